Background: an optimization exercise with open tools, aiming at small area, a short achievable clock period and few clock cycles. Do not read the settings as production practice.
In this exercise RTL edits were held to simulation tests only and were not proved equivalent to the original.
Order is by start time. A run may have started before the one above it ended, and the first run may already hold edits.
Some runs may be left out. An edit can pass the tests and still lose a function that they never use.
Power and IR drop assume default switching activity.

$ cat design/flow/run.sh
#!/bin/bash
# synth_recipe.tcl (not shown) runs the flow's synth.tcl, then flattens the netlist and writes it again
# the make line also repeats each setting of config.mk as NAME=value (left out here)
make -C /OpenROAD-flow-scripts/flow DESIGN_CONFIG=/design/flow/config.mk WORK_HOME=/design/flow/orfs CLKGATE_MAP_FILE= SYNTH_SCRIPT=/design/flow/synth_recipe.tcl finish
$ cat design/flow/config.mk
export PLATFORM = sky130hd
export DESIGN_NAME = paltein_core
export DESIGN_NICKNAME = paltein_core
export VERILOG_FILES = /design/flow/design.v
export SDC_FILE = /design/flow/constraint.sdc
export NUM_CORES = 4
export LEC_CHECK = 0
export CAP_MARGIN = 40
export CORE_MARGIN = 2
export CORE_UTILIZATION = 30
export SLEW_MARGIN = 40
$ cat design/flow/constraint.sdc
create_clock -name core_clock -period 22.0 [get_ports {clk}]
set_input_delay 4.4000 -clock core_clock [delete_from_list [all_inputs] [get_ports {clk}]]
set_output_delay 4.4000 -clock core_clock [all_outputs]
set_load 0.01 [all_outputs]
$ cat design/flow/design.v
module paltein_core (
    input  wire        clk,
    input  wire        rst,           
    input  wire        start,
    input  wire [13:0] start_pc,
    input  wire [31:0] bound,
    input  wire [31:0] evt_time,
    input  wire [2:0]  port_idx,
    output wire        ready,
    output reg         done,
    output reg  [3:0]  fault,
    output reg  [14:0] end_pc,
    output reg  [31:0] steps,
    output wire        imem_en,
    output wire [13:0] imem_addr,
    input  wire [31:0] imem_rdata,
    output reg         dmem_en,
    output reg         dmem_we,
    output reg  [31:0] dmem_addr,
    output reg  [3:0]  dmem_be,
    output reg  [31:0] dmem_wdata,
    input  wire [31:0] dmem_rdata
);
    localparam [14:0] CODE_WORDS = 15'd12288;
    localparam [14:0] NO_ADDR    = 15'h7FFF;
    localparam [3:0] F_NONE     = 4'd0;
    localparam [3:0] F_ILLEGAL  = 4'd1;
    localparam [3:0] F_MISALIGN = 4'd2;
    localparam [3:0] F_BADADDR  = 4'd3;
    localparam [3:0] F_WPROT    = 4'd4;
    localparam [3:0] F_STACK    = 4'd5;
    localparam [3:0] F_OVERSTEP = 4'd6;
    localparam [3:0] E_RUN  = 4'd0;    
    localparam [3:0] E_LD1  = 4'd1;    
    localparam [3:0] E_LD2  = 4'd2;    
    localparam [3:0] E_MUL  = 4'd3;    
    localparam [3:0] E_MULW = 4'd4;    
    localparam [3:0] E_DIV1 = 4'd5;    
    localparam [3:0] E_DIV2 = 4'd6;    
    localparam [3:0] E_DIVW = 4'd7;    
    localparam [3:0] E_LEND = 4'd8;    
    localparam [3:0] E_BPOP = 4'd9;    
    localparam [3:0] E_RPOP = 4'd10;   
    localparam [3:0] E_TF1  = 4'd11;   
    localparam [3:0] E_TF2  = 4'd12;
    localparam [5:0] OP_ADD   = 6'h01, OP_SUB   = 6'h02, OP_AND   = 6'h03,
                     OP_OR    = 6'h04, OP_XOR   = 6'h05, OP_SHL   = 6'h06,
                     OP_SHR   = 6'h07, OP_SAR   = 6'h08, OP_SLT   = 6'h09,
                     OP_SLTU  = 6'h0A, OP_MIN   = 6'h0B, OP_MAX   = 6'h0C,
                     OP_MINU  = 6'h0D, OP_MAXU  = 6'h0E, OP_ADDSU = 6'h0F,
                     OP_SUBSU = 6'h10, OP_MUL   = 6'h11, OP_MULH  = 6'h12,
                     OP_MULHU = 6'h13, OP_DIV   = 6'h14, OP_DIVU  = 6'h15,
                     OP_REM   = 6'h16, OP_REMU  = 6'h17, OP_ADDI  = 6'h18,
                     OP_ANDI  = 6'h19, OP_ORI   = 6'h1A, OP_XORI  = 6'h1B,
                     OP_SHLI  = 6'h1C, OP_SHRI  = 6'h1D, OP_SARI  = 6'h1E,
                     OP_LUI   = 6'h1F, OP_SLTI  = 6'h20, OP_SLTIU = 6'h21,
                     OP_MULI  = 6'h22, OP_LDW   = 6'h23, OP_LDH   = 6'h24,
                     OP_LDHS  = 6'h25, OP_LDB   = 6'h26, OP_LDBS  = 6'h27,
                     OP_STW   = 6'h28, OP_STH   = 6'h29, OP_STB   = 6'h2A,
                     OP_EXT   = 6'h2B, OP_EXTS  = 6'h2C, OP_INS   = 6'h2D,
                     OP_BR    = 6'h2E, OP_LOOP  = 6'h2F, OP_CALL  = 6'h30,
                     OP_RET   = 6'h31, OP_END   = 6'h32, OP_TEVT  = 6'h36;
    reg        run;
    reg [3:0]  es;
    reg [31:0] left;                  
    reg [31:0] evt_time_r;
    reg [2:0]  port_r;
    reg [14:0] lpc;                   
    reg [14:0] tgt;                   
    reg [3:0]  tf_ret;                
    reg [31:0] rf [1:15];             
    reg [15:1] gv;                    
    reg [14:0] fa;                    
    reg [14:0] da;                    
    reg        dv;
    reg [14:0] exp;                   
    reg        q0v, q1v;
    reg [14:0] q0a, q1a;
    reg [31:0] q0w, q1w;
    reg [13:0] rs_ret [0:7];
    reg [5:0]  rs_fb  [0:7];
    reg [3:0]  rsp;
    reg [5:0]  fbase;                 
    reg [13:0] ls_start [0:30];
    reg [9:0]  ls_rem   [0:30];
    reg [5:0]  lsp;
    reg [13:0] t_start;               
    reg [9:0]  t_rem;
    reg [13:0] t_end;
    reg [3:0]  t_reg;
    reg        t_ok;                  
    reg [13:0] c1_end, c2_end;        
    reg [3:0]  c1_reg, c2_reg;        
    reg        c1_ok, c2_ok;
    reg [33:0] x0;                    
    reg [32:0] x1;                    
    reg [31:0] x2;                    
    reg        xs;                    
    reg [2:0]  xn;                    
    reg [4:0]  xc;                    
    reg        xhi;                   
    reg        xqn, xrn;              
    reg [3:0]  xd;                    
    reg [2:0]  ld_op;
    reg [1:0]  ld_lane;
    assign ready     = !run;
    assign imem_en   = run;
    assign imem_addr = fa[13:0];
    wire [31:0] ir    = q0w;
    wire [14:0] pc    = q0a;
    wire [5:0]  op    = ir[31:26];
    wire [3:0]  fd    = ir[25:22];
    wire [3:0]  fa_f  = ir[21:18];
    wire [3:0]  fb    = ir[17:14];
    wire [13:0] fsub  = ir[13:0];
    wire [17:0] imm18 = ir[17:0];
    wire [31:0] imm_s = {{14{imm18[17]}}, imm18};
    wire [31:0] imm_z = {14'd0, imm18};
    wire is_load  = (op >= OP_LDW) && (op <= OP_LDBS);
    wire is_store = (op >= OP_STW) && (op <= OP_STB);
    wire use_gd   = is_store || (op == OP_INS) || (op == OP_LOOP);
    wire [3:0] rb = use_gd ? fd : fb;
    wire [31:0] ga = (fa_f != 4'd0 && gv[fa_f]) ? rf[fa_f] : 32'd0;
    wire [31:0] r2 = (rb   != 4'd0 && gv[rb])   ? rf[rb]   : 32'd0;
    wire [31:0] gb = r2;
    wire [31:0] gd = r2;
    wire use_imm = (op >= OP_ADDI) && (op <= OP_STB);
    wire [31:0] opb = (op == OP_ANDI || op == OP_ORI || op == OP_XORI || op == OP_SLTIU) ? imm_z :
                      use_imm ? imm_s : gb;
    wire [4:0]  shamt = opb[4:0];
    wire do_sub = !(op == OP_ADD || op == OP_ADDI || op == OP_ADDSU || is_load || is_store);
    wire [32:0] as_y = {1'b0, ga} + {1'b0, opb ^ {32{do_sub}}} + {32'd0, do_sub};
    wire        lt_u = !as_y[32];
    wire        lt_s = (ga[31] ^ opb[31]) ? ga[31] : as_y[31];
    wire [4:0]  f_pos  = fsub[9:5];
    wire [4:0]  f_wm1  = fsub[4:0];
    wire [5:0]  f_top  = {1'b0, f_pos} + {1'b0, f_wm1};
    reg  [31:0] f_mask, f_fmask;
    integer k;
    always @(*) begin
        for (k = 0; k < 32; k = k + 1) begin
            f_mask[k]  = (k[4:0] <= f_wm1);
            f_fmask[k] = (k[4:0] >= f_pos) && (k[5:0] <= f_top);
        end
    end
    wire        sh_ext  = (op == OP_EXT) || (op == OP_EXTS);
    wire        sh_ins  = (op == OP_INS);
    wire [4:0]  rsh_amt = sh_ext ? f_pos : shamt;
    wire        rsh_ar  = (op == OP_SAR) || (op == OP_SARI);
    wire [63:0] rsh_in  = {{32{rsh_ar & ga[31]}}, ga};
    wire [63:0] rsh_o   = rsh_in >> rsh_amt;
    wire [31:0] rsh_y   = rsh_o[31:0];
    wire [4:0]  lsh_amt = sh_ins ? f_pos : shamt;
    wire [31:0] lsh_y   = ga << lsh_amt;
    wire [31:0] f_ext  = rsh_y & f_mask;
    wire        f_sign = ga[f_top[4:0]];
    wire [31:0] f_exts = f_ext | ((f_sign) ? ~f_mask : 32'd0);
    wire [31:0] f_ins  = (gd & ~f_fmask) | (lsh_y & f_fmask);
    wire [9:0]  lp_max   = ir[21:12];
    wire [11:0] lp_len   = ir[11:0];
    wire        lp_zero  = (gd == 32'd0);
    wire [9:0]  lp_count = (gd[31:10] == 22'd0 && gd[9:0] < lp_max) ? gd[9:0] : lp_max;
    reg [31:0] alu_y;
    always @(*) begin
        case (op)
            OP_ADD, OP_ADDI,
            OP_SUB:            alu_y = as_y[31:0];
            OP_AND, OP_ANDI:   alu_y = ga & opb;
            OP_OR,  OP_ORI:    alu_y = ga | opb;
            OP_XOR, OP_XORI:   alu_y = ga ^ opb;
            OP_SHL, OP_SHLI:   alu_y = lsh_y;
            OP_SHR, OP_SHRI,
            OP_SAR, OP_SARI:   alu_y = rsh_y;
            OP_SLT, OP_SLTI:   alu_y = {31'd0, lt_s};
            OP_SLTU, OP_SLTIU: alu_y = {31'd0, lt_u};
            OP_MIN:            alu_y = lt_s ? ga : opb;
            OP_MAX:            alu_y = lt_s ? opb : ga;
            OP_MINU:           alu_y = lt_u ? ga : opb;
            OP_MAXU:           alu_y = lt_u ? opb : ga;
            OP_ADDSU:          alu_y = as_y[32] ? 32'hFFFF_FFFF : as_y[31:0];
            OP_SUBSU:          alu_y = lt_u ? 32'd0 : as_y[31:0];
            OP_LUI:            alu_y = {imm18, 14'd0};
            OP_EXT:            alu_y = f_ext;
            OP_EXTS:           alu_y = f_exts;
            OP_INS:            alu_y = f_ins;
            OP_TEVT:           alu_y = evt_time_r;
            OP_LOOP:           alu_y = {22'd0, lp_count};
            default:           alu_y = 32'd0;
        endcase
    end
    wire [3:0] cond = fd;
    wire       eq_ab = (ga == gb);
    reg br_take;
    always @(*) begin
        case (cond)
            4'h0:    br_take = 1'b1;
            4'h1:    br_take = eq_ab;
            4'h2:    br_take = !eq_ab;
            4'h3:    br_take = lt_s;
            4'h4:    br_take = !lt_s;
            4'h5:    br_take = lt_u;
            4'h6:    br_take = !lt_u;
            4'h7:    br_take = ((ga & gb) != 32'd0);
            4'h8:    br_take = ((ga & gb) == 32'd0);
            default: br_take = 1'b0;
        endcase
    end
    wire [14:0] br_target = pc + {1'b0, fsub};
    wire is_word  = (op == OP_LDW) || (op == OP_STW);
    wire is_half  = (op == OP_LDH) || (op == OP_LDHS) || (op == OP_STH);
    wire [31:0] maddr = as_y[31:0];
    wire m_misalign = (is_word && maddr[1:0] != 2'b00) || (is_half && maddr[0]);
    wire r_ram    = (maddr[31:14] == 18'd0);
    wire r_evt    = (maddr[31:5]  == 27'h0002000);
    wire r_shared = (maddr[31:19] == 13'h0001);
    wire r_dev    = (maddr[31:16] == 16'h0010);
    wire m_mapped = r_ram | r_evt | r_shared | r_dev;
    wire own_shared = r_shared && (maddr[18:15] == {1'b0, port_r});
    wire own_dev    = r_dev && (maddr[15:10] == (6'd4 + {3'd0, port_r}));
    wire m_wprot  = is_store && !(r_ram || own_shared || own_dev);
    wire [3:0] m_be = is_word ? 4'b1111 :
                      is_half ? (maddr[1] ? 4'b1100 : 4'b0011) :
                      (4'b0001 << maddr[1:0]);
    wire [31:0] m_wdata = is_word ? gd :
                          is_half ? {2{gd[15:0]}} :
                          {4{gd[7:0]}};
    reg illegal;
    reg [3:0] cost;
    always @(*) begin
        illegal = 1'b0;
        cost    = 4'd1;
        case (op)
            OP_ADD, OP_SUB, OP_AND, OP_OR, OP_XOR, OP_SHL, OP_SHR, OP_SAR,
            OP_SLT, OP_SLTU, OP_MIN, OP_MAX, OP_MINU, OP_MAXU, OP_ADDSU,
            OP_SUBSU: begin
                illegal = (fsub != 14'd0);
            end
            OP_MUL, OP_MULH, OP_MULHU: begin
                illegal = (fsub != 14'd0);
                cost    = 4'd2;
            end
            OP_DIV, OP_DIVU, OP_REM, OP_REMU: begin
                illegal = (fsub != 14'd0);
                cost    = 4'd12;
            end
            OP_ADDI, OP_ANDI, OP_ORI, OP_XORI, OP_SLTI, OP_SLTIU: ;
            OP_SHLI, OP_SHRI, OP_SARI: illegal = (imm18[17:5] != 13'd0);
            OP_LUI:  illegal = (fa_f != 4'd0);
            OP_MULI: cost = 4'd2;
            OP_LDW, OP_LDH, OP_LDHS, OP_LDB, OP_LDBS,
            OP_STW, OP_STH, OP_STB: cost = 4'd2;
            OP_EXT, OP_EXTS, OP_INS:
                illegal = (fsub[13:10] != 4'd0) || (fb != 4'd0) || f_top[5];
            OP_BR: begin
                illegal = (cond > 4'h8) || (fsub == 14'd0) ||
                          (cond == 4'h0 && (fa_f != 4'd0 || fb != 4'd0));
                cost    = br_take ? 4'd2 : 4'd1;
            end
            OP_LOOP: begin
                illegal = (fd == 4'd0) || (lp_max == 10'd0) || (lp_len == 12'd0);
                cost    = lp_zero ? 4'd3 : 4'd1;
            end
            OP_CALL: begin
                illegal = (fd != 4'd0) || (fa_f != 4'd0);
                cost    = 4'd3;
            end
            OP_RET: begin
                illegal = (ir[25:0] != 26'd0);
                cost    = 4'd3;
            end
            OP_END:  illegal = (ir[25:0] != 26'd0);
            OP_TEVT: illegal = (fa_f != 4'd0) || (fb != 4'd0) || (fsub != 14'd0);
            default: illegal = 1'b1;
        endcase
    end
    wire left_hi0  = (left[31:4] == 28'd0);
    wire overstep  = left_hi0 && (left[3:0] < cost);
    wire lend_over = left_hi0 && (left[3:0] < 4'd2);
    wire        in_frame = (lsp > fbase);
    wire [4:0]  lsp_m1   = lsp[4:0] - 5'd1;
    wire [4:0]  lsp_m2   = lsp[4:0] - 5'd2;
    wire [13:0] below_start = ls_start[lsp_m2];
    wire [9:0]  below_rem   = ls_rem[lsp_m2];
    function [14:0] pred;
        input [14:0] a;
        begin
            if (in_frame && t_ok && a == {1'b0, t_end} && t_rem > 10'd1)
                pred = {1'b0, t_start};
            else
                pred = a + 15'd1;
        end
    endfunction
    function [5:0] clz32;
        input [31:0] v;
        integer j;
        begin
            clz32 = 6'd32;
            for (j = 0; j < 32; j = j + 1)
                if (v[j]) clz32 = 6'd31 - j[5:0];
        end
    endfunction
    function [2:0] mchunks;
        input [32:0] v;
        begin
            if (v[31:8] == {24{v[32]}})       mchunks = 3'd1;
            else if (v[31:16] == {16{v[32]}}) mchunks = 3'd2;
            else if (v[31:24] == {8{v[32]}})  mchunks = 3'd3;
            else                              mchunks = 3'd4;
        end
    endfunction
    wire        m_signed = (op == OP_MULH);
    wire [32:0] m_a  = {m_signed & ga[31], ga};
    wire [32:0] m_b  = {m_signed & opb[31], opb};
    wire [2:0]  m_na = mchunks(m_a);
    wire [2:0]  m_nb = mchunks(m_b);
    wire        m_sw = (m_na < m_nb);
    wire        d_signed = (op == OP_DIV) || (op == OP_REM);
    wire [31:0] d_a = (d_signed & ga[31]) ? (32'd0 - ga) : ga;
    wire [31:0] d_b = (d_signed & gb[31]) ? (32'd0 - gb) : gb;
    wire [8:0]  mul_c9 = {(xc == 5'd1) ? xs : 1'b0, x2[7:0]};
    wire [41:0] mul_t  = $signed({{8{x0[33]}}, x0}) + $signed(x1) * $signed(mul_c9);
    wire [87:0] mul_v  = {{22{x0[33]}}, x0, x2};
    wire [5:0]  mul_off = {xhi, 5'd0} + 6'd32 - {xn, 3'd0};
    wire [31:0] mul_res = mul_v[mul_off +: 32];
    wire [5:0]  dclz_a = clz32(x0[31:0]);
    wire [5:0]  dclz_b = clz32(x1[31:0]);
    wire [4:0]  d_i0   = dclz_b[4:0] - dclz_a[4:0];
    wire        d_small = (x1[31:0] == 32'd0) || (x0[31:0] < x1[31:0]);
    wire [32:0] d_trial = {1'b0, x0[31:0]} - {1'b0, x1[31:0]};
    wire        d_ge    = !d_trial[32];
    wire [31:0] div_res = xhi ? (xqn ? 32'd0 - x2 : x2)
                              : (xrn ? 32'd0 - x0[31:0] : x0[31:0]);
    wire [31:0] ld_shft = dmem_rdata >> {ld_lane, 3'b000};
    wire [7:0]  ld_byte = ld_shft[7:0];
    wire [15:0] ld_half = ld_lane[1] ? dmem_rdata[31:16] : dmem_rdata[15:0];
    reg  [31:0] ld_val;
    always @(*) begin
        case (ld_op)
            3'd1:    ld_val = {16'd0, ld_half};
            3'd2:    ld_val = {{16{ld_half[15]}}, ld_half};
            3'd3:    ld_val = {24'd0, ld_byte};
            3'd4:    ld_val = {{24{ld_byte[7]}}, ld_byte};
            default: ld_val = dmem_rdata;
        endcase
    end
    wire [14:0] cpc      = (es == E_RUN) ? pc : lpc;
    wire        at_end   = in_frame && (!t_ok || {1'b0, t_end} == cpc);
    wire [14:0] nx_addr  = (es == E_RUN) ? (q1v ? q1a : exp) : (q0v ? q0a : exp);
    reg        c_fin;                  
    reg [3:0]  c_fcode;
    reg [14:0] c_fpc;
    reg        c_go;                   
    reg [14:0] c_npc;
    reg        c_lend;                 
    reg [14:0] c_lpc;
    reg        c_wr;                   
    reg [3:0]  c_wreg;
    reg [31:0] c_wdata;
    reg [3:0]  c_cost;                 
    reg [3:0]  c_es;                   
    reg        c_push, c_pop;
    reg        c_tf;                   
    reg        c_mem;                  
    always @(*) begin
        c_fin   = 1'b0;
        c_fcode = F_NONE;
        c_fpc   = pc;
        c_go    = 1'b0;
        c_npc   = cpc + 15'd1;
        c_lend  = 1'b0;
        c_lpc   = cpc;
        c_wr    = 1'b0;
        c_wreg  = fd;
        c_wdata = alu_y;
        c_cost  = 4'd0;
        c_es    = es;
        c_push  = 1'b0;
        c_pop   = 1'b0;
        c_tf    = 1'b0;
        c_mem   = 1'b0;
        case (es)
        E_RUN: if (q0v) begin
            if (pc >= CODE_WORDS) begin
                c_fin = 1'b1; c_fcode = F_BADADDR;
            end else if (illegal) begin
                c_fin = 1'b1; c_fcode = F_ILLEGAL;
            end else if (overstep) begin
                c_fin = 1'b1; c_fcode = F_OVERSTEP;
            end else begin
                case (op)
                OP_MUL, OP_MULH, OP_MULHU, OP_MULI: begin
                    c_cost = cost;
                    c_es   = E_MUL;
                end
                OP_DIV, OP_DIVU, OP_REM, OP_REMU: begin
                    c_cost = cost;
                    c_es   = E_DIV1;
                end
                OP_LDW, OP_LDH, OP_LDHS, OP_LDB, OP_LDBS,
                OP_STW, OP_STH, OP_STB: begin
                    if (m_misalign) begin
                        c_fin = 1'b1; c_fcode = F_MISALIGN;
                    end else if (!m_mapped) begin
                        c_fin = 1'b1; c_fcode = F_BADADDR;
                    end else if (m_wprot) begin
                        c_fin = 1'b1; c_fcode = F_WPROT;
                    end else begin
                        c_cost = cost;
                        c_mem  = 1'b1;
                        if (is_load)
                            c_es = E_LD1;
                        else if (at_end)
                            c_lend = 1'b1;
                        else
                            c_go = 1'b1;
                    end
                end
                OP_BR: begin
                    c_cost = cost;
                    if (br_take) begin
                        if (in_frame && (!t_ok || {1'b0, t_end} < br_target))
                            c_es = E_BPOP;
                        else begin
                            c_go  = 1'b1;
                            c_npc = br_target;
                        end
                    end else if (at_end)
                        c_lend = 1'b1;
                    else
                        c_go = 1'b1;
                end
                OP_LOOP: begin
                    if (lp_zero) begin
                        c_cost = cost;
                        c_lend = 1'b1;
                        c_lpc  = pc + {3'd0, lp_len};
                    end else if (lsp == 6'd32) begin
                        c_fin = 1'b1; c_fcode = F_STACK;
                    end else begin
                        c_cost = cost;
                        c_wr   = 1'b1;
                        c_push = 1'b1;
                        c_go   = 1'b1;
                    end
                end
                OP_CALL: begin
                    if (rsp == 4'd8) begin
                        c_fin = 1'b1; c_fcode = F_STACK;
                    end else if ({1'b0, imm18} >= {4'd0, CODE_WORDS}) begin
                        c_fin = 1'b1; c_fcode = F_BADADDR;
                    end else begin
                        c_cost = cost;
                        c_go   = 1'b1;
                        c_npc  = imm18[14:0];
                    end
                end
                OP_RET: begin
                    if (rsp == 4'd0) begin
                        c_fin = 1'b1; c_fcode = F_STACK;
                    end else begin
                        c_cost = cost;
                        c_es   = E_RPOP;
                    end
                end
                OP_END: begin
                    c_cost = cost;
                    c_fin  = 1'b1;
                    c_fcode = F_NONE;
                end
                default: begin
                    c_cost = cost;
                    c_wr   = 1'b1;
                    if (at_end)
                        c_lend = 1'b1;
                    else
                        c_go = 1'b1;
                end
                endcase
            end
        end
        E_LD1: c_es = E_LD2;
        E_LD2: begin
            c_wr    = 1'b1;
            c_wreg  = xd;
            c_wdata = ld_val;
            if (at_end) c_lend = 1'b1; else c_go = 1'b1;
        end
        E_MUL: if (xc == 5'd1) c_es = E_MULW;
        E_MULW: begin
            c_wr    = 1'b1;
            c_wreg  = xd;
            c_wdata = mul_res;
            if (at_end) c_lend = 1'b1; else c_go = 1'b1;
        end
        E_DIV1: c_es = d_small ? E_DIVW : E_DIV2;
        E_DIV2: if (xc == 5'd0) c_es = E_DIVW;
        E_DIVW: begin
            c_wr    = 1'b1;
            c_wreg  = xd;
            c_wdata = div_res;
            if (at_end) c_lend = 1'b1; else c_go = 1'b1;
        end
        E_LEND: begin
            c_fpc = lpc;
            if (in_frame && !t_ok)
                c_tf = 1'b1;
            else if (in_frame && {1'b0, t_end} == lpc) begin
                if (lend_over) begin
                    c_fin = 1'b1; c_fcode = F_OVERSTEP;
                end else begin
                    c_cost  = 4'd2;
                    c_wr    = 1'b1;
                    c_wreg  = t_reg;
                    if (t_rem > 10'd1) begin
                        c_wdata = {22'd0, t_rem - 10'd1};
                        c_go    = 1'b1;
                        c_npc   = {1'b0, t_start};
                    end else begin
                        c_wdata = 32'd0;
                        c_pop   = 1'b1;
                    end
                end
            end else
                c_go = 1'b1;
        end
        E_BPOP: begin
            if (in_frame && !t_ok)
                c_tf = 1'b1;
            else if (in_frame && {1'b0, t_end} < tgt)
                c_pop = 1'b1;
            else begin
                c_go  = 1'b1;
                c_npc = tgt;
            end
        end
        E_RPOP: begin
            if (in_frame)
                c_pop = 1'b1;
            else begin
                c_lend = 1'b1;
                c_lpc  = {1'b0, rs_ret[rsp[2:0] - 3'd1]} - 15'd1;
            end
        end
        default: ;
        endcase
    end
    wire redirect = c_go && (c_npc != nx_addr);
    wire flush    = redirect || c_tf;
    wire consume = (es == E_RUN) && q0v;
    wire in_v    = dv && (da == exp);
    wire take    = !flush && in_v && (consume || !q0v || !q1v);
    wire [14:0] exp_n = redirect ? c_npc : c_tf ? NO_ADDR : take ? pred(da) : exp;
    wire [14:0] fa_n  = redirect ? c_npc :
                        c_tf     ? {1'b0, t_start} - 15'd1 :
                        (fa == exp_n) ? pred(fa) : exp_n;
    always @(posedge clk) begin
        if (rst) begin
            run     <= 1'b0;
            done    <= 1'b0;
            fault   <= F_NONE;
            end_pc  <= 15'd0;
            steps   <= 32'd0;
            dmem_en <= 1'b0;
            dmem_we <= 1'b0;
            es      <= E_RUN;
            q0v     <= 1'b0;
            q1v     <= 1'b0;
            dv      <= 1'b0;
        end else begin
            done    <= 1'b0;
            dmem_en <= 1'b0;
            dmem_we <= 1'b0;
            if (!run) begin
                q0v <= 1'b0;
                q1v <= 1'b0;
                dv  <= 1'b0;
                es  <= E_RUN;
                if (start) begin
                    run        <= 1'b1;
                    fa         <= {1'b0, start_pc};
                    exp        <= {1'b0, start_pc};
                    left       <= bound;
                    evt_time_r <= evt_time;
                    port_r     <= port_idx;
                    steps      <= 32'd0;
                    gv         <= 15'd0;
                    rsp        <= 4'd0;
                    fbase      <= 6'd0;
                    lsp        <= 6'd0;
                    t_ok       <= 1'b0;
                    c1_ok      <= 1'b0;
                    c2_ok      <= 1'b0;
                end
            end else if (c_fin) begin
                run    <= 1'b0;
                done   <= 1'b1;
                fault  <= c_fcode;
                end_pc <= c_fpc;
                steps  <= steps + {28'd0, c_cost};
                q0v    <= 1'b0;
                q1v    <= 1'b0;
                dv     <= 1'b0;
            end else begin
                dv  <= 1'b1;
                da  <= fa;
                fa  <= fa_n;
                exp <= exp_n;
                if (flush) begin
                    q0v <= 1'b0;
                    q1v <= 1'b0;
                end else if (consume || !q0v) begin
                    if (q1v) begin
                        q0v <= 1'b1;
                        q0a <= q1a;
                        q0w <= q1w;
                        q1v <= take;
                        q1a <= da;
                        q1w <= imem_rdata;
                    end else begin
                        q0v <= take;
                        q0a <= da;
                        q0w <= imem_rdata;
                    end
                end else if (!q1v) begin
                    q1v <= take;
                    q1a <= da;
                    q1w <= imem_rdata;
                end
                steps <= steps + {28'd0, c_cost};
                left  <= left - {28'd0, c_cost};
                if (c_wr && c_wreg != 4'd0) begin
                    rf[c_wreg] <= c_wdata;
                    gv[c_wreg] <= 1'b1;
                end
                if (c_go)
                    es <= E_RUN;
                else if (c_lend) begin
                    es  <= E_LEND;
                    lpc <= c_lpc;
                end else if (c_tf) begin
                    es     <= E_TF1;
                    tf_ret <= es;
                end
                else
                    es <= c_es;
                if (c_mem) begin
                    dmem_en    <= 1'b1;
                    dmem_we    <= is_store;
                    dmem_addr  <= maddr;
                    dmem_be    <= m_be;
                    dmem_wdata <= m_wdata;
                end
                if (c_push) begin
                    if (lsp != 6'd0) begin
                        ls_start[lsp_m1] <= t_start;
                        ls_rem[lsp_m1]   <= t_rem;
                    end
                    c1_end  <= t_end;
                    c1_reg  <= t_reg;
                    c1_ok   <= t_ok;
                    c2_end  <= c1_end;
                    c2_reg  <= c1_reg;
                    c2_ok   <= c1_ok;
                    t_start <= pc[13:0] + 14'd1;
                    t_end   <= pc[13:0] + {2'd0, lp_len};
                    t_reg   <= fd;
                    t_rem   <= lp_count;
                    t_ok    <= 1'b1;
                    lsp     <= lsp + 6'd1;
                end else if (c_pop) begin
                    t_start <= below_start;
                    t_rem   <= below_rem;
                    t_end   <= c1_end;
                    t_reg   <= c1_reg;
                    t_ok    <= c1_ok;
                    c1_end  <= c2_end;
                    c1_reg  <= c2_reg;
                    c1_ok   <= c2_ok;
                    c2_ok   <= 1'b0;
                    lsp     <= lsp - 6'd1;
                end else if (es == E_LEND && c_go && c_wr)
                    t_rem <= t_rem - 10'd1;
                if (es == E_RUN && q0v && op == OP_CALL && c_go) begin
                    rs_ret[rsp[2:0]] <= pc[13:0] + 14'd1;
                    rs_fb[rsp[2:0]]  <= fbase;
                    rsp   <= rsp + 4'd1;
                    fbase <= lsp;
                end
                if (es == E_RPOP && !in_frame) begin
                    rsp   <= rsp - 4'd1;
                    fbase <= rs_fb[rsp[2:0] - 3'd1];
                end
                if (es == E_RUN)
                    tgt <= br_target;
                if (es == E_TF1)
                    es <= E_TF2;
                if (es == E_TF2) begin
                    t_end <= t_start - 14'd1 + {2'd0, imem_rdata[11:0]};
                    t_reg <= imem_rdata[25:22];
                    t_ok  <= 1'b1;
                    es    <= tf_ret;
                end
                case (es)
                E_RUN: begin
                    lpc <= (c_lend) ? c_lpc : pc;
                    xd  <= fd;
                    if (is_load) begin
                        ld_lane <= maddr[1:0];
                        case (op)
                            OP_LDH:  ld_op <= 3'd1;
                            OP_LDHS: ld_op <= 3'd2;
                            OP_LDB:  ld_op <= 3'd3;
                            OP_LDBS: ld_op <= 3'd4;
                            default: ld_op <= 3'd0;
                        endcase
                    end
                    if (op == OP_DIV || op == OP_DIVU || op == OP_REM || op == OP_REMU) begin
                        x0  <= {2'd0, d_a};
                        x1  <= {1'b0, d_b};
                        x2  <= 32'd0;
                        xhi <= (op == OP_DIV) || (op == OP_DIVU);
                        xqn <= d_signed & (ga[31] ^ gb[31]);
                        xrn <= d_signed & ga[31];
                    end else begin
                        x0  <= 34'd0;
                        x1  <= m_sw ? m_b : m_a;
                        x2  <= m_sw ? m_a[31:0] : m_b[31:0];
                        xs  <= m_sw ? m_a[32] : m_b[32];
                        xn  <= m_sw ? m_na : m_nb;
                        xc  <= {2'd0, m_sw ? m_na : m_nb};
                        xhi <= (op == OP_MULH) || (op == OP_MULHU);
                    end
                end
                E_MUL: begin
                    x0 <= mul_t[41:8];
                    x2 <= {mul_t[7:0], x2[31:8]};
                    xc <= xc - 5'd1;
                end
                E_DIV1: begin
                    x1 <= {1'b0, x1[31:0] << d_i0};
                    xc <= d_i0;
                end
                E_DIV2: begin
                    if (d_ge)
                        x0 <= {2'd0, d_trial[31:0]};
                    x2 <= {x2[30:0], d_ge};
                    x1 <= {1'b0, 1'b0, x1[31:1]};
                    xc <= xc - 5'd1;
                end
                default: ;
                endcase
            end
        end
    end
endmodule
==> out/summary.txt, run 1 <==
outcome = timing/DRC/antenna clean
global route total overflow = 0
r2r setup slk = 5.57 ns
Max-Cap Viols = 0
Req. time, crit path = 22.73 ns
yosys warns = 1
starting density of the core = 30.2%
CP max stage cell = o21a_1
Relative slew margins = 36.8%
fmax = 0.0608 GHz
Die H = 657 µm
post-route ant nets = 0
worst hold path class = register to register
hpwl dp = 413 mm
setup_tns = 0 ns
largest registers = rf: 480 flops, ls_start: 434 flops, ls_rem: 310 flops
clk root buf = clkbuf_16
Setup CP Type = register to register
Comb pwr share = 33.4%
EDFF count, synth = 1924
share of layout cells above drive strength 1 = 13.9%
most frequent cells in the layout = edfxtp_1 (1924), nand2_1 (1368), nor2_1 (892)
I/O pin cnt = 286
Cell Pwr Density = 82.6 nW/µm²
Clock Latency Late Sink = 0.99 ns
sw power = 4.34 mW
Placer Congestion = 1.06
Final setup viols = 0
Global Route Usage Sum = 25.4%
reg2reg path depth = 48
Synth Instances = 11800
core box area = 424000 µm²
Clk pin slew, worst setup/hold paths = 0.07 ns
post-synthesis cell type count = 119
fin util = 34.8%
DRC = 0
CTS tree = done
fin cells = 17800
row cnt = 239
H-tree Lvls = 4
worst hold slack = 0.444 ns
hold path depth = 0
dpl cells = 17400
Min-Delay Startpoint = c1_reg[1]
Nets = 12800
commonest non-fill, non-tap cell in the layout = edfxtp_1
quantity of I/O buffers inserted on ports = 284
Routed WL per cell = 31.8 µm
Net Sw Frac = 35.6%
sequential cell area fraction in the yosys report = 46.2%
Die ar. = 432000 µm²
clock network power share = 31.4%
Largest Register = rf
hold-fix buffers at CTS = 0
Post-CTS Setup Repair Bufs = 0
number of flip-flops in the largest register = 480
static leakage = 51.8 nW
first drt pass iteration count = 9
total CTS buffers = 216
Avg Inst Size Synth = 10.9 µm²
DR iter-0 viols = 15000
wirelength, routed = 568 mm
fillers = 42300
Max FO, Critical Path = 99
Tcrit/Tclk final = 74.7%
CTS-repair resized insts = 0
VDD IR max = 0.0000833 V
Pint = 7.85 mW
via count = 105000
RSZ-0062 raised after global routing = no
first-pass GRT wire length = 786 mm
vias in the first global route = 99300
syn_nets = 12600
flops & latches, synth = 1989
Reg2Reg Launch Point = q0w[28]
Clock Sinks = 1989
worst-margin pin slew = 0.942 ns
area of the multi-input gates = 64600 µm²
sequential share of power = 35.2%
width of the die = 657 µm
Crit Reg-Reg Endpoint = fa[12]
synth-to-layout area growth = 15.3%
Worst Path Arrival = 17.16 ns
Critical Path Sink Type = register
synthesized area = 128000 µm²
largest net degree at the start of global routing = 120
Slew Limit Fails = 0
Hold Path End = c2_reg[1]
vias per inst = 5.87
clock period minus worst slack = 16.43 ns
Synth top area share = 45.2%
CP max stage delay = 0.69 ns
initial antenna violation count = 59
Clock Skew = 0.108 ns
top cells by area, synth = edfxtp_1 (45%), mux4_2 (7.1%), fa_1 (4.5%)
ys flop type = edfxtp_1
Register Area = 59100 µm²
CP startpoint kind = register
Final Power = 12.2 mW
dominant cell type by area after synthesis = edfxtp_1
clk buf depth = 4
fraction of registers with async set or reset after synthesis = 0%
final hold violations = 0
[worst max-delay path, delay by kind of cell, from the launching register on]
kind,cells,cell delay [ns]
AND/OR/NAND/NOR,13,4.50
XOR/XNOR,1,0.10
buffers and inverters,7,2.54
flip-flops,1,0.32
multiplexers,1,0.39
adder cells (fa/ha/maj),3,0.95
AO/OA/AOI/OAI,23,7.15
[cell families after synthesis]
family | count (synthesis) | share of synthesized area (%)
AOI/OAI and AO/OA | 2720 | 13.9
xor gates and xnor gates | 502 | 3.46
adders and majority gates | 685 | 8.37
buffers and inverters | 1416 | 4.28
DFF | 1989 | 46.2
muxes | 924 | 11.3
other | 1 | 0.00293
and+or+nand+nor | 3536 | 12.5
[layout make-up]
| type | count | share of cell area, % |
|---|---|---|
| antenna | 32 | 0.0543 |
| inverter | 575 | 1.47 |
| tap | 5663 | 4.80 |
| clock inverter | 156 | 1.14 |
| clock buffer | 246 | 3.79 |
| timing repair buffer | 803 | 4.85 |
| multi-input combinational | 8368 | 43.8 |
| sequential | 1989 | 40.1 |
[worst max path at each step]
stage / start / to / slack, ns / cells past startpoint
after floorplan: q0w[27] / register / 8.70 / 53
after global placement: q0w[27] / fa[12] / 5.72 / 43
after detailed placement: q0w[27] / fa[12] / 5.92 / 47
after CTS: q0w[27] / fa[12] / 5.78 / 47
after global routing: q0w[28] / fa[12] / 5.00 / 50
final: q0w[28] / fa[12] / 5.57 / 48
[cell usage after synthesis, types with 24 or more instances]
cell type  count
o22ai_1       74
nand3_1      241
dfxtp_1       65
or4_1         33
inv_1        564
clkbuf_1     648
a211oi_1     226
a311oi_1      88
o2111ai_1     48
xor2_1       189
o21ai_0      642
mux2_2       120
edfxtp_1    1924
a211o_1       27
nor2_1       962
o31ai_1       63
o21bai_1      41
xnor2_1      311
ha_1         400
a31oi_1      106
mux2i_1      397
or3_1         70
or2_2         50
a221o_1       24
nor3_1       200
a22oi_1      109
and2_1       145
fa_1         285
nand4_1       79
o21ai_1       29
o21a_1        55
nor2b_1       43
buf_2         51
nand2_1     1373
and3_1       142
o211ai_1     138
a21oi_1      635
a221oi_1      48
nand2b_1      56
a21o_1        87
nor4_1        80
buf_1        120
mux4_2       406
o221ai_1      49
[per-layer routing]
metal	global-route usage (%)	routed length [µm]	part of all wire, %
met4	16.0	43300	7.6
met1	31.9	215000	38
met3	5.90	56600	10
met2	39.4	252000	44
met5	0	92	0.016
[through the flow]
| step | setup slack (ns) | instance area (µm²) |
|---|---|---|
| floorplan | 8.70 | 128000 |
| global placement | 5.72 | 139000 |
| detailed placement | 5.92 | 140000 |
| CTS | 5.78 | 147000 |
| global route | 5.00 | 147000 |
| finish | 5.57 | 147000 |
[power groups by stage]
stage	clock (mW)	combinational, mW	sequential [mW]
floorplan	0	2.60	4.31
global placement	0	3.91	4.37
detailed placement	0	3.94	4.37
CTS	3.88	3.97	4.29
global route	4.01	4.37	4.29
finish	3.83	4.07	4.29
Testbench counts, summed over its fixed seeds: cycles 200,851.
==> run 2, diff against run 1 <==
==> design/flow/design.v (replaced) <==
module paltein_core (
    input  wire        clk,
    input  wire        rst,           
    input  wire        start,
    input  wire [13:0] start_pc,
    input  wire [31:0] bound,
    input  wire [31:0] evt_time,
    input  wire [2:0]  port_idx,
    output wire        ready,
    output reg         done,
    output reg  [3:0]  fault,
    output reg  [14:0] end_pc,
    output reg  [31:0] steps,
    output wire        imem_en,
    output wire [13:0] imem_addr,
    input  wire [31:0] imem_rdata,
    output reg         dmem_en,
    output reg         dmem_we,
    output reg  [31:0] dmem_addr,
    output reg  [3:0]  dmem_be,
    output reg  [31:0] dmem_wdata,
    input  wire [31:0] dmem_rdata
);
    localparam [14:0] CODE_WORDS = 15'd12288;
    localparam [14:0] NO_ADDR    = 15'h7FFF;
    localparam [3:0] F_NONE     = 4'd0;
    localparam [3:0] F_ILLEGAL  = 4'd1;
    localparam [3:0] F_MISALIGN = 4'd2;
    localparam [3:0] F_BADADDR  = 4'd3;
    localparam [3:0] F_WPROT    = 4'd4;
    localparam [3:0] F_STACK    = 4'd5;
    localparam [3:0] F_OVERSTEP = 4'd6;
    localparam [3:0] E_RUN  = 4'd0;    
    localparam [3:0] E_LD1  = 4'd1;    
    localparam [3:0] E_LD2  = 4'd2;    
    localparam [3:0] E_MUL  = 4'd3;    
    localparam [3:0] E_MULW = 4'd4;    
    localparam [3:0] E_DIV1 = 4'd5;    
    localparam [3:0] E_DIV2 = 4'd6;    
    localparam [3:0] E_DIVW = 4'd7;    
    localparam [3:0] E_LEND = 4'd8;    
    localparam [3:0] E_BPOP = 4'd9;    
    localparam [3:0] E_RPOP = 4'd10;   
    localparam [3:0] E_TF1  = 4'd11;   
    localparam [3:0] E_TF2  = 4'd12;
    localparam [5:0] OP_ADD   = 6'h01, OP_SUB   = 6'h02, OP_AND   = 6'h03,
                     OP_OR    = 6'h04, OP_XOR   = 6'h05, OP_SHL   = 6'h06,
                     OP_SHR   = 6'h07, OP_SAR   = 6'h08, OP_SLT   = 6'h09,
                     OP_SLTU  = 6'h0A, OP_MIN   = 6'h0B, OP_MAX   = 6'h0C,
                     OP_MINU  = 6'h0D, OP_MAXU  = 6'h0E, OP_ADDSU = 6'h0F,
                     OP_SUBSU = 6'h10, OP_MUL   = 6'h11, OP_MULH  = 6'h12,
                     OP_MULHU = 6'h13, OP_DIV   = 6'h14, OP_DIVU  = 6'h15,
                     OP_REM   = 6'h16, OP_REMU  = 6'h17, OP_ADDI  = 6'h18,
                     OP_ANDI  = 6'h19, OP_ORI   = 6'h1A, OP_XORI  = 6'h1B,
                     OP_SHLI  = 6'h1C, OP_SHRI  = 6'h1D, OP_SARI  = 6'h1E,
                     OP_LUI   = 6'h1F, OP_SLTI  = 6'h20, OP_SLTIU = 6'h21,
                     OP_MULI  = 6'h22, OP_LDW   = 6'h23, OP_LDH   = 6'h24,
                     OP_LDHS  = 6'h25, OP_LDB   = 6'h26, OP_LDBS  = 6'h27,
                     OP_STW   = 6'h28, OP_STH   = 6'h29, OP_STB   = 6'h2A,
                     OP_EXT   = 6'h2B, OP_EXTS  = 6'h2C, OP_INS   = 6'h2D,
                     OP_BR    = 6'h2E, OP_LOOP  = 6'h2F, OP_CALL  = 6'h30,
                     OP_RET   = 6'h31, OP_END   = 6'h32, OP_TEVT  = 6'h36;
    reg        run;
    reg [3:0]  es;
    reg [31:0] left;                  
    reg [3:0]  pend;                  
    reg [31:0] evt_time_r;
    reg [2:0]  port_r;
    reg [14:0] lpc;                   
    reg [14:0] tgt;                   
    reg [3:0]  tf_ret;                
    reg [31:0] rf [1:15];             
    reg [15:1] gv;                    
    reg [14:0] fa;                    
    reg [14:0] da;                    
    reg        dv;
    reg [14:0] exp;                   
    reg        q0v, q1v;
    reg [14:0] q0a, q1a;
    reg [31:0] q0w, q1w;
    reg [13:0] rs_ret [0:7];
    reg [5:0]  rs_fb  [0:7];
    reg [3:0]  rsp;
    reg [5:0]  fbase;                 
    reg [13:0] ls_start [0:30];
    reg [9:0]  ls_rem   [0:30];
    reg [5:0]  lsp;
    reg [13:0] t_start;               
    reg [9:0]  t_rem;
    reg [13:0] t_end;
    reg [3:0]  t_reg;
    reg        t_ok;                  
    reg [13:0] c1_end, c2_end;        
    reg [3:0]  c1_reg, c2_reg;        
    reg        c1_ok, c2_ok;
    reg [33:0] x0;                    
    reg [32:0] x1;                    
    reg [31:0] x2;                    
    reg        xs;                    
    reg [2:0]  xn;                    
    reg [4:0]  xc;                    
    reg        xhi;                   
    reg        xqn, xrn;              
    reg [3:0]  xd;                    
    reg [2:0]  ld_op;
    reg [1:0]  ld_lane;
    assign ready     = !run;
    assign imem_en   = run;
    assign imem_addr = fa[13:0];
    function [21:0] pdec;
        input [31:0] w;
        reg [5:0] o;
        reg [13:0] sub;
        reg ill, ld, st, gdr, cm;
        reg [3:0] c;
        reg [5:0] top;
        begin
            o   = w[31:26];
            sub = w[13:0];
            top = {1'b0, sub[9:5]} + {1'b0, sub[4:0]};
            ld  = (o >= OP_LDW) && (o <= OP_LDBS);
            st  = (o >= OP_STW) && (o <= OP_STB);
            gdr = st || (o == OP_INS) || (o == OP_LOOP);
            ill = 1'b0;
            c   = 4'd1;
            case (o)
                OP_ADD, OP_SUB, OP_AND, OP_OR, OP_XOR, OP_SHL, OP_SHR, OP_SAR,
                OP_SLT, OP_SLTU, OP_MIN, OP_MAX, OP_MINU, OP_MAXU, OP_ADDSU,
                OP_SUBSU: ill = (sub != 14'd0);
                OP_MUL, OP_MULH, OP_MULHU: begin
                    ill = (sub != 14'd0);
                    c   = 4'd2;
                end
                OP_DIV, OP_DIVU, OP_REM, OP_REMU: begin
                    ill = (sub != 14'd0);
                    c   = 4'd12;
                end
                OP_ADDI, OP_ANDI, OP_ORI, OP_XORI, OP_SLTI, OP_SLTIU: ;
                OP_SHLI, OP_SHRI, OP_SARI: ill = (w[17:5] != 13'd0);
                OP_LUI:  ill = (w[21:18] != 4'd0);
                OP_MULI: c = 4'd2;
                OP_LDW, OP_LDH, OP_LDHS, OP_LDB, OP_LDBS,
                OP_STW, OP_STH, OP_STB: c = 4'd2;
                OP_EXT, OP_EXTS, OP_INS:
                    ill = (sub[13:10] != 4'd0) || (w[17:14] != 4'd0) || top[5];
                OP_BR:
                    ill = (w[25:22] > 4'h8) || (sub == 14'd0) ||
                          (w[25:22] == 4'h0 && (w[21:18] != 4'd0 || w[17:14] != 4'd0));
                OP_LOOP:
                    ill = (w[25:22] == 4'd0) || (w[21:12] == 10'd0) || (w[11:0] == 12'd0);
                OP_CALL: begin
                    ill = (w[25:22] != 4'd0) || (w[21:18] != 4'd0);
                    c   = 4'd3;
                end
                OP_RET: begin
                    ill = (w[25:0] != 26'd0);
                    c   = 4'd3;
                end
                OP_END:  ill = (w[25:0] != 26'd0);
                OP_TEVT: ill = (w[21:18] != 4'd0) || (w[17:14] != 4'd0) || (sub != 14'd0);
                default: ill = 1'b1;
            endcase
            cm = (o >= OP_MUL && o <= OP_MULHU) || o == OP_MULI;
            pdec = {ill, c, gdr ? w[25:22] : w[17:14],
                    (o == OP_ANDI || o == OP_ORI || o == OP_XORI || o == OP_SLTIU),
                    (o >= OP_ADDI) && (o <= OP_STB),
                    !(o == OP_ADD || o == OP_ADDI || o == OP_ADDSU || ld || st),
                    !(cm || (o >= OP_DIV && o <= OP_REMU) || ld || st || o == OP_BR ||
                      o == OP_LOOP || o == OP_CALL || o == OP_RET || o == OP_END),
                    cm, (o >= OP_DIV && o <= OP_REMU), ld, st, o == OP_BR, o == OP_LOOP,
                    o == OP_CALL, o == OP_RET, o == OP_END};
        end
    endfunction
    reg [21:0] q0d;
    wire        illegal   = q0d[21];
    wire [3:0]  cost_s    = q0d[20:17];
    wire [3:0]  rb        = q0d[16:13];
    wire        sel_z     = q0d[12];
    wire        sel_s     = q0d[11];
    wire        do_sub    = q0d[10];
    wire        is_alu    = q0d[9];
    wire        is_mul    = q0d[8];
    wire        is_div    = q0d[7];
    wire        is_load   = q0d[6];
    wire        is_store  = q0d[5];
    wire        is_br     = q0d[4];
    wire        is_loop   = q0d[3];
    wire        is_call   = q0d[2];
    wire        is_ret    = q0d[1];
    wire        is_end    = q0d[0];
    wire        is_mem    = is_load || is_store;
    wire [31:0] ir    = q0w;
    wire [14:0] pc    = q0a;
    wire [5:0]  op    = ir[31:26];
    wire [3:0]  fd    = ir[25:22];
    wire [3:0]  fa_f  = ir[21:18];
    wire [3:0]  fb    = ir[17:14];
    wire [13:0] fsub  = ir[13:0];
    wire [17:0] imm18 = ir[17:0];
    wire [31:0] imm_s = {{14{imm18[17]}}, imm18};
    wire [31:0] imm_z = {14'd0, imm18};
    wire [31:0] ga = (fa_f != 4'd0 && gv[fa_f]) ? rf[fa_f] : 32'd0;
    wire [31:0] r2 = (rb   != 4'd0 && gv[rb])   ? rf[rb]   : 32'd0;
    wire [31:0] gb = r2;
    wire [31:0] gd = r2;
    wire [31:0] opb = sel_z ? imm_z : sel_s ? imm_s : gb;
    wire [4:0]  shamt = opb[4:0];
    wire [32:0] as_y = {1'b0, ga} + {1'b0, opb ^ {32{do_sub}}} + {32'd0, do_sub};
    wire        lt_u = !as_y[32];
    wire        lt_s = (ga[31] ^ opb[31]) ? ga[31] : as_y[31];
    wire [4:0]  f_pos  = fsub[9:5];
    wire [4:0]  f_wm1  = fsub[4:0];
    wire [5:0]  f_top  = {1'b0, f_pos} + {1'b0, f_wm1};
    reg  [31:0] f_mask, f_fmask;
    integer k;
    always @(*) begin
        for (k = 0; k < 32; k = k + 1) begin
            f_mask[k]  = (k[4:0] <= f_wm1);
            f_fmask[k] = (k[4:0] >= f_pos) && (k[5:0] <= f_top);
        end
    end
    wire        sh_ext  = (op == OP_EXT) || (op == OP_EXTS);
    wire        sh_ins  = (op == OP_INS);
    wire [4:0]  rsh_amt = sh_ext ? f_pos : shamt;
    wire        rsh_ar  = (op == OP_SAR) || (op == OP_SARI);
    wire [63:0] rsh_in  = {{32{rsh_ar & ga[31]}}, ga};
    wire [63:0] rsh_o   = rsh_in >> rsh_amt;
    wire [31:0] rsh_y   = rsh_o[31:0];
    wire [4:0]  lsh_amt = sh_ins ? f_pos : shamt;
    wire [31:0] lsh_y   = ga << lsh_amt;
    wire [31:0] f_ext  = rsh_y & f_mask;
    wire        f_sign = ga[f_top[4:0]];
    wire [31:0] f_exts = f_ext | ((f_sign) ? ~f_mask : 32'd0);
    wire [31:0] f_ins  = (gd & ~f_fmask) | (lsh_y & f_fmask);
    wire [9:0]  lp_max   = ir[21:12];
    wire [11:0] lp_len   = ir[11:0];
    wire        lp_zero  = (gd == 32'd0);
    wire [9:0]  lp_count = (gd[31:10] == 22'd0 && gd[9:0] < lp_max) ? gd[9:0] : lp_max;
    reg [31:0] alu_y;
    always @(*) begin
        case (op)
            OP_ADD, OP_ADDI,
            OP_SUB:            alu_y = as_y[31:0];
            OP_AND, OP_ANDI:   alu_y = ga & opb;
            OP_OR,  OP_ORI:    alu_y = ga | opb;
            OP_XOR, OP_XORI:   alu_y = ga ^ opb;
            OP_SHL, OP_SHLI:   alu_y = lsh_y;
            OP_SHR, OP_SHRI,
            OP_SAR, OP_SARI:   alu_y = rsh_y;
            OP_SLT, OP_SLTI:   alu_y = {31'd0, lt_s};
            OP_SLTU, OP_SLTIU: alu_y = {31'd0, lt_u};
            OP_MIN:            alu_y = lt_s ? ga : opb;
            OP_MAX:            alu_y = lt_s ? opb : ga;
            OP_MINU:           alu_y = lt_u ? ga : opb;
            OP_MAXU:           alu_y = lt_u ? opb : ga;
            OP_ADDSU:          alu_y = as_y[32] ? 32'hFFFF_FFFF : as_y[31:0];
            OP_SUBSU:          alu_y = lt_u ? 32'd0 : as_y[31:0];
            OP_LUI:            alu_y = {imm18, 14'd0};
            OP_EXT:            alu_y = f_ext;
            OP_EXTS:           alu_y = f_exts;
            OP_INS:            alu_y = f_ins;
            OP_TEVT:           alu_y = evt_time_r;
            OP_LOOP:           alu_y = {22'd0, lp_count};
            default:           alu_y = 32'd0;
        endcase
    end
    wire [3:0] cond = fd;
    wire       eq_ab = (ga == gb);
    reg br_take;
    always @(*) begin
        case (cond)
            4'h0:    br_take = 1'b1;
            4'h1:    br_take = eq_ab;
            4'h2:    br_take = !eq_ab;
            4'h3:    br_take = lt_s;
            4'h4:    br_take = !lt_s;
            4'h5:    br_take = lt_u;
            4'h6:    br_take = !lt_u;
            4'h7:    br_take = ((ga & gb) != 32'd0);
            4'h8:    br_take = ((ga & gb) == 32'd0);
            default: br_take = 1'b0;
        endcase
    end
    wire [14:0] br_target = pc + {1'b0, fsub};
    wire is_word  = (op == OP_LDW) || (op == OP_STW);
    wire is_half  = (op == OP_LDH) || (op == OP_LDHS) || (op == OP_STH);
    wire [31:0] maddr = as_y[31:0];
    wire m_misalign = (is_word && maddr[1:0] != 2'b00) || (is_half && maddr[0]);
    wire r_ram    = (maddr[31:14] == 18'd0);
    wire r_evt    = (maddr[31:5]  == 27'h0002000);
    wire r_shared = (maddr[31:19] == 13'h0001);
    wire r_dev    = (maddr[31:16] == 16'h0010);
    wire m_mapped = r_ram | r_evt | r_shared | r_dev;
    wire own_shared = r_shared && (maddr[18:15] == {1'b0, port_r});
    wire own_dev    = r_dev && (maddr[15:10] == (6'd4 + {3'd0, port_r}));
    wire m_wprot  = is_store && !(r_ram || own_shared || own_dev);
    wire [3:0] m_be = is_word ? 4'b1111 :
                      is_half ? (maddr[1] ? 4'b1100 : 4'b0011) :
                      (4'b0001 << maddr[1:0]);
    wire [31:0] m_wdata = is_word ? gd :
                          is_half ? {2{gd[15:0]}} :
                          {4{gd[7:0]}};
    wire [3:0] cost = is_br ? (br_take ? 4'd2 : 4'd1) : is_loop ? (lp_zero ? 4'd3 : 4'd1) : cost_s;
    wire [31:0] left_e = left - {28'd0, pend};
    wire left_hi0  = (left_e[31:4] == 28'd0);
    wire lend_over = left_hi0 && (left_e[3:0] < 4'd2);
    wire        in_frame = (lsp > fbase);
    wire        in_frame2 = (lsp > fbase + 6'd1);
    wire [4:0]  lsp_m1   = lsp[4:0] - 5'd1;
    wire [4:0]  lsp_m2   = lsp[4:0] - 5'd2;
    wire [13:0] below_start = ls_start[lsp_m2];
    wire [9:0]  below_rem   = ls_rem[lsp_m2];
    function [14:0] pred;
        input [14:0] a;
        begin
            if (in_frame && t_ok && a == {1'b0, t_end} && t_rem > 10'd1)
                pred = {1'b0, t_start};
            else
                pred = a + 15'd1;
        end
    endfunction
    function [5:0] clz32;
        input [31:0] v;
        integer j;
        begin
            clz32 = 6'd32;
            for (j = 0; j < 32; j = j + 1)
                if (v[j]) clz32 = 6'd31 - j[5:0];
        end
    endfunction
    function [2:0] mchunks;
        input [32:0] v;
        begin
            if (v[31:8] == {24{v[32]}})       mchunks = 3'd1;
            else if (v[31:16] == {16{v[32]}}) mchunks = 3'd2;
            else if (v[31:24] == {8{v[32]}})  mchunks = 3'd3;
            else                              mchunks = 3'd4;
        end
    endfunction
    wire        m_signed = (op == OP_MULH);
    wire [32:0] m_a  = {m_signed & ga[31], ga};
    wire [32:0] m_b  = {m_signed & opb[31], opb};
    wire [2:0]  m_na = mchunks(m_a);
    wire [2:0]  m_nb = mchunks(m_b);
    wire        m_sw = (m_na < m_nb);
    wire        d_signed = (op == OP_DIV) || (op == OP_REM);
    wire [31:0] d_a = (d_signed & ga[31]) ? (32'd0 - ga) : ga;
    wire [31:0] d_b = (d_signed & gb[31]) ? (32'd0 - gb) : gb;
    wire [8:0]  mul_c9 = {(xc == 5'd1) ? xs : 1'b0, x2[7:0]};
    wire [41:0] mul_t  = $signed({{8{x0[33]}}, x0}) + $signed(x1) * $signed(mul_c9);
    wire [87:0] mul_v  = {{22{x0[33]}}, x0, x2};
    wire [5:0]  mul_off = {xhi, 5'd0} + 6'd32 - {xn, 3'd0};
    wire [31:0] mul_res = mul_v[mul_off +: 32];
    wire [5:0]  dclz_a = clz32(x0[31:0]);
    wire [5:0]  dclz_b = clz32(x1[31:0]);
    wire [4:0]  d_i0   = dclz_b[4:0] - dclz_a[4:0];
    wire        d_small = (x1[31:0] == 32'd0) || (x0[31:0] < x1[31:0]);
    wire [32:0] d_trial = {1'b0, x0[31:0]} - {1'b0, x1[31:0]};
    wire        d_ge    = !d_trial[32];
    wire [31:0] d_r1    = d_ge ? d_trial[31:0] : x0[31:0];
    wire [32:0] d_trial2 = {1'b0, d_r1} - {2'b0, x1[31:1]};
    wire        d_ge2   = !d_trial2[32];
    wire [31:0] d_r2    = d_ge2 ? d_trial2[31:0] : d_r1;
    wire [31:0] neg_x0  = 32'd0 - x0[31:0];
    wire [31:0] div_res = xhi ? (xqn ? 32'd0 - x2 : x2)
                              : (xrn ? neg_x0 : x0[31:0]);
    wire [31:0] div_res0 = xhi ? 32'd0 : (xrn ? neg_x0 : x0[31:0]);
    wire [31:0] ld_shft = dmem_rdata >> {ld_lane, 3'b000};
    wire [7:0]  ld_byte = ld_shft[7:0];
    wire [15:0] ld_half = ld_lane[1] ? dmem_rdata[31:16] : dmem_rdata[15:0];
    reg  [31:0] ld_val;
    always @(*) begin
        case (ld_op)
            3'd1:    ld_val = {16'd0, ld_half};
            3'd2:    ld_val = {{16{ld_half[15]}}, ld_half};
            3'd3:    ld_val = {24'd0, ld_byte};
            3'd4:    ld_val = {{24{ld_byte[7]}}, ld_byte};
            default: ld_val = dmem_rdata;
        endcase
    end
    wire l_0   = (left_e[3:0] == 4'd0);
    wire l_1   = (left_e[3:0] == 4'd1);
    wire l_lt3 = (left_e[3:0] < 4'd3);
    wire r_over = left_hi0 && (is_br   ? (l_0 || (l_1 && br_take)) :
                               is_loop ? (l_0 || (l_lt3 && lp_zero)) :
                                         (left_e[3:0] < cost_s));
    wire r_badpc = (pc >= CODE_WORDS);
    wire r_fmem  = is_mem && (m_misalign || !m_mapped || m_wprot);
    wire r_fstk  = (is_loop && !lp_zero && lsp == 6'd32) ||
                   (is_call && rsp == 4'd8) || (is_ret && rsp == 4'd0);
    wire r_fcall = is_call && ({1'b0, imm18} >= {4'd0, CODE_WORDS});
    wire r_fault = r_badpc || illegal || r_over || r_fmem || r_fstk || r_fcall;
    wire [3:0] r_fcode = r_badpc  ? F_BADADDR :
                         illegal  ? F_ILLEGAL :
                         r_over   ? F_OVERSTEP :
                         r_fmem   ? (m_misalign ? F_MISALIGN : !m_mapped ? F_BADADDR : F_WPROT) :
                         r_fstk   ? F_STACK : F_BADADDR;
    wire [14:0] cpc    = (es == E_RUN) ? pc : lpc;
    wire        at_end = in_frame && (!t_ok || {1'b0, t_end} == cpc);
    wire [14:0] nx_run  = q1v ? q1a : exp;
    wire [14:0] nx_oth  = q0v ? q0a : exp;
    wire [14:0] pc1     = pc + 15'd1;
    wire [14:0] lpc1    = lpc + 15'd1;
    wire        ok_pc1  = (pc1 == nx_run);
    wire        ok_br   = (br_target == nx_run);
    wire        ok_call = (imm18[14:0] == nx_run);
    wire        ok_lpc1 = (lpc1 == nx_oth);
    wire        ok_tst  = ({1'b0, t_start} == nx_oth);
    wire        ok_tgt  = (tgt == nx_oth);
    wire [14:0] ret_a      = {1'b0, rs_ret[rsp[2:0] - 3'd1]};
    wire [14:0] ret_m1     = ret_a - 15'd1;
    wire [5:0]  ret_fb     = rs_fb[rsp[2:0] - 3'd1];
    wire        ret_at_end = (lsp > ret_fb) && (!t_ok || {1'b0, t_end} == ret_m1);
    wire        ok_ret_run = (ret_a == nx_run);
    wire        ok_ret_oth = (ret_a == nx_oth);
    wire fl_ok    = t_ok && (!left_hi0 || left_e[3:0] >= 4'd4);
    wire fl_more  = in_frame2 && (!c1_ok || {1'b0, c1_end} == cpc);
    wire ok_tst_x = ({1'b0, t_start} == ((es == E_RUN) ? nx_run : nx_oth));
    wire [14:0] lp_last  = pc + {3'd0, lp_len};
    wire [14:0] lp_next  = pc + {3'd0, lp_len} + 15'd1;
    wire        ok_skip  = (lp_next == nx_run);
    wire ovl = (es == E_LD1) && q0v && ok_lpc1 && !at_end && (is_alu || is_store) &&
               (xd == 4'd0 || (fa_f != xd && rb != xd && fd != xd));
    reg        c_lw;                   
    reg        c_dec;                  
    reg        c_fin;                  
    reg        c_flt;                  
    reg [3:0]  c_fcode;
    reg [14:0] c_fpc;
    reg        c_go;                   
    reg        c_ok;                   
    reg [14:0] c_npc;
    reg        c_lend;                 
    reg [14:0] c_lpc;
    reg        c_wr;                   
    reg [3:0]  c_wreg;
    reg [31:0] c_wdata;
    reg [3:0]  c_cost;                 
    reg [3:0]  c_es;                   
    reg        c_push, c_pop;
    reg        c_tf;                   
    reg        c_mem;                  
    always @(*) begin
        c_fin   = 1'b0;
        c_flt   = 1'b0;
        c_fcode = r_fcode;
        c_fpc   = pc;
        c_go    = 1'b0;
        c_ok    = ok_lpc1;
        c_npc   = lpc1;
        c_lend  = 1'b0;
        c_lpc   = cpc;
        c_wr    = 1'b0;
        c_wreg  = fd;
        c_wdata = alu_y;
        c_cost  = 4'd0;
        c_es    = es;
        c_push  = 1'b0;
        c_pop   = 1'b0;
        c_tf    = 1'b0;
        c_mem   = 1'b0;
        c_lw    = 1'b0;
        c_dec   = 1'b0;
        case (es)
        E_RUN: if (q0v) begin
            c_fin  = r_fault || is_end;
            c_flt  = r_fault;
            c_cost = cost;
            c_npc  = pc1;
            c_ok   = ok_pc1;
            if (is_mul)
                c_es = E_MUL;
            else if (is_div)
                c_es = E_DIV1;
            else if (is_mem) begin
                c_mem = 1'b1;
                if (is_load)
                    c_es = E_LD1;
                else begin
            if (!at_end) c_go = 1'b1; 
            else if (!fl_ok) c_lend = 1'b1; 
            else begin 
                c_lw = 1'b1; 
                if (t_rem > 10'd1) begin 
                    c_go  = 1'b1; 
                    c_npc = {1'b0, t_start}; 
                    c_ok  = ok_tst_x; 
                    c_dec = 1'b1; 
                end else begin 
                    c_pop = 1'b1; 
                    if (fl_more) c_lend = 1'b1; else c_go = 1'b1; 
                end 
            end
                end
            end else if (is_br) begin
                if (br_take) begin
                    if (in_frame && (!t_ok || {1'b0, t_end} < br_target))
                        c_es = E_BPOP;
                    else begin
                        c_go  = 1'b1;
                        c_npc = br_target;
                        c_ok  = ok_br;
                    end
                end else begin
            if (!at_end) c_go = 1'b1; 
            else if (!fl_ok) c_lend = 1'b1; 
            else begin 
                c_lw = 1'b1; 
                if (t_rem > 10'd1) begin 
                    c_go  = 1'b1; 
                    c_npc = {1'b0, t_start}; 
                    c_ok  = ok_tst_x; 
                    c_dec = 1'b1; 
                end else begin 
                    c_pop = 1'b1; 
                    if (fl_more) c_lend = 1'b1; else c_go = 1'b1; 
                end 
            end
                end
            end else if (is_loop) begin
                if (lp_zero) begin
                    if (in_frame && (!t_ok || {1'b0, t_end} == lp_last)) begin
                        c_lend = 1'b1;
                        c_lpc  = lp_last;
                    end else begin
                        c_go  = 1'b1;
                        c_npc = lp_next;
                        c_ok  = ok_skip;
                    end
                end else begin
                    c_wr   = 1'b1;
                    c_push = 1'b1;
                    c_go   = 1'b1;
                end
            end else if (is_call) begin
                c_go  = 1'b1;
                c_npc = imm18[14:0];
                c_ok  = ok_call;
            end else if (is_ret) begin
                if (in_frame)
                    c_es = E_RPOP;
                else if (ret_at_end) begin
                    c_lend = 1'b1;
                    c_lpc  = ret_m1;
                end else begin
                    c_go  = 1'b1;
                    c_npc = ret_a;
                    c_ok  = ok_ret_run;
                end
            end
            else if (is_alu) begin
                c_wr = 1'b1;
            if (!at_end) c_go = 1'b1; 
            else if (!fl_ok) c_lend = 1'b1; 
            else begin 
                c_lw = 1'b1; 
                if (t_rem > 10'd1) begin 
                    c_go  = 1'b1; 
                    c_npc = {1'b0, t_start}; 
                    c_ok  = ok_tst_x; 
                    c_dec = 1'b1; 
                end else begin 
                    c_pop = 1'b1; 
                    if (fl_more) c_lend = 1'b1; else c_go = 1'b1; 
                end 
            end
            end
        end
        E_LD1: begin
            c_es = E_LD2;
            if (ovl) begin
                c_fin  = r_fault;
                c_flt  = r_fault;
                c_cost = cost;
                if (is_store)
                    c_mem = 1'b1;
                else
                    c_wr = 1'b1;
            end
        end
        E_LD2: begin
            c_wr    = 1'b1;
            c_wreg  = xd;
            c_wdata = ld_val;
            if (!at_end) c_go = 1'b1; 
            else if (!fl_ok) c_lend = 1'b1; 
            else begin 
                c_lw = 1'b1; 
                if (t_rem > 10'd1) begin 
                    c_go  = 1'b1; 
                    c_npc = {1'b0, t_start}; 
                    c_ok  = ok_tst_x; 
                    c_dec = 1'b1; 
                end else begin 
                    c_pop = 1'b1; 
                    if (fl_more) c_lend = 1'b1; else c_go = 1'b1; 
                end 
            end
        end
        E_MUL: if (xc == 5'd1) c_es = E_MULW;
        E_MULW: begin
            c_wr    = 1'b1;
            c_wreg  = xd;
            c_wdata = mul_res;
            if (!at_end) c_go = 1'b1; 
            else if (!fl_ok) c_lend = 1'b1; 
            else begin 
                c_lw = 1'b1; 
                if (t_rem > 10'd1) begin 
                    c_go  = 1'b1; 
                    c_npc = {1'b0, t_start}; 
                    c_ok  = ok_tst_x; 
                    c_dec = 1'b1; 
                end else begin 
                    c_pop = 1'b1; 
                    if (fl_more) c_lend = 1'b1; else c_go = 1'b1; 
                end 
            end
        end
        E_DIV1: begin
            if (d_small) begin
                c_wr    = 1'b1;
                c_wreg  = xd;
                c_wdata = div_res0;
            if (!at_end) c_go = 1'b1; 
            else if (!fl_ok) c_lend = 1'b1; 
            else begin 
                c_lw = 1'b1; 
                if (t_rem > 10'd1) begin 
                    c_go  = 1'b1; 
                    c_npc = {1'b0, t_start}; 
                    c_ok  = ok_tst_x; 
                    c_dec = 1'b1; 
                end else begin 
                    c_pop = 1'b1; 
                    if (fl_more) c_lend = 1'b1; else c_go = 1'b1; 
                end 
            end
            end else
                c_es = E_DIV2;
        end
        E_DIV2: if (xc <= 5'd1) c_es = E_DIVW;
        E_DIVW: begin
            c_wr    = 1'b1;
            c_wreg  = xd;
            c_wdata = div_res;
            if (!at_end) c_go = 1'b1; 
            else if (!fl_ok) c_lend = 1'b1; 
            else begin 
                c_lw = 1'b1; 
                if (t_rem > 10'd1) begin 
                    c_go  = 1'b1; 
                    c_npc = {1'b0, t_start}; 
                    c_ok  = ok_tst_x; 
                    c_dec = 1'b1; 
                end else begin 
                    c_pop = 1'b1; 
                    if (fl_more) c_lend = 1'b1; else c_go = 1'b1; 
                end 
            end
        end
        E_LEND: begin
            c_fpc   = lpc;
            c_fcode = F_OVERSTEP;
            if (in_frame && !t_ok)
                c_tf = 1'b1;
            else if (in_frame && {1'b0, t_end} == lpc) begin
                c_fin   = lend_over;
                c_flt   = lend_over;
                c_cost  = 4'd2;
                c_wr    = 1'b1;
                c_wreg  = t_reg;
                if (t_rem > 10'd1) begin
                    c_wdata = {22'd0, t_rem - 10'd1};
                    c_go    = 1'b1;
                    c_npc   = {1'b0, t_start};
                    c_ok    = ok_tst;
                end else begin
                    c_wdata = 32'd0;
                    c_pop   = 1'b1;
                    c_go    = !(in_frame2 && (!c1_ok || {1'b0, c1_end} == lpc));
                end
            end else
                c_go = 1'b1;
        end
        E_BPOP: begin
            if (in_frame && !t_ok)
                c_tf = 1'b1;
            else if (in_frame && {1'b0, t_end} < tgt)
                c_pop = 1'b1;
            else begin
                c_go  = 1'b1;
                c_npc = tgt;
                c_ok  = ok_tgt;
            end
        end
        E_RPOP: begin
            if (in_frame)
                c_pop = 1'b1;
            else if (ret_at_end) begin
                c_lend = 1'b1;
                c_lpc  = ret_m1;
            end else begin
                c_go  = 1'b1;
                c_npc = ret_a;
                c_ok  = ok_ret_oth;
            end
        end
        default: ;
        endcase
        if (c_lw)
            c_cost = c_cost + 4'd2;
    end
    wire redirect = c_go && !c_ok;
    wire flush    = redirect || c_tf;
    wire [31:0] nw = q1v ? q1w : imem_rdata;    
    wire consume = ((es == E_RUN) && q0v) || ovl;
    wire in_v    = dv && (da == exp);
    wire space   = consume || !q0v || !q1v;
    wire take_nf = in_v && space;
    wire take    = take_nf && !flush;
    wire [14:0] pred_da = pred(da);
    wire [14:0] pred_fa = pred(fa);
    wire        fa_eq_pda = (fa == pred_da);
    wire        fa_eq_exp = (fa == exp);
    wire [14:0] exp_nf = take_nf ? pred_da : exp;
    wire        fa_adv = take_nf ? fa_eq_pda : fa_eq_exp;
    wire [14:0] exp_n  = redirect ? c_npc : c_tf ? NO_ADDR : exp_nf;
    wire [14:0] fa_n   = redirect ? c_npc :
                         c_tf     ? {1'b0, t_start} - 15'd1 :
                         fa_adv   ? pred_fa : exp_nf;
    always @(posedge clk) begin
        if (rst) begin
            run     <= 1'b0;
            done    <= 1'b0;
            fault   <= F_NONE;
            end_pc  <= 15'd0;
            steps   <= 32'd0;
            dmem_en <= 1'b0;
            dmem_we <= 1'b0;
        end else begin
            done    <= 1'b0;
            dmem_en <= 1'b0;
            dmem_we <= 1'b0;
            if (!run) begin
                if (start) begin
                    run   <= 1'b1;
                    steps <= 32'd0;
                end
            end else begin
                if (c_fin) begin
                    run    <= 1'b0;
                    done   <= 1'b1;
                    fault  <= c_flt ? c_fcode : F_NONE;
                    end_pc <= c_fpc;
                end
                steps <= steps + {28'd0, pend} + {31'd0, c_fin && !c_flt};
                if (c_mem && !c_flt) begin
                    dmem_en <= 1'b1;
                    dmem_we <= is_store;
                end
            end
        end
    end
    always @(posedge clk) begin
        if (c_mem) begin
            dmem_addr  <= maddr;
            dmem_be    <= m_be;
            dmem_wdata <= m_wdata;
        end
    end
    always @(posedge clk) begin
        if (rst || !run) begin
            q0v <= 1'b0;
            q1v <= 1'b0;
            dv  <= 1'b0;
            es  <= E_RUN;
            if (!rst && start) begin
                fa         <= {1'b0, start_pc};
                exp        <= {1'b0, start_pc};
                left       <= bound;
                pend       <= 4'd0;
                evt_time_r <= evt_time;
                port_r     <= port_idx;
                gv         <= 15'd0;
                rsp        <= 4'd0;
                fbase      <= 6'd0;
                lsp        <= 6'd0;
                t_ok       <= 1'b0;
                c1_ok      <= 1'b0;
                c2_ok      <= 1'b0;
            end
        end else begin
            dv  <= 1'b1;
            da  <= fa;
            fa  <= fa_n;
            exp <= exp_n;
            if (consume || !q0v) begin
                q0a <= q1v ? q1a : da;
                q0w <= nw;
                q0d <= pdec(nw);
            end
            if (consume || !q0v || !q1v) begin
                q1a <= da;
                q1w <= imem_rdata;
            end
            if (flush) begin
                q0v <= 1'b0;
                q1v <= 1'b0;
            end else if (consume || !q0v) begin
                q0v <= q1v || take;
                q1v <= q1v && take;
            end else if (!q1v)
                q1v <= take;
            left <= left_e;
            pend <= c_cost;
            if (c_wr && c_wreg != 4'd0) begin
                rf[c_wreg] <= c_wdata;
                gv[c_wreg] <= 1'b1;
            end
            if (c_lw && t_reg != 4'd0) begin
                rf[t_reg] <= {22'd0, (t_rem > 10'd1) ? t_rem - 10'd1 : 10'd0};
                gv[t_reg] <= 1'b1;
            end
            if (c_go)
                es <= E_RUN;
            else if (c_lend) begin
                es  <= E_LEND;
                lpc <= c_lpc;
            end else if (c_tf) begin
                es     <= E_TF1;
                tf_ret <= es;
            end else if (es == E_TF1)
                es <= E_TF2;
            else if (es == E_TF2)
                es <= tf_ret;
            else
                es <= c_es;
            if (c_push) begin
                if (lsp != 6'd0) begin
                    ls_start[lsp_m1] <= t_start;
                    ls_rem[lsp_m1]   <= t_rem;
                end
                c1_end  <= t_end;
                c1_reg  <= t_reg;
                c1_ok   <= t_ok;
                c2_end  <= c1_end;
                c2_reg  <= c1_reg;
                c2_ok   <= c1_ok;
                t_start <= pc[13:0] + 14'd1;
                t_end   <= pc[13:0] + {2'd0, lp_len};
                t_reg   <= fd;
                t_rem   <= lp_count;
                t_ok    <= 1'b1;
                lsp     <= lsp + 6'd1;
            end else if (c_pop) begin
                t_start <= below_start;
                t_rem   <= below_rem;
                t_end   <= c1_end;
                t_reg   <= c1_reg;
                t_ok    <= c1_ok;
                c1_end  <= c2_end;
                c1_reg  <= c2_reg;
                c1_ok   <= c2_ok;
                c2_ok   <= 1'b0;
                lsp     <= lsp - 6'd1;
            end else if ((es == E_LEND && c_go && c_wr) || c_dec)
                t_rem <= t_rem - 10'd1;
            else if (es == E_TF2) begin
                t_end <= t_start - 14'd1 + {2'd0, imem_rdata[11:0]};
                t_reg <= imem_rdata[25:22];
                t_ok  <= 1'b1;
            end
            if (es == E_RUN && q0v && is_call) begin
                rs_ret[rsp[2:0]] <= pc[13:0] + 14'd1;
                rs_fb[rsp[2:0]]  <= fbase;
                rsp   <= rsp + 4'd1;
                fbase <= lsp;
            end
            if ((es == E_RPOP || (es == E_RUN && q0v && is_ret)) && !in_frame) begin
                rsp   <= rsp - 4'd1;
                fbase <= ret_fb;
            end
            if (es == E_RUN)
                tgt <= br_target;
            if (ovl)
                lpc <= pc;
            case (es)
            E_RUN: begin
                if (!c_lend)
                    lpc <= pc;
                xd  <= fd;
                if (is_load) begin
                    ld_lane <= maddr[1:0];
                    case (op)
                        OP_LDH:  ld_op <= 3'd1;
                        OP_LDHS: ld_op <= 3'd2;
                        OP_LDB:  ld_op <= 3'd3;
                        OP_LDBS: ld_op <= 3'd4;
                        default: ld_op <= 3'd0;
                    endcase
                end
                if (is_div) begin
                    x0  <= {2'd0, d_a};
                    x1  <= {1'b0, d_b};
                    x2  <= 32'd0;
                    xhi <= (op == OP_DIV) || (op == OP_DIVU);
                    xqn <= d_signed & (ga[31] ^ gb[31]);
                    xrn <= d_signed & ga[31];
                end else begin
                    x0  <= 34'd0;
                    x1  <= m_sw ? m_b : m_a;
                    x2  <= m_sw ? m_a[31:0] : m_b[31:0];
                    xs  <= m_sw ? m_a[32] : m_b[32];
                    xn  <= m_sw ? m_na : m_nb;
                    xc  <= {2'd0, m_sw ? m_na : m_nb};
                    xhi <= (op == OP_MULH) || (op == OP_MULHU);
                end
            end
            E_MUL: begin
                x0 <= mul_t[41:8];
                x2 <= {mul_t[7:0], x2[31:8]};
                xc <= xc - 5'd1;
            end
            E_DIV1: begin
                x1 <= {1'b0, x1[31:0] << d_i0};
                xc <= d_i0;
            end
            E_DIV2: begin
                if (xc == 5'd0) begin
                    x0 <= {2'd0, d_r1};
                    x2 <= {x2[30:0], d_ge};
                end else begin
                    x0 <= {2'd0, d_r2};
                    x2 <= {x2[29:0], d_ge, d_ge2};
                    x1 <= {3'b0, x1[31:2]};
                    xc <= xc - 5'd2;
                end
            end
            default: ;
            endcase
        end
    end
endmodule
--- a/design/flow/config.mk
+++ b/design/flow/config.mk
@@ -7,5 +7,5 @@
 export LEC_CHECK = 0
 export CAP_MARGIN = 40
 export CORE_MARGIN = 2
-export CORE_UTILIZATION = 30
+export CORE_UTILIZATION = 55
 export SLEW_MARGIN = 40
==> run 2 against run 1 <==
Against the previous run: the run now fails in 5_1_grt; synthesized area is 9.2% higher; synthesized cell count is 17% higher.
==> out/summary.txt, run 2 <==
outcome = did not finish
Failed at = 5_1_grt
Tool Error = [ERROR GRT-0232] Routing congestion too high. Check the congestion heatmap in the GUI.
Synth top area share = 34.8% (-10 points)
Clock Sinks = 2018 (+1.5%)
row cnt = 185 (-23%)
post-synthesis cell type count = 112 (-5.9%)
total CTS buffers = 216 (unchanged)
starting density of the core = 55.1% (+25 points)
Post-synth top cells = edfxtp_1 (1619), nand2_1 (1496), nor2_1 (1114)
hpwl dp = 576 mm (+40%)
clk root buf = clkbuf_16
synthesized area = 140000 µm² (+9.2%)
Die H = 508 µm (-23%)
Placer Congestion = 1.18 (+11%)
flops & latches, synth = 2018 (+1.5%)
initial antenna violation count = 187
clk buf depth = 4 (unchanged)
fraction of registers with async set or reset after synthesis = 0% (unchanged)
dpl cells = 17000 (-2.3%)
EDFF count, synth = 1619 (-16%)
dominant cell type by area after synthesis = edfxtp_1
quantity of I/O buffers inserted on ports = 284 (unchanged)
sequential cell area fraction in the yosys report = 40.5% (-5.7 points)
width of the die = 508 µm (-23%)
Global Route Usage Sum = 70.2%
hold-fix buffers at CTS = 0 (unchanged)
Post-CTS Setup Repair Bufs = 0 (unchanged)
largest net degree at the start of global routing = 149
ys flop type = edfxtp_1
syn_nets = 14600 (+16%)
top cells by area, synth = edfxtp_1 (35%), mux4_2 (8.7%), dfxtp_1 (5.7%)
Place WS = 10.18 ns (+4.26 ns)
global route total overflow = 10
I/O pin cnt = 286 (unchanged)
CTS-repair resized insts = 0 (unchanged)
Avg Inst Size Synth = 10.2 µm² (-6.4%)
H-tree Lvls = 4 (unchanged)
yosys warns = 1 (unchanged)
most common cell in the synthesized netlist = edfxtp_1
Synth Instances = 13700 (+17%)
run 2: cell count changes after synthesis, moves of 144 or more:
cell / change
dfxtp_1: +334
edfxtp_1: -305
a21oi_1: +275
xnor2_1: +197
clkbuf_1: +188
nor2_1: +152
o21ai_0: +144
run 2: worst max-delay path by stage:
stage / start / to / slack (ns) / cells past startpoint
4_1_cts: q0d[13] / steps[30] / 10.08 / 38
3_5_place_dp: q0d[13] / steps[30] / 10.18 / 38
3_3_place_gp: register / steps[30] / 10.00 / 35
2_1_floorplan: q0d[13] / steps[30] / 12.41 / 43
run 2: power by group through the flow:
stage               logic (mW)  clock network, mW  registers [mW]
floorplan                 1.89                  0            4.25
global placement          2.91                  0            4.30
detailed placement        3.03                  0            4.30
CTS                       3.07               3.73            4.22
run 2: stage by stage:
stage | area, µm² | power (mW)
after floorplan | 140000 | 6.14
after detailed placement | 149000 | 7.33
after CTS | 156000 | 11.0
after global placement | 148000 | 7.22
run 2: routing by layer:
| layer | global-route usage, % | overflow |
|---|---|---|
| met5 | 28.1 | 0 |
| met4 | 64.4 | 8 |
| met3 | 55.3 | 1 |
| met2 | 84.6 | 1 |
| met1 | 73.7 | 0 |
run 2: cell families after synthesis:
family | after synthesis | synth area share (%)
other cells | 1 | 0.00268
xor+xnor | 738 | 4.72
flops | 2018 | 40.5
compound gates | 3352 | 15.5
mux | 1149 | 13.1
fa+ha+maj | 755 | 8.30
simple gates | 4033 | 13.1
buf+inv | 1693 | 4.76
Testbench counts for the RTL of run 2, summed over its fixed seeds: cycles 173,049.
==> run 3, diff against run 2 <==
--- a/design/flow/design.v
+++ b/design/flow/design.v
@@ -61,6 +61,7 @@
                      OP_BR    = 6'h2E, OP_LOOP  = 6'h2F, OP_CALL  = 6'h30,
                      OP_RET   = 6'h31, OP_END   = 6'h32, OP_TEVT  = 6'h36;
     reg        run;
+    reg        fin_q;                 
     reg [3:0]  es;
     reg [31:0] left;                  
     reg [3:0]  pend;                  
@@ -104,7 +105,7 @@
     reg [3:0]  xd;                    
     reg [2:0]  ld_op;
     reg [1:0]  ld_lane;
-    assign ready     = !run;
+    assign ready     = !run && !fin_q;
     assign imem_en   = run;
     assign imem_addr = fa[13:0];
     function [21:0] pdec;
@@ -199,8 +200,31 @@
     wire [17:0] imm18 = ir[17:0];
     wire [31:0] imm_s = {{14{imm18[17]}}, imm18};
     wire [31:0] imm_z = {14'd0, imm18};
-    wire [31:0] ga = (fa_f != 4'd0 && gv[fa_f]) ? rf[fa_f] : 32'd0;
-    wire [31:0] r2 = (rb   != 4'd0 && gv[rb])   ? rf[rb]   : 32'd0;
+    function [31:0] rf_rd;
+        input [3:0] a;
+        begin
+            case (a)
+                4'd1:  rf_rd = gv[1]  ? rf[1]  : 32'd0;
+                4'd2:  rf_rd = gv[2]  ? rf[2]  : 32'd0;
+                4'd3:  rf_rd = gv[3]  ? rf[3]  : 32'd0;
+                4'd4:  rf_rd = gv[4]  ? rf[4]  : 32'd0;
+                4'd5:  rf_rd = gv[5]  ? rf[5]  : 32'd0;
+                4'd6:  rf_rd = gv[6]  ? rf[6]  : 32'd0;
+                4'd7:  rf_rd = gv[7]  ? rf[7]  : 32'd0;
+                4'd8:  rf_rd = gv[8]  ? rf[8]  : 32'd0;
+                4'd9:  rf_rd = gv[9]  ? rf[9]  : 32'd0;
+                4'd10: rf_rd = gv[10] ? rf[10] : 32'd0;
+                4'd11: rf_rd = gv[11] ? rf[11] : 32'd0;
+                4'd12: rf_rd = gv[12] ? rf[12] : 32'd0;
+                4'd13: rf_rd = gv[13] ? rf[13] : 32'd0;
+                4'd14: rf_rd = gv[14] ? rf[14] : 32'd0;
+                4'd15: rf_rd = gv[15] ? rf[15] : 32'd0;
+                default: rf_rd = 32'd0;
+            endcase
+        end
+    endfunction
+    wire [31:0] ga = rf_rd(fa_f);
+    wire [31:0] r2 = rf_rd(rb);
     wire [31:0] gb = r2;
     wire [31:0] gd = r2;
     wire [31:0] opb = sel_z ? imm_z : sel_s ? imm_s : gb;
@@ -494,7 +518,13 @@
                 end
             end else if (is_br) begin
                 if (br_take) begin
-                    if (in_frame && (!t_ok || {1'b0, t_end} < br_target))
+                    if (in_frame && t_ok && {1'b0, t_end} < br_target &&
+                        !(in_frame2 && (!c1_ok || {1'b0, c1_end} < br_target))) begin
+                        c_pop = 1'b1;
+                        c_go  = 1'b1;
+                        c_npc = br_target;
+                        c_ok  = ok_br;
+                    end else if (in_frame && (!t_ok || {1'b0, t_end} < br_target))
                         c_es = E_BPOP;
                     else begin
                         c_go  = 1'b1;
@@ -723,8 +753,11 @@
     wire [14:0] pred_fa = pred(fa);
     wire        fa_eq_pda = (fa == pred_da);
     wire        fa_eq_exp = (fa == exp);
-    wire [14:0] exp_nf = take_nf ? pred_da : exp;
-    wire        fa_adv = take_nf ? fa_eq_pda : fa_eq_exp;
+    wire        in_call = (imem_rdata[31:26] == OP_CALL);
+    wire        in_ret  = (imem_rdata[31:26] == OP_RET) && (rsp != 4'd0);
+    wire [14:0] in_jt   = in_call ? imem_rdata[14:0] : ret_a;
+    wire [14:0] exp_nf = take_nf ? ((in_call || in_ret) ? in_jt : pred_da) : exp;
+    wire        fa_adv = take_nf ? (!(in_call || in_ret) && fa_eq_pda) : fa_eq_exp;
     wire [14:0] exp_n  = redirect ? c_npc : c_tf ? NO_ADDR : exp_nf;
     wire [14:0] fa_n   = redirect ? c_npc :
                          c_tf     ? {1'b0, t_start} - 15'd1 :
@@ -732,6 +765,7 @@
     always @(posedge clk) begin
         if (rst) begin
             run     <= 1'b0;
+            fin_q   <= 1'b0;
             done    <= 1'b0;
             fault   <= F_NONE;
             end_pc  <= 15'd0;
@@ -739,22 +773,25 @@
             dmem_en <= 1'b0;
             dmem_we <= 1'b0;
         end else begin
-            done    <= 1'b0;
+            done    <= fin_q;
+            fin_q   <= 1'b0;
             dmem_en <= 1'b0;
             dmem_we <= 1'b0;
-            if (!run) begin
+            if (ready) begin
                 if (start) begin
                     run   <= 1'b1;
                     steps <= 32'd0;
                 end
             end else begin
+                steps <= steps + {28'd0, pend};
+            end
+            if (run) begin
                 if (c_fin) begin
                     run    <= 1'b0;
-                    done   <= 1'b1;
+                    fin_q  <= 1'b1;
                     fault  <= c_flt ? c_fcode : F_NONE;
                     end_pc <= c_fpc;
                 end
-                steps <= steps + {28'd0, pend} + {31'd0, c_fin && !c_flt};
                 if (c_mem && !c_flt) begin
                     dmem_en <= 1'b1;
                     dmem_we <= is_store;
@@ -775,7 +812,7 @@
             q1v <= 1'b0;
             dv  <= 1'b0;
             es  <= E_RUN;
-            if (!rst && start) begin
+            if (!rst && start && ready) begin
                 fa         <= {1'b0, start_pc};
                 exp        <= {1'b0, start_pc};
                 left       <= bound;
@@ -813,7 +850,7 @@
             end else if (!q1v)
                 q1v <= take;
             left <= left_e;
-            pend <= c_cost;
+            pend <= c_flt ? 4'd0 : c_cost;
             if (c_wr && c_wreg != 4'd0) begin
                 rf[c_wreg] <= c_wdata;
                 gv[c_wreg] <= 1'b1;
--- a/design/flow/config.mk
+++ b/design/flow/config.mk
@@ -7,5 +7,5 @@
 export LEC_CHECK = 0
 export CAP_MARGIN = 40
 export CORE_MARGIN = 2
-export CORE_UTILIZATION = 55
+export CORE_UTILIZATION = 45
 export SLEW_MARGIN = 40
==> run 3 against run 2 <==
Against the previous run: now clean on timing, DRC and antenna; synthesized cell count rose by 3.7%; synthesized area rose by 0.28%.
==> out/summary.txt, run 3 <==
RSZ-0062 raised after global routing = no
Critical Path Sink Type = register
CTS tree = done
most common cell in the synthesized netlist = edfxtp_1
Die ar. = 316000 µm²
Max-Cap Viols = 0
hpwl dp = 534 mm (-7.4%)
core box area = 309000 µm²
CTS-repair resized insts = 0 (unchanged)
Die H = 562 µm (+11%)
final hold violations = 0
Max FO, Critical Path = 31
clk root buf = clkbuf_16
Post-synth top cells = edfxtp_1 (1619), nand2_1 (1343), nor2_1 (1313)
Clock Sinks = 2011 (-0.35%)
setup_tns = 0 ns
vias in the first global route = 119000
via count = 130000
largest registers = rf: 480 flops, ls_start: 434 flops, ls_rem: 310 flops
DR iter-0 viols = 22000
synthesized area = 140000 µm² (+0.28%)
Synth Instances = 14200 (+3.7%)
Final WS setup = 11.82 ns
Placer Congestion = 1.12 (-4.9%)
DRC = 0
worst hold path class = register to register
Final setup viols = 0
sequential cell area fraction in the yosys report = 40.3% (-0.21 points)
top cells by area, synth = edfxtp_1 (35%), dfxtp_1 (5.6%), mux4_2 (5.3%)
Req. time, crit path = 22.64 ns
starting density of the core = 45.3% (-9.8 points)
met1 usage = 58.2%
flops & latches, synth = 2011 (-0.35%)
row cnt = 204 (+10%)
synth-to-layout area growth = 13.5%
outcome = timing/DRC/antenna clean
Clock Skew = 0.136 ns
I/O pin cnt = 286 (unchanged)
EDFF count, synth = 1619 (unchanged)
post-synthesis cell type count = 123 (+9.8%)
Largest Register = rf
dominant cell type by area after synthesis = edfxtp_1
Clk pin slew, worst setup/hold paths = 0.06 ns
number of flip-flops in the largest register = 480
fin cells = 18700
fraction of registers with async set or reset after synthesis = 0% (unchanged)
clock period minus worst slack = 10.18 ns
sequential share of power = 39.3%
total placed instance area = 151000 µm² (+0.95%)
GR Layer Usage met2 = 63.5%
static leakage = 55.4 nW
Synth top area share = 34.7% (-0.096 points)
clock network power share = 38.5%
CP startpoint kind = register
Relative slew margins = 22.9%
Pint = 7.28 mW
hold-fix buffers at CTS = 0 (unchanged)
M3 GR Usage = 13.4%
Routed WL per cell = 39.0 µm
Cell Pwr Density = 67.0 nW/µm²
quantity of I/O buffers inserted on ports = 284 (unchanged)
total CTS buffers = 226 (+4.6%)
initial antenna violation count = 83
Tcrit/Tclk final = 46.3%
Place WS = 12.13 ns (+1.95 ns)
clk buf depth = 4 (unchanged)
worst hold slack = 0.467 ns
Global Route Usage Sum = 44.8%
Worst Path Arrival = 10.82 ns
first-pass GRT wire length = 991 mm
most frequent cells in the layout = edfxtp_1 (1619), nand2_1 (1340), nor2_1 (1227)
syn_nets = 15200 (+3.5%)
Comb pwr share = 22.2%
yosys warns = 1 (unchanged)
sw power = 3.38 mW
global route total overflow = 0
fmax = 0.0983 GHz
H-tree Lvls = 4 (unchanged)
Clock Latency Late Sink = 1.02 ns
Slew Limit Fails = 0
Final Power = 10.7 mW
first drt pass iteration count = 10
Avg Inst Size Synth = 9.83 µm² (-3.3%)
Nets = 15300
fillers = 28300
largest net degree at the start of global routing = 131
commonest non-fill, non-tap cell in the layout = edfxtp_1
vias per inst = 6.93
busiest layer in global routing = met2
Net Sw Frac = 31.7%
ys flop type = edfxtp_1
Design Area, Final = 159000 µm²
width of the die = 562 µm (+11%)
Post-CTS Setup Repair Bufs = 0 (unchanged)
post-route ant nets = 0
VDD IR max = 0.0000923 V
dpl cells = 18300 (+7.4%)
Setup CP Type = register to register
wirelength, routed = 730 mm
fin util = 51.4%
share of layout cells above drive strength 1 = 13.4%
worst-margin pin slew = 1.15 ns
run 3: changes by cell type after synthesis, moves of 59 or more:
cell	previous run	this run
mux4_2	537	328
a21oi_1	910	760
a22oi_1	56	303
or3_1	70	143
o22ai_1	98	202
clkbuf_1	836	777
nor3_1	242	334
nand2_1	1496	1343
nor2_1	1114	1313
mux2i_1	499	404
buf_2	85	187
run 3: path summary, 6_finish.rpt:
path,start,to,slack (ns),cells after the start
setup / recovery,q0d[13],rf[3][5],11.82,27
hold / removal,c1_reg[3],c2_reg[3],0.47,0
setup reg to reg,q0d[13],rf[3][5],11.82,27
hold reg to reg,c1_reg[3],c2_reg[3],0.47,0
run 3: power groups by stage:
stage / clock network [mW] / logic (mW) / registers (mW)
6_report: 4.10 / 2.37 / 4.19
5_1_grt: 4.25 / 2.51 / 4.19
4_1_cts: 4.11 / 2.28 / 4.19
3_5_place_dp: 0 / 2.27 / 4.27
3_3_place_gp: 0 / 2.25 / 4.27
2_1_floorplan: 0 / 1.43 / 4.22
run 3: area by class of cell:
class                      instances  area (µm²)  area share [%]
multi-input combinational      10500       78500            49.4
sequential                      2011       56500            35.5
timing repair buffer             987        8480            5.33
clock buffer                     260        5850            3.68
tap                             4120        5150            3.24
inverter                         645        2430            1.53
clock inverter                   160        2020            1.27
antenna                           36        90.1          0.0567
run 3: critical path: stages, from the launching register on:
cell and delay [ns]:
edfxtp_1 0.65, buf_6 0.25, or4b_1 0.82, nor2_2 0.65
buf_4 0.39, a22oi_1 0.13, and4_1 0.27, nand2_1 0.32
o21ai_0 0.25, inv_1 0.39, xnor2_1 0.13, ha_1 0.42
a21oi_1 0.39, nand2_1 0.09, nor2_1 0.12, a221oi_1 0.09
or4_1 0.60, and2_1 0.21, o2111ai_1 0.67, nand4_2 0.33
a2111oi_4 0.51, o31ai_2 0.17, a21oi_2 0.55, nand3_1 0.43
nor2_2 0.20, buf_4 0.53, or3_1 0.19, o21ai_0 0.08
run 3: cell families (layout without fill, tap and decap cells):
kind of cell    count (synthesis)  after routing  share of synthesized area (%)
simple gates                 4479           4479                           15.1
compound gates               3645           3645                           17.2
other cells                     1             37                        0.00268
mux                           855            855                           9.16
flops                        2011           2011                           40.3
xor+xnor                      753            753                           4.88
buf+inv                      1740           2052                           4.97
fa+ha+maj                     764            764                           8.35
run 3: layer usage:
metal | up-vias | part of all wire [%]
li1 | 53400 | -
met2 | 9927 | 41
met3 | 2572 | 13
met4 | 42 | 9.0
met5 | - | 0.038
met1 | 63800 | 38
Testbench counts for the RTL of run 3, summed over its fixed seeds: cycles 169,734.
==> run 4, diff against run 3 <==
--- a/design/flow/design.v
+++ b/design/flow/design.v
@@ -97,6 +97,7 @@
     reg [33:0] x0;                    
     reg [32:0] x1;                    
     reg [31:0] x2;                    
+    reg [33:0] x3;                    
     reg        xs;                    
     reg [2:0]  xn;                    
     reg [4:0]  xc;                    
@@ -223,8 +224,9 @@
             endcase
         end
     endfunction
-    wire [31:0] ga = rf_rd(fa_f);
-    wire [31:0] r2 = rf_rd(rb);
+    reg  [31:0] oa, ob;
+    wire [31:0] ga = oa;
+    wire [31:0] r2 = ob;
     wire [31:0] gb = r2;
     wire [31:0] gd = r2;
     wire [31:0] opb = sel_z ? imm_z : sel_s ? imm_s : gb;
@@ -381,10 +383,13 @@
     wire        d_small = (x1[31:0] == 32'd0) || (x0[31:0] < x1[31:0]);
     wire [32:0] d_trial = {1'b0, x0[31:0]} - {1'b0, x1[31:0]};
     wire        d_ge    = !d_trial[32];
+    wire [32:0] d_s1    = {1'b0, x0[31:0]} - {2'b0, x1[31:1]};
+    wire [33:0] d_s3    = {2'b0, x0[31:0]} - x3;
+    wire        d_ge2   = d_ge ? !d_s3[33] : !d_s1[32];
     wire [31:0] d_r1    = d_ge ? d_trial[31:0] : x0[31:0];
-    wire [32:0] d_trial2 = {1'b0, d_r1} - {2'b0, x1[31:1]};
-    wire        d_ge2   = !d_trial2[32];
-    wire [31:0] d_r2    = d_ge2 ? d_trial2[31:0] : d_r1;
+    wire [31:0] d_r2    = d_ge ? (d_ge2 ? d_s3[31:0] : d_trial[31:0])
+                               : (d_ge2 ? d_s1[31:0] : x0[31:0]);
+    wire [31:0] d_sh    = x1[31:0] << d_i0;
     wire [31:0] neg_x0  = 32'd0 - x0[31:0];
     wire [31:0] div_res = xhi ? (xqn ? 32'd0 - x2 : x2)
                               : (xrn ? neg_x0 : x0[31:0]);
@@ -445,6 +450,7 @@
     wire        ok_skip  = (lp_next == nx_run);
     wire ovl = (es == E_LD1) && q0v && ok_lpc1 && !at_end && (is_alu || is_store) &&
                (xd == 4'd0 || (fa_f != xd && rb != xd && fd != xd));
+    wire [31:0] lw_val = {22'd0, (t_rem > 10'd1) ? t_rem - 10'd1 : 10'd0};
     reg        c_lw;                   
     reg        c_dec;                  
     reg        c_fin;                  
@@ -744,6 +750,16 @@
     wire redirect = c_go && !c_ok;
     wire flush    = redirect || c_tf;
     wire [31:0] nw = q1v ? q1w : imem_rdata;    
+    wire [21:0] nd = pdec(nw);
+    wire        ld_q0 = consume || !q0v;
+    wire [3:0]  oa_reg = ld_q0 ? nw[21:18] : fa_f;
+    wire [3:0]  ob_reg = ld_q0 ? nd[16:13] : rb;
+    wire [31:0] oa_src = ld_q0 ? rf_rd(nw[21:18]) : oa;
+    wire [31:0] ob_src = ld_q0 ? rf_rd(nd[16:13]) : ob;
+    wire [31:0] oa_n = (c_lw && t_reg == oa_reg && oa_reg != 4'd0) ? lw_val :
+                       (c_wr && c_wreg == oa_reg && oa_reg != 4'd0) ? c_wdata : oa_src;
+    wire [31:0] ob_n = (c_lw && t_reg == ob_reg && ob_reg != 4'd0) ? lw_val :
+                       (c_wr && c_wreg == ob_reg && ob_reg != 4'd0) ? c_wdata : ob_src;
     wire consume = ((es == E_RUN) && q0v) || ovl;
     wire in_v    = dv && (da == exp);
     wire space   = consume || !q0v || !q1v;
@@ -835,7 +851,7 @@
             if (consume || !q0v) begin
                 q0a <= q1v ? q1a : da;
                 q0w <= nw;
-                q0d <= pdec(nw);
+                q0d <= nd;
             end
             if (consume || !q0v || !q1v) begin
                 q1a <= da;
@@ -849,6 +865,8 @@
                 q1v <= q1v && take;
             end else if (!q1v)
                 q1v <= take;
+            oa <= oa_n;
+            ob <= ob_n;
             left <= left_e;
             pend <= c_flt ? 4'd0 : c_cost;
             if (c_wr && c_wreg != 4'd0) begin
@@ -856,7 +874,7 @@
                 gv[c_wreg] <= 1'b1;
             end
             if (c_lw && t_reg != 4'd0) begin
-                rf[t_reg] <= {22'd0, (t_rem > 10'd1) ? t_rem - 10'd1 : 10'd0};
+                rf[t_reg] <= lw_val;
                 gv[t_reg] <= 1'b1;
             end
             if (c_go)
@@ -960,7 +978,8 @@
                 xc <= xc - 5'd1;
             end
             E_DIV1: begin
-                x1 <= {1'b0, x1[31:0] << d_i0};
+                x1 <= {1'b0, d_sh};
+                x3 <= {2'b0, d_sh} + {3'b0, d_sh[31:1]};
                 xc <= d_i0;
             end
             E_DIV2: begin
@@ -971,6 +990,7 @@
                     x0 <= {2'd0, d_r2};
                     x2 <= {x2[29:0], d_ge, d_ge2};
                     x1 <= {3'b0, x1[31:2]};
+                    x3 <= {2'b0, x3[33:2]};
                     xc <= xc - 5'd2;
                 end
             end
--- a/design/flow/config.mk
+++ b/design/flow/config.mk
@@ -7,5 +7,5 @@
 export LEC_CHECK = 0
 export CAP_MARGIN = 40
 export CORE_MARGIN = 2
-export CORE_UTILIZATION = 45
+export CORE_UTILIZATION = 35
 export SLEW_MARGIN = 40
==> run 4 against run 3 <==
Against the previous run: non-clock buffer count increased by 80; flip-flop and latch count grew 97; synthesized area grew 5.5%; first-iteration DRC count increased by 0.73%; cell count up 14%.
==> out/summary.txt, run 4 <==
Design Area, Final = 169000 µm² (+6.4%)
DR iter-0 viols = 22100 (+0.73%)
Post-CTS Setup Repair Bufs = 0 (unchanged)
fraction of registers with async set or reset after synthesis = 0% (unchanged)
CTS-repair resized insts = 0 (unchanged)
sequential cell area fraction in the yosys report = 40.2% (-0.14 points)
top cells by area, synth = edfxtp_1 (35%), dfxtp_1 (5.3%), mux4_2 (5.0%)
Cell Pwr Density = 67.8 nW/µm² (+1.1%)
dominant cell type by area after synthesis = edfxtp_1
core box area = 420000 µm² (+36%)
Min-Delay Startpoint = end_pc[7]
Post-synth top cells = edfxtp_1 (1716), nand2_1 (1581), nor2_1 (1188)
worst-margin pin slew = 1.09 ns (-0.0525 ns)
Worst Path Buf+Inv = 3 (-1)
VDD IR max = 0.0000869 V (-5.8%)
Clock Latency Late Sink = 1.03 ns (about the same)
Worst path top cell family by delay = compound AO/OA/AOI/OAI gates
initial antenna violation count = 78 (-6.0%)
Clock Skew = 0.125 ns (-0.0105 ns)
largest registers = rf: 480 flops, ls_start: 434 flops, ls_rem: 310 flops
Max FO, Critical Path = 44 (+42%)
syn_nets = 16400 (+8.0%)
worst hold path class = register to register
Clk pin slew, worst setup/hold paths = 0.06 ns (about the same)
setup_tns = 0 ns (unchanged)
RSZ-0062 raised after global routing = no
Final Power = 11.5 mW (+7.6%)
static leakage = 60.0 nW (+8.3%)
CTS tree = done
DRC = 0 (unchanged)
fmax = 0.103 GHz (+4.9%)
Relative slew margins = 26.5% (+3.5 points)
EDFF count, synth = 1716 (+6.0%)
post-route ant nets = 0 (unchanged)
Slew Limit Fails = 0 (unchanged)
row cnt = 238 (+17%)
flops & latches, synth = 2108 (+4.8%)
Tcrit/Tclk final = 44.1% (-2.2 points)
wirelength, routed = 783 mm (+7.2%)
synth-to-layout area growth = 14.4%
Worst Path Arrival = 10.34 ns (-0.48 ns)
Reg2Reg Launch Point = x1[2]
Crit Reg-Reg Endpoint = x3[30]
most common cell in the synthesized netlist = edfxtp_1
dpl cells = 20900 (+15%)
hold path depth = 1 (+1)
Max-Cap Viols = 0 (unchanged)
post-synthesis cell type count = 113 (-8.1%)
I/O pin cnt = 286 (unchanged)
Clock Sinks = 2108 (+4.8%)
Req. time, crit path = 22.64 ns (about the same)
hold-fix buffers at CTS = 0 (unchanged)
Hold Path End = end_pc[7]
r2r setup slk = 12.30 ns (+0.48 ns)
commonest non-fill, non-tap cell in the layout = edfxtp_1
share of layout cells above drive strength 1 = 12.6% (-0.76 points)
yosys warns = 1 (unchanged)
total placed instance area = 161000 µm² (+6.8%)
first drt pass iteration count = 7 (-3)
cell count along the critical path = 39 (+44%)
first-pass GRT wire length = 1060 mm (+7.3%)
ys flop type = edfxtp_1
vias per inst = 6.46 (-6.8%)
number of flip-flops in the largest register = 480 (unchanged)
Nets = 16500 (+7.8%)
synthesized area = 148000 µm² (+5.5%)
clock period minus worst slack = 9.70 ns (-0.477 ns)
clk root buf = clkbuf_16
CP max stage cell = o41ai_1
vias in the first global route = 128000 (+7.1%)
width of the die = 654 µm (+16%)
Die ar. = 428000 µm² (+35%)
via count = 138000 (+6.5%)
CP startpoint kind = register
quantity of I/O buffers inserted on ports = 284 (unchanged)
starting density of the core = 35.2% (-10 points)
CP max stage delay = 0.68 ns (-0.14 ns)
Avg Inst Size Synth = 9.61 µm² (-2.3%)
Critical Path Sink Type = register
fillers = 41300 (+46%)
global route total overflow = 0 (unchanged)
Die H = 654 µm (+16%)
Largest Register = rf
reg2reg path depth = 39 (+44%)
largest net degree at the start of global routing = 102 (-22%)
H-tree Lvls = 4 (unchanged)
most frequent cells in the layout = edfxtp_1 (1716), nand2_1 (1575), nor2_1 (1115)
clk buf depth = 4 (unchanged)
total CTS buffers = 230 (+1.8%)
final hold violations = 0 (unchanged)
Final setup viols = 0 (unchanged)
outcome = timing/DRC/antenna clean
Setup CP Type = register to register
Synth Instances = 15400 (+8.0%)
Synth top area share = 34.9% (+0.16 points)
Global Route Usage Sum = 35.4% (-9.4 points)
hpwl dp = 564 mm (+5.8%)
Placer Congestion = 1.11 (-0.53%)
fin cells = 21400 (+14%)
Routed WL per cell = 36.6 µm (-6.1%)
worst hold slack = 0.465 ns (-0.00243 ns)
==> run 4: cell count changes in the layout (fill, tap and decap cells not counted), moves of 46 or more <==
cell / delta
a21oi_1: +309
a221oi_1: +47
a31oi_1: +46
buf_4: +91
edfxtp_1: +97
ha_1: +65
inv_1: +49
nand2_1: +235
nand3_1: +356
nor2_1: -112
o21ai_0: +69
o21ai_1: -50
o22ai_1: -107
==> run 4: how the worst max path moves through the flow <==
| stage | slack (ns) | startpoint | to |
|---|---|---|---|
| detailed placement | 12.15 | imem_rdata[26] | ob[12] |
| finish | 12.30 | x1[2] | x3[30] |
| global placement | 11.66 | imem_rdata[26] | ob[17] |
| global route | 11.75 | x1[2] | x3[30] |
| floorplan | 12.52 | imem_rdata[26] | ob[0] |
| CTS | 12.52 | x1[2] | x3[30] |
==> run 4: per-stage QoR <==
step,setup WS [ns],util (%)
floorplan,12.52,-
global placement,11.66,38.0
detailed placement,12.15,38.3
CTS,12.52,40.2
global route,11.75,40.2
finish,12.30,40.2
==> run 4: layer usage <==
layer  GRT usage, %  vias up  share of wire (%)
met5              0        -              0.051
met4           21.6       28                7.6
met3           11.0     2391                 13
met2           50.8    10000                 41
met1           46.4    68400                 39
li1               -    57300                  -
==> run 4: kinds of logic (layout without fill, tap and decap cells) <==
family	after synthesis	count (layout)	share of synthesized area [%]
simple gates	4971	4971	15.7
compound gates	3931	3931	17.1
flops	2108	2108	40.2
buf+inv	1876	2186	4.87
mux	860	860	8.66
fa+ha+maj	833	833	8.51
xor+xnor	808	808	4.92
other cells	1	43	0.00254
==> run 4: area by class of cell <==
class                   count  area (µm²)  area share (%)
inverters                 689        2590            1.53
diodes                     42         105          0.0621
multi-input cells       11400       83000            49.1
flip-flops and latches   2108       59400            35.1
clock buffers             297        6260            3.70
repair buffers           1067        9130            5.40
clock inverters           133        1590           0.939
well taps                5640        7060            4.17
==> run 4: report_power, final <==
| group | internal, mW | leakage [nW] | switching, mW | total [mW] |
|---|---|---|---|---|
| logic | 1.02 | 37.4 | 1.89 | 2.92 |
| registers | 4.34 | 18.9 | 0.0736 | 4.42 |
| clock network | 2.34 | 3.82 | 1.79 | 4.13 |
==> run 4: worst reg2reg max path: cells and delay by family, from the launching register on <==
kind	cells	cell delay (ns)
flops	1	0.65
buf+inv	3	0.77
compound gates	23	5.01
simple gates	7	1.51
xor+xnor	3	0.45
fa+ha+maj	3	1.03
Testbench counts for the RTL of run 4, summed over its fixed seeds: cycles 169,734.
==> run 5, diff against run 4 <==
--- a/design/flow/design.v
+++ b/design/flow/design.v
@@ -390,6 +390,8 @@
     wire [31:0] d_r2    = d_ge ? (d_ge2 ? d_s3[31:0] : d_trial[31:0])
                                : (d_ge2 ? d_s1[31:0] : x0[31:0]);
     wire [31:0] d_sh    = x1[31:0] << d_i0;
+    wire [33:0] d_b3    = {2'b0, x1[31:0]} + {1'b0, x1[31:0], 1'b0};    
+    wire [34:0] d_b3sh  = {1'b0, d_b3} << d_i0;
     wire [31:0] neg_x0  = 32'd0 - x0[31:0];
     wire [31:0] div_res = xhi ? (xqn ? 32'd0 - x2 : x2)
                               : (xrn ? neg_x0 : x0[31:0]);
@@ -752,14 +754,24 @@
     wire [31:0] nw = q1v ? q1w : imem_rdata;    
     wire [21:0] nd = pdec(nw);
     wire        ld_q0 = consume || !q0v;
-    wire [3:0]  oa_reg = ld_q0 ? nw[21:18] : fa_f;
-    wire [3:0]  ob_reg = ld_q0 ? nd[16:13] : rb;
-    wire [31:0] oa_src = ld_q0 ? rf_rd(nw[21:18]) : oa;
-    wire [31:0] ob_src = ld_q0 ? rf_rd(nd[16:13]) : ob;
-    wire [31:0] oa_n = (c_lw && t_reg == oa_reg && oa_reg != 4'd0) ? lw_val :
-                       (c_wr && c_wreg == oa_reg && oa_reg != 4'd0) ? c_wdata : oa_src;
-    wire [31:0] ob_n = (c_lw && t_reg == ob_reg && ob_reg != 4'd0) ? lw_val :
-                       (c_wr && c_wreg == ob_reg && ob_reg != 4'd0) ? c_wdata : ob_src;
+    function [31:0] byp;
+        input [3:0]  r;
+        input [31:0] v;
+        begin
+            if (c_lw && t_reg == r && r != 4'd0)
+                byp = lw_val;
+            else if (c_wr && c_wreg == r && r != 4'd0)
+                byp = c_wdata;
+            else
+                byp = v;
+        end
+    endfunction
+    wire [31:0] oa_new = byp(nw[21:18], rf_rd(nw[21:18]));
+    wire [31:0] ob_new = byp(nd[16:13], rf_rd(nd[16:13]));
+    wire [31:0] oa_old = byp(fa_f, oa);
+    wire [31:0] ob_old = byp(rb, ob);
+    wire [31:0] oa_n = ld_q0 ? oa_new : oa_old;
+    wire [31:0] ob_n = ld_q0 ? ob_new : ob_old;
     wire consume = ((es == E_RUN) && q0v) || ovl;
     wire in_v    = dv && (da == exp);
     wire space   = consume || !q0v || !q1v;
@@ -979,7 +991,7 @@
             end
             E_DIV1: begin
                 x1 <= {1'b0, d_sh};
-                x3 <= {2'b0, d_sh} + {3'b0, d_sh[31:1]};
+                x3 <= d_b3sh[34:1];
                 xc <= d_i0;
             end
             E_DIV2: begin
==> design/flow/config.mk (replaced) <==
export PLATFORM = sky130hd
export DESIGN_NAME = paltein_core
export DESIGN_NICKNAME = paltein_core
export VERILOG_FILES = /design/flow/design.v
export SDC_FILE = /design/flow/constraint.sdc
export NUM_CORES = 4
export LEC_CHECK = 0
export CAP_MARGIN = 30
export CORE_MARGIN = 2
export CORE_UTILIZATION = 40
export CTS_BUF_LIST = sky130_fd_sc_hd__clkbuf_4 sky130_fd_sc_hd__clkbuf_8
export SLEW_MARGIN = 30
==> run 5 against run 4 <==
Against the previous run: largest cell class unchanged; hold slack got worse by 0.0082 ns; design area decreased by 0.74%; critical path depth fell by 17; non-clock buffer count is 72 lower; sequential power grew 0.9%; utilization grew 5.0 points; worst setup slack improved by 0.75 ns; first-iteration DRC count down 4.9%; synthesized cell count down 0.65%; still clean on timing, DRC and antenna.
==> out/summary.txt, run 5 <==
share of layout cells above drive strength 1 = 12.9% (+0.34 points)
Cell Pwr Density = 73.4 nW/µm² (+8.3%)
Die ar. = 377000 µm² (-12%)
I/O pin cnt = 286 (unchanged)
RSZ-0062 raised after global routing = no
Global Route Usage Sum = 39.0% (+3.6 points)
r2r setup slk = 13.06 ns (+0.75 ns)
Crit Reg-Reg Endpoint = rf[6][5]
hold-fix buffers at CTS = 0 (unchanged)
ys flop type = edfxtp_1
sequential cell area fraction in the yosys report = 39.9% (-0.27 points)
final hold violations = 0 (unchanged)
clock network power share = 31.5% (-4.6 points)
Nets = 16400 (-0.27%)
total placed instance area = 160000 µm² (-0.66%)
Post-synth top cells = edfxtp_1 (1717), nand2_1 (1265), nor2_1 (1219)
post-synthesis compound-gate area fraction = 18.5% (+1.3 points)
post-synthesis cell type count = 119 (+5.3%)
Worst Path Buf+Inv = 4 (+1)
fin cells = 20800 (-2.9%)
Comb pwr share = 32.3% (+6.9 points)
Max FO, Critical Path = 26 (-41%)
CP max stage cell = mux2i_1
top cells by area, synth = edfxtp_1 (35%), dfxtp_1 (5.3%), ha_1 (4.7%)
row cnt = 224 (-5.9%)
CTS-repair resized insts = 0 (unchanged)
Req. time, crit path = 22.83 ns (+0.19 ns)
largest net degree at the start of global routing = 110 (+7.8%)
clk root buf = clkbuf_8
dominant cell type by area after synthesis = edfxtp_1
yosys warns = 1 (unchanged)
Clock Sinks = 2109 (+0.047%)
hpwl dp = 553 mm (-1.9%)
sequential share of power = 36.2% (-2.3 points)
Design Area, Final = 168000 µm² (-0.74%)
CP startpoint kind = register
CP max stage delay = 0.83 ns (+0.15 ns)
flops & latches, synth = 2109 (+0.047%)
Critical Path Most Common Cell = buf_4
Worst Path Arrival = 9.78 ns (-0.56 ns)
wirelength, routed = 765 mm (-2.3%)
post-synthesis adder-cell area fraction = 8.61% (+0.099 points)
starting density of the core = 40.1% (+4.9 points)
fillers = 35500 (-14%)
synthesized area = 149000 µm² (+0.72%)
Routed WL per cell = 36.8 µm (+0.66%)
Worst path top cell family by delay = simple AND/OR/NAND/NOR gates
setup_tns = 0 ns (unchanged)
via count = 138000 (-0.12%)
Tcrit/Tclk final = 40.7% (-3.4 points)
post-synthesis xor/xnor area fraction = 4.95% (+0.025 points)
Pint = 7.79 mW (+1.1%)
fraction of registers with async set or reset after synthesis = 0% (unchanged)
Clk pin slew, worst setup/hold paths = 0.06 ns (about the same)
core box area = 371000 µm² (-12%)
vias in the first global route = 129000 (+1.1%)
largest family of logic cells by synthesized area = compound AO/OA/AOI/OAI gates
simple-gate share of the synthesized area = 14.5% (-1.3 points)
clock period minus worst slack = 8.94 ns (-0.754 ns)
cell count along the critical path = 22 (-44%)
total CTS buffers = 373 (+62%)
initial antenna violation count = 70 (-10%)
clk buf depth = 4 (unchanged)
H-tree Lvls = 5 (+1)
Reg2Reg Launch Point = q0d[12]
number of flip-flops in the largest register = 480 (unchanged)
Max-Cap Viols = 0 (unchanged)
commonest non-fill, non-tap cell in the layout = edfxtp_1
Final Power = 12.3 mW (+7.5%)
largest registers = rf: 480 flops, ls_start: 434 flops, ls_rem: 310 flops
Synth Instances = 15300 (-0.65%)
most frequent cells in the layout = edfxtp_1 (1717), nand2_1 (1264), nor2_1 (1152)
EDFF count, synth = 1717 (+0.058%)
Relative slew margins = 23.8% (-2.7 points)
Synth top area share = 34.6% (-0.23 points)
Largest Register = rf
Net Sw Frac = 36.8% (+4.0 points)
DR iter-0 viols = 21000 (-4.9%)
Critical path origin = q0d[12]
DRC = 0 (unchanged)
CTS tree = done
dpl cells = 20000 (-4.2%)
first drt pass iteration count = 10 (+3)
Setup CP Type = register to register
synth-to-layout area growth = 12.8%
Clock Latency Late Sink = 1.19 ns (+0.16 ns)
Final setup viols = 0 (unchanged)
quantity of I/O buffers inserted on ports = 284 (unchanged)
worst-margin pin slew = 1.13 ns (+0.0370 ns)
Clock Skew = 0.132 ns (+0.00663 ns)
Avg Inst Size Synth = 9.74 µm² (+1.4%)
Die H = 614 µm (-6.1%)
crit path capture = rf[6][5]
Slew Limit Fails = 0 (unchanged)
Critical Path Sink Type = register
vias per inst = 6.65 (+2.9%)
width of the die = 614 µm (-6.1%)
CP cell instances = nor2_4 -> buf_4 -> mux2i_1 -> xnor2_1 -> ha_1 -> a21oi_1 -> nand2_1 -> or2_2 -> o211ai_1 -> a211o_1 -> a31oi_1 -> nor3_1 -> and3_1 -> buf_4 -> a211oi_1 -> or3_1 -> buf_4 -> nor3b_1 -> nand2_1 -> buf_4 -> nand2_1 -> o22ai_1
VDD IR max = 0.0000635 V (-27%)
sw power = 4.53 mW (+21%)
worst hold path class = register to register
static leakage = 60.1 nW (+0.16%)
Placer Congestion = 1.07 (-3.7%)
outcome = timing/DRC/antenna clean
post-route ant nets = 0 (unchanged)
syn_nets = 16300 (-0.49%)
mux share of post-synthesis cell area = 8.61% (-0.053 points)
most common cell in the synthesized netlist = edfxtp_1
first-pass GRT wire length = 1050 mm (-1.6%)
hold path depth = 0 (-1)
Post-CTS Setup Repair Bufs = 0 (unchanged)
reg2reg path depth = 22 (-44%)
fmax = 0.112 GHz (+8.4%)
global route total overflow = 0 (unchanged)
## run 5: cell types whose count changed in the layout (fill, tap and decap cells not counted), sizes merged, moves of 35 or more
cell / previous run / this run
nand2: 1581 / 1267
clkbuf: 297 / 526
a21oi: 1070 / 853
a211oi: 286 / 474
o221ai: 70 / 152
nor3: 346 / 267
buf: 784 / 712
o22ai: 96 / 160
nand3: 656 / 703
clkinv: 89 / 132
nand2b: 135 / 96
a31oi: 162 / 124
o211ai: 99 / 134
## run 5: kinds of logic (layout without fill, tap and decap cells)
logic type	count (synthesis)	after routing
simple gates	4577	4577
compound gates	4118	4118
flops	2109	2109
buf+inv	1930	2387
mux	875	875
fa+ha+maj	852	852
xor+xnor	826	826
other cells	1	34
## run 5: area by class of cell
cell class                      count  area (µm²)  share of cell area, %
Multi-Input combinational cell  11200       83400                   49.6
Sequential cell                  2109       59400                   35.4
Timing Repair Buffer              995        8470                   5.05
Clock buffer                      526        6430                   3.83
Tap cell                         4972        6220                   3.71
Inverter                          709        2670                   1.59
Clock inverter                    157        1250                  0.742
Antenna cell                       33        82.6                 0.0492
## run 5: how the worst min path moves through the flow
stage	start	end	slack, ns
floorplan	es[1]	tf_ret[1]	0.41
global placement	c1_reg[1]	c2_reg[1]	0.44
detailed placement	c1_reg[3]	c2_reg[3]	0.44
CTS	c1_reg[1]	c2_reg[1]	0.46
global route	c1_reg[1]	c2_reg[1]	0.46
finish	c1_reg[1]	c2_reg[1]	0.46
## run 5: layer usage
metal,track usage [%],wire [µm]
met1,51.6,299000
met2,55.4,313000
met3,11.5,92100
met4,25.4,60100
met5,0,201
## run 5: power groups by stage
| stage | Combinational [mW] | Clock (mW) | Sequential, mW |
|---|---|---|---|
| after floorplan | 2.47 | 0 | 4.49 |
| after global placement | 3.81 | 0 | 4.54 |
| after detailed placement | 3.80 | 0 | 4.54 |
| after CTS | 3.84 | 3.91 | 4.46 |
| after global routing | 4.22 | 4.08 | 4.46 |
| final | 3.98 | 3.88 | 4.46 |
## run 5: stage by stage
stage / hold slack (ns) / util (%) / worst slack [ns]
after CTS: 0.456 / 45.1 / 13.39
after global placement: 0.439 / 42.9 / 12.67
after floorplan: 0.406 / - / 13.35
final: 0.456 / 45.2 / 13.06
after global routing: 0.463 / 45.2 / 12.88
after detailed placement: 0.436 / 43.1 / 12.68
## run 5: worst reg2reg max path, stage by stage (launching register included)
cell	delay, ns
edfxtp_1	0.46
nor2_4	0.33
buf_4	0.52
mux2i_1	0.88
xnor2_1	0.27
ha_1	0.45
a21oi_1	0.26
nand2_1	0.11
or2_2	0.31
o211ai_1	0.34
a211o_1	0.56
a31oi_1	0.27
nor3_1	0.42
and3_1	0.21
buf_4	0.23
a211oi_1	0.10
or3_1	0.38
buf_4	0.26
nor3b_1	0.69
nand2_1	0.70
buf_4	0.45
nand2_1	0.32
o22ai_1	0.19
Testbench counts for the RTL of run 5, summed over its fixed seeds: cycles 169,734.
==> run 6, diff against run 5 <==
--- a/design/flow/design.v
+++ b/design/flow/design.v
@@ -99,6 +99,7 @@
     reg [31:0] x2;                    
     reg [33:0] x3;                    
     reg        xs;                    
+    reg        xlast;                 
     reg [2:0]  xn;                    
     reg [4:0]  xc;                    
     reg        xhi;                   
@@ -372,7 +373,7 @@
     wire        d_signed = (op == OP_DIV) || (op == OP_REM);
     wire [31:0] d_a = (d_signed & ga[31]) ? (32'd0 - ga) : ga;
     wire [31:0] d_b = (d_signed & gb[31]) ? (32'd0 - gb) : gb;
-    wire [8:0]  mul_c9 = {(xc == 5'd1) ? xs : 1'b0, x2[7:0]};
+    wire [8:0]  mul_c9 = {xlast ? xs : 1'b0, x2[7:0]};
     wire [41:0] mul_t  = $signed({{8{x0[33]}}, x0}) + $signed(x1) * $signed(mul_c9);
     wire [87:0] mul_v  = {{22{x0[33]}}, x0, x2};
     wire [5:0]  mul_off = {xhi, 5'd0} + 6'd32 - {xn, 3'd0};
@@ -539,22 +540,10 @@
                         c_npc = br_target;
                         c_ok  = ok_br;
                     end
-                end else begin
-            if (!at_end) c_go = 1'b1; 
-            else if (!fl_ok) c_lend = 1'b1; 
-            else begin 
-                c_lw = 1'b1; 
-                if (t_rem > 10'd1) begin 
-                    c_go  = 1'b1; 
-                    c_npc = {1'b0, t_start}; 
-                    c_ok  = ok_tst_x; 
-                    c_dec = 1'b1; 
-                end else begin 
-                    c_pop = 1'b1; 
-                    if (fl_more) c_lend = 1'b1; else c_go = 1'b1; 
-                end 
-            end
-                end
+                end else if (at_end)
+                    c_lend = 1'b1;    
+                else
+                    c_go = 1'b1;
             end else if (is_loop) begin
                 if (lp_zero) begin
                     if (in_frame && (!t_ok || {1'b0, t_end} == lp_last)) begin
@@ -981,6 +970,7 @@
                     xs  <= m_sw ? m_a[32] : m_b[32];
                     xn  <= m_sw ? m_na : m_nb;
                     xc  <= {2'd0, m_sw ? m_na : m_nb};
+                    xlast <= (m_sw ? m_na : m_nb) == 3'd1;
                     xhi <= (op == OP_MULH) || (op == OP_MULHU);
                 end
             end
@@ -988,6 +978,7 @@
                 x0 <= mul_t[41:8];
                 x2 <= {mul_t[7:0], x2[31:8]};
                 xc <= xc - 5'd1;
+                xlast <= (xc == 5'd2);
             end
             E_DIV1: begin
                 x1 <= {1'b0, d_sh};
==> design/flow/config.mk (replaced) <==
export PLATFORM = sky130hd
export DESIGN_NAME = paltein_core
export DESIGN_NICKNAME = paltein_core
export VERILOG_FILES = /design/flow/design.v
export SDC_FILE = /design/flow/constraint.sdc
export NUM_CORES = 4
export LEC_CHECK = 0
export CAP_MARGIN = 40
export CORE_MARGIN = 2
export CORE_UTILIZATION = 35
export SLEW_MARGIN = 40
==> run 6 against run 5 <==
Against the previous run: still clean; die area increased by 14%; synthesized area fell by 0.51%; sequential share of layout area decreased by 0.17 points; critical path type unchanged; critical endpoint is now fa[8]; highest routed layer unchanged.
==> out/summary.txt, run 6 <==
outcome = timing/DRC/antenna clean
first-pass GRT wire length = 1050 mm (about the same)
fillers = 41100 (+16%)
VDD IR max = 0.0000783 V (+23%)
Worst Path Arrival = 9.67 ns (-0.11 ns)
worst-margin pin slew = 1.04 ns (-0.0950 ns)
Clock Sinks = 2110 (+0.047%)
sequential cell area fraction in the yosys report = 40.1% (+0.22 points)
Relative slew margins = 30.3% (+6.5 points)
flops & latches, synth = 2110 (+0.047%)
Cell Pwr Density = 68.2 nW/µm² (-7.2%)
EDFF count, synth = 1718 (+0.058%)
H-tree Lvls = 4 (-1)
Critical Path Sink Type = register
vias in the first global route = 127000 (-1.7%)
Placer Congestion = 1.09 (+2.1%)
Clk pin slew, worst setup/hold paths = 0.08 ns (+0.02 ns)
CTS-repair resized insts = 0 (unchanged)
CTS tree = done
clk root buf = clkbuf_16
Critical path origin = q0d[12]
core box area = 421000 µm² (+13%)
Nets = 16200 (-1.7%)
Final WS setup = 13.04 ns (-0.0111 ns)
Final Power = 11.5 mW (-6.7%)
Routed WL per cell = 36.5 µm (-0.91%)
RSZ-0062 raised after global routing = no
Global Route Usage Sum = 34.7% (-4.3 points)
via count = 136000 (-1.7%)
Avg Inst Size Synth = 9.83 µm² (+0.92%)
Die ar. = 428000 µm² (+14%)
syn_nets = 16100 (-1.3%)
Clock Latency Late Sink = 1.02 ns (-0.17 ns)
most common cell in the synthesized netlist = edfxtp_1
Synth top area share = 34.8% (+0.20 points)
ys flop type = edfxtp_1
Final setup viols = 0 (unchanged)
most frequent cells in the layout = edfxtp_1 (1718), nand2_1 (1405), nor2_1 (953)
row cnt = 238 (+6.3%)
Max-Cap Viols = 0 (unchanged)
Design Area, Final = 169000 µm² (+0.54%)
final hold violations = 0 (unchanged)
vias per inst = 6.46 (-2.9%)
number of flip-flops in the largest register = 480 (unchanged)
Max FO, Critical Path = 38 (+46%)
top cells by area, synth = edfxtp_1 (35%), dfxtp_1 (5.3%), mux4_2 (4.9%)
Setup CP Type = register to register
Place WS = 12.41 ns (-0.274 ns)
Reg2Reg Launch Point = q0d[12]
initial antenna violation count = 79 (+13%)
wirelength, routed = 767 mm (+0.38%)
worst hold path class = register to register
Post-synth top cells = edfxtp_1 (1718), nand2_1 (1418), nor2_1 (1011)
first drt pass iteration count = 10 (unchanged)
post-synthesis cell type count = 118 (-0.84%)
DRC = 0 (unchanged)
CP startpoint kind = register
fraction of registers with async set or reset after synthesis = 0% (unchanged)
post-route ant nets = 0 (unchanged)
Post-CTS Setup Repair Bufs = 0 (unchanged)
fmax = 0.112 GHz (-0.12%)
Tcrit/Tclk final = 40.7% (+0.050 points)
hpwl dp = 560 mm (+1.2%)
Min-Delay Startpoint = c1_reg[1]
starting density of the core = 35.2% (-4.9 points)
Clock Skew = 0.109 ns (-0.0228 ns)
I/O pin cnt = 286 (unchanged)
yosys warns = 1 (unchanged)
largest net degree at the start of global routing = 96 (-13%)
setup_tns = 0 ns (unchanged)
hold-fix buffers at CTS = 0 (unchanged)
static leakage = 60.5 nW (+0.61%)
DR iter-0 viols = 21700 (+3.1%)
Die H = 655 µm (+6.6%)
total CTS buffers = 228 (-39%)
width of the die = 655 µm (+6.6%)
synth-to-layout area growth = 13.9%
Largest Register = rf
dominant cell type by area after synthesis = edfxtp_1
fin util = 40.1% (-5.1 points)
commonest non-fill, non-tap cell in the layout = edfxtp_1
total placed instance area = 161000 µm² (+0.66%)
clk buf depth = 4 (unchanged)
global route total overflow = 0 (unchanged)
synthesized area = 148000 µm² (-0.51%)
clock period minus worst slack = 8.96 ns (+0.0111 ns)
share of layout cells above drive strength 1 = 12.6% (-0.36 points)
largest registers = rf: 480 flops, ls_start: 434 flops, ls_rem: 310 flops
Slew Limit Fails = 0 (unchanged)
Synth Instances = 15100 (-1.4%)
quantity of I/O buffers inserted on ports = 284 (unchanged)
Req. time, crit path = 22.72 ns (-0.11 ns)
-- run 6: cell type report --
cell class	instances	area (µm²)	area share (%)
Multi-Input combinational cell	11100	83000	49.2
Sequential cell	2110	59400	35.2
Timing Repair Buffer	1051	9040	5.36
Tap cell	5640	7060	4.18
Clock buffer	284	6090	3.61
Inverter	706	2660	1.57
Clock inverter	137	1380	0.820
Antenna cell	30	75.1	0.0445
-- run 6: path summary, 6_finish.rpt --
check | end | slack (ns) | depth (start not counted)
setup / recovery | fa[8] | 13.04 | 21
setup reg to reg | fa[8] | 13.04 | 21
hold reg to reg | c2_reg[1] | 0.47 | 0
hold / removal | c2_reg[1] | 0.47 | 0
-- run 6: logic make-up (layout without fill, tap and decap cells) --
kind of cell / Yosys count / after routing / share of synthesized area (%)
compound gates: 4040 / 4040 / 17.9
simple gates: 4374 / 4374 / 13.9
mux: 955 / 955 / 9.34
flops: 2110 / 2110 / 40.1
other cells: 1 / 31 / 0.00253
xor+xnor: 837 / 837 / 5.10
fa+ha+maj: 854 / 854 / 8.67
buf+inv: 1900 / 2178 / 4.96
-- run 6: power by group --
group          internal, mW  switching [mW]
Combinational          1.10            2.03
Sequential             4.34          0.0679
Clock                  2.20            1.76
-- run 6: worst max-delay path: stages (launching register included) --
cell       delay [ns]
edfxtp_1         0.53
nor2_4           0.20
buf_4            0.55
nand2_1          0.10
o21ai_1          0.37
inv_1            0.44
xnor2_1          0.24
ha_1             0.41
a21oi_1          0.26
o21bai_1         0.11
a21oi_1          0.45
a2111oi_0        0.27
a21oi_1          0.62
o211ai_1         0.23
a22oi_2          0.59
nand2_1          0.48
a2111oi_1        0.86
o41ai_4          0.23
nor2_4           0.18
buf_4            0.48
nor3b_1          0.75
o21ai_0          0.19
-- run 6: per-layer routing --
layer	up-vias	GRT usage (%)	wire length (µm)
met5	-	0	207
met4	32	22.0	59400
met3	2258	9.97	88500
met2	9149	50.0	318000
met1	67600	45.5	301000
li1	56600	-	-
-- run 6: through the flow --
stage                     instances  hold slack (ns)
after floorplan               15100            0.406
after global placement        20500            0.455
after detailed placement      20600            0.441
after CTS                     21000            0.466
after global routing          21000            0.492
final                         21000            0.465
Testbench counts for the RTL of run 6, summed over its fixed seeds: cycles 169,961.

-- port drivers added, routing unchanged --
Ports are ideal in the flow. The routed layouts listed here were re-timed in OpenROAD. Step 1 sets driving cells, clkbuf_16 on the clock port and buf_2 on the other inputs (assumed; they add their load-dependent delay and slew). Step 2 also shifts input and output timing later by t, the mid clock arrival at the registers, as if the neighbouring blocks saw the same clock. Three values: ideal ports, drivers, drivers and shift; two values: the first two.
run	t, ns	setup slack, ns	hold WS [ns]	pins driven straight from the clock port
run 1	1.042	5.566 / 5.566 / 5.566	0.444 / 0.444 / 0.444	1
run 3	1.044	11.825 / 11.825 / 11.825	0.467 / 0.467 / 0.467	1
run 4	1.087	12.302 / 12.302 / 12.026	0.465 / 0.465 / 0.465	1
run 5	1.235	13.056 / 13.056 / 12.621	0.456 / 0.456 / 0.456	1
run 6	1.073	13.045 / 13.045 / 12.253	0.465 / 0.465 / 0.465	1
After both steps every run listed still meets setup and hold. For run 6, which loses most, drivers alone change the setup slack by 0.000 ns; drivers and shift together by -0.792 ns.
